This design comes from an exercise in tuning for small area on the open sky130 flow, not from production work.
Only simulation tests tie the RTL to the original design; equivalence was not proved.
Runs are listed by start time; runs that overlapped did not see each other's results, and the first one shown may already differ from the original design.
Some runs may be left out. An edit can pass the tests and still lose a function that they never use.
Power figures rest on the tool's default switching activity, not on a simulated workload.

File: flow/config.mk
export PLATFORM = sky130hd
export DESIGN_NAME = trg_notes
export DESIGN_NICKNAME = trg_notes
export VERILOG_FILES = /design/flow/design.v
export SDC_FILE = /design/flow/constraint.sdc
export NUM_CORES = 4
export LEC_CHECK = 0
export ABC_AREA = 1
export CAP_MARGIN = 20
export CORE_MARGIN = 2
export CORE_UTILIZATION = 40
export PLACE_DENSITY = 0.6
export SLEW_MARGIN = 20
File: flow/run.sh
#!/bin/bash
# synth_recipe.tcl (not shown) runs the flow's synth.tcl, then flattens the netlist and writes it again
# the make line also repeats each setting of config.mk as NAME=value (left out here)
make -C /OpenROAD-flow-scripts/flow DESIGN_CONFIG=/design/flow/config.mk WORK_HOME=/design/flow/orfs CLKGATE_MAP_FILE= SYNTH_SCRIPT=/design/flow/synth_recipe.tcl finish
File: flow/constraint.sdc
create_clock -name core_clock -period 13.0 [get_ports {clk}]
set_input_delay 2.6000 -clock core_clock [delete_from_list [all_inputs] [get_ports {clk}]]
set_output_delay 2.6000 -clock core_clock [all_outputs]
set_load 0.01 [all_outputs]
File: flow/design.v
module trg_note (
    input  wire        clk,
    input  wire        rst,
    input  wire        arm,           
    input  wire        cfg_we,        
    input  wire [5:0]  cfg_wf,        
    input  wire [2:0]  cfg_field,
    input  wire [31:0] cfg_data,      
    input  wire [31:0] cfg_datan,     
    input  wire        smp,           
    input  wire        skip,          
    input  wire [15:0] y,
    output reg         te,            
    output reg         tl,            
    output wire        bad,
    output reg  [1:0]  abandoned      
);
    localparam T_OFF = 3'd0, T_EDGE = 3'd1, T_WINDOW = 3'd2, T_WIDTH = 3'd3,
               T_RUNT = 3'd4, T_SLOPE = 3'd5, T_TIMEOUT = 3'd6;
    reg [2:0]  typ;
    reg [1:0]  pol;
    reg [2:0]  qual;
    reg [15:0] lvl_an, lvl_bn, hystn;
    reg [31:0] tminn, tmaxn;
    wire [15:0] lvl_a = ~lvl_an, lvl_b = ~lvl_bn, hyst = ~hystn;
    wire [31:0] tmin = ~tminn, tmax = ~tmaxn;
    reg        init;
    reg        ua, wa, ub, wb;
    reg        open0, open1;
    reg        pend;                  
    reg [31:0] c0, c1;
    function automatic [16:0] sub17(input [15:0] a, input [15:0] b);
        reg [16:0] x, z;
        reg        c;
        integer    i;
        begin
            x = {a[15], a};
            z = ~{b[15], b};
            c = 1'b1;
            for (i = 0; i < 17; i = i + 1) begin
                sub17[i] = x[i] ^ z[i] ^ c;
                c = (x[i] & z[i]) | (x[i] & c) | (z[i] & c);
            end
        end
    endfunction
    function automatic abs_le(input [16:0] s, input [15:0] h);
        reg [15:0] m;
        reg c;
        integer i;
        begin
            m = s[15:0] ^ {16{s[16]}};
            c = !s[16];
            for (i = 0; i < 16; i = i + 1)
                c = (!m[i] & h[i]) | (!m[i] & c) | (h[i] & c);
            abs_le = c;
        end
    endfunction
    function automatic lt32(input [31:0] a, input [31:0] b, input ci);
        reg c;
        integer i;
        begin
            c = ci;
            for (i = 0; i < 32; i = i + 1)
                c = (!a[i] & b[i]) | (!a[i] & c) | (b[i] & c);
            lt32 = c;
        end
    endfunction
    function automatic lt16(input [15:0] a, input [15:0] b);
        reg c;
        integer i;
        begin
            c = 1'b0;
            for (i = 0; i < 16; i = i + 1)
                c = (!a[i] & b[i]) | (!a[i] & c) | (b[i] & c);
            lt16 = c;
        end
    endfunction
    function automatic [31:0] inc32(input [31:0] a, input inc);
        reg c;
        integer i;
        begin
            c = inc;
            for (i = 0; i < 32; i = i + 1) begin
                inc32[i] = a[i] ^ c;
                c = a[i] & c;
            end
        end
    endfunction
    wire [16:0] dab = sub17(lvl_a, lvl_b);                
    wire a_gt_b = !dab[16] && (dab[15:0] != 16'd0);
    wire a_gt_b2h = !dab[16] && !hyst[15] && lt16({hyst[14:0], 1'b0}, dab[15:0]);
    wire tmin_gt_tmax = lt32(tmax, tmin, 1'b0);
    wire t_edge    = typ == T_EDGE;
    wire t_window  = typ == T_WINDOW;
    wire t_width   = typ == T_WIDTH;
    wire t_runt    = typ == T_RUNT;
    wire t_slope   = typ == T_SLOPE;
    wire t_timeout = typ == T_TIMEOUT;
    reg ok;
    always @(*) begin
        ok = 1'b1;
        if (typ == 3'd7 || pol == 2'd3) ok = 1'b0;
        if ((t_edge || t_window) && qual != 3'd0) ok = 1'b0;
        if ((t_width || t_runt || t_slope) && qual > 3'd4) ok = 1'b0;
        if ((t_window || t_runt) && !a_gt_b2h) ok = 1'b0;
        if (t_slope && !a_gt_b) ok = 1'b0;
        if (!t_timeout && (qual == 3'd3 || qual == 3'd4) && tmin_gt_tmax) ok = 1'b0;
    end
    assign bad = (typ != T_OFF) && !ok;
    wire active = (typ != T_OFF) && ok;
    wire ini  = init | arm;
    wire [16:0] sa = sub17(y, lvl_a);                      
    wire [16:0] sb = sub17(y, lvl_b);                      
    wire ge_a = !sa[16];
    wire a_near = abs_le(sa, hyst);
    wire b_near = abs_le(sb, hyst);
    wire sa_z = sa == 17'd0;
    wire sb_z = sb == 17'd0;
    wire ua_n = !sa[16] || (ua && !ini && a_near);           
    wire wa_n = sa[16] || sa_z || (wa && !ini && a_near);    
    wire ub_n = !sb[16] || (ub && !ini && b_near);
    wire wb_n = sb[16] || sb_z || (wb && !ini && b_near);
    wire ua_up = !ua && ua_n;
    wire ua_dn =  ua && !ua_n;
    wire wa_up = !wa && wa_n;
    wire wa_dn =  wa && !wa_n;
    wire ub_up = !ub && ub_n;
    wire ub_dn =  ub && !ub_n;
    wire wb_up = !wb && wb_n;
    wire cin = (qual == 3'd3 || qual == 3'd4) && !t_timeout;
    function automatic qualify(input [2:0] q, input l_min, input l_max);
        case (q)
            3'd0:    qualify = 1'b1;
            3'd1:    qualify = l_max;
            3'd2:    qualify = l_min;
            3'd3:    qualify = l_min && l_max;
            3'd4:    qualify = !l_min || !l_max;
            default: qualify = 1'b0;
        endcase
    endfunction
    wire l_max0 = lt32(c0, tmax, cin);                     
    wire q0 = qualify(qual, lt32(tmin, c0, cin), l_max0);  
    wire q1 = qualify(qual, lt32(tmin, c1, cin), lt32(c1, tmax, cin));
    wire tmin_z = tmin == 32'd0;
    wire tmax_z = tmax == 32'd0;
    reg  q_zero;
    always @(*) begin
        case (qual)
            3'd0:    q_zero = 1'b1;
            3'd1:    q_zero = !tmax_z;
            3'd2:    q_zero = 1'b0;
            3'd3:    q_zero = tmin_z;
            3'd4:    q_zero = !tmin_z;
            default: q_zero = 1'b0;
        endcase
    end
    wire slot0 = (pol == 2'd0) || (pol == 2'd2);
    wire slot1 = (pol == 2'd1) || (pol == 2'd2);
    reg        n_init, n_open0, n_open1, n_pend;
    reg        set0, set1, restart;
    reg        ev, lev;
    reg [1:0]  meas;
    always @(*) begin
        n_init  = ini;
        n_open0 = arm ? 1'b0 : open0;
        n_open1 = arm ? 1'b0 : open1;
        n_pend  = arm ? 1'b0 : pend;
        set0    = 1'b0;
        set1    = 1'b0;
        restart = 1'b0;
        ev      = 1'b0;
        lev     = 1'b0;
        meas    = 2'd0;
        if (smp) begin
            if (skip) begin
                meas    = {1'b0, n_open0} + {1'b0, n_open1} + {1'b0, n_pend};
                n_open0 = 1'b0;
                n_open1 = 1'b0;
                n_pend  = 1'b0;
                n_init  = 1'b1;
            end else if (active) begin
                if (ini) begin
                    n_init  = 1'b0;
                    n_open0 = 1'b0;
                    n_open1 = 1'b0;
                    restart = t_timeout &&
                              (pol == 2'd2 || (pol == 2'd0 && ua_n) || (pol == 2'd1 && wa_n));
                    n_pend  = restart;
                end else begin
                    case (typ)
                        T_EDGE: begin
                            ev = (slot0 && ua_up) || (slot1 && wa_up);
                        end
                        T_WINDOW: begin
                            if ((!ua && !wb) != (!ua_n && !wb_n)) begin
                                if (pol == 2'd2) ev = 1'b1;
                                else if (pol == 2'd0) ev = !ua_n && !wb_n;
                                else ev = !(!ua_n && !wb_n);
                            end
                        end
                        T_WIDTH: begin
                            if (slot0) begin
                                if (ua_up) begin
                                    n_open0 = 1'b1;
                                    set0    = 1'b1;
                                end else if (ua_dn) begin
                                    if (open0 && q0) ev = 1'b1;
                                    n_open0 = 1'b0;
                                end
                            end
                            if (slot1) begin
                                if (wa_up) begin
                                    n_open1 = 1'b1;
                                    set1    = 1'b1;
                                end else if (wa_dn) begin
                                    if (open1 && q1) ev = 1'b1;
                                    n_open1 = 1'b0;
                                end
                            end
                        end
                        T_RUNT: begin
                            if (slot0) begin
                                if (ub_up && !ua) begin
                                    n_open0 = 1'b1;
                                    set0    = 1'b1;
                                end
                                if (ua_up)
                                    n_open0 = 1'b0;
                                if (ub_dn) begin
                                    if (open0 && q0) ev = 1'b1;
                                    n_open0 = 1'b0;
                                end
                            end
                            if (slot1) begin
                                if (wa_dn) begin
                                    if (open1 && q1) ev = 1'b1;
                                    n_open1 = 1'b0;
                                end
                                if (wa_up && !(wb && wb_n)) begin
                                    n_open1 = 1'b1;
                                    set1    = 1'b1;
                                end
                                if (wb_up)
                                    n_open1 = 1'b0;
                            end
                        end
                        T_SLOPE: begin
                            if (slot0) begin
                                if (ub_up) begin
                                    n_open0 = 1'b1;
                                    set0    = 1'b1;
                                end
                                if (ua_up && n_open0) begin
                                    if (ub_up ? q_zero : q0) ev = 1'b1;
                                    n_open0 = 1'b0;
                                end
                                if (ub_dn)
                                    n_open0 = 1'b0;
                            end
                            if (slot1) begin
                                if (wa_dn)
                                    n_open1 = 1'b0;
                                if (wa_up) begin
                                    n_open1 = 1'b1;
                                    set1    = 1'b1;
                                end
                                if (wb_up && n_open1) begin
                                    if (wa_up ? q_zero : q1) ev = 1'b1;
                                    n_open1 = 1'b0;
                                end
                            end
                        end
                        T_TIMEOUT: begin
                            if (pol == 2'd2) begin
                                if (ua_up || ua_dn || wa_up || wa_dn) restart = 1'b1;
                            end else if (pol == 2'd0) begin
                                if (ua_up) restart = 1'b1;
                                else if (ua_dn) n_pend = 1'b0;
                            end else begin
                                if (wa_up) restart = 1'b1;
                                else if (wa_dn) n_pend = 1'b0;
                            end
                            if (restart) n_pend = 1'b1;
                        end
                        default: ;
                    endcase
                end
                if (t_timeout && n_pend && (restart ? tmax_z : !l_max0)) begin
                    ev     = 1'b1;
                    n_pend = 1'b0;
                end
                case (typ)
                    T_EDGE:    lev = (pol == 2'd1) ? wa_n : ua_n;
                    T_WINDOW:  lev = !ua_n && !wb_n;
                    T_WIDTH, T_RUNT, T_SLOPE: lev = n_open0 || n_open1;
                    T_TIMEOUT: lev = (pol == 2'd2) ? 1'b1 : (pol == 2'd0) ? ua_n : wa_n;
                    default:   lev = 1'b0;
                endcase
            end
        end
        abandoned = meas;
        if (cfg_we && cfg_field <= 3'd5) begin
            abandoned = meas + {1'b0, n_open0} + {1'b0, n_open1} + {1'b0, n_pend};
            n_open0 = 1'b0;
            n_open1 = 1'b0;
            n_pend  = 1'b0;
            n_init  = 1'b1;
        end
    end
    wire evs = smp && !skip && active;
    always @(posedge clk) begin
        if (cfg_wf[0]) begin
            typ  <= cfg_data[2:0];
            pol  <= cfg_data[4:3];
            qual <= cfg_data[7:5];
        end
        if (cfg_wf[1]) lvl_an <= cfg_datan[15:0];
        if (cfg_wf[2]) lvl_bn <= cfg_datan[15:0];
        if (cfg_wf[3]) hystn  <= cfg_datan[15:0];
        if (cfg_wf[4]) tminn  <= cfg_datan;
        if (cfg_wf[5]) tmaxn  <= cfg_datan;
    end
    always @(posedge clk) begin
        if (rst) begin
            init  <= 1'b1;
            open0 <= 1'b0;
            open1 <= 1'b0;
            pend  <= 1'b0;
        end else begin
            init  <= n_init;
            open0 <= n_open0;
            open1 <= n_open1;
            pend  <= n_pend;
        end
    end
    always @(posedge clk) begin
        if (evs) begin
            ua <= ua_n;
            wa <= wa_n;
            ub <= ub_n;
            wb <= wb_n;
        end
        c0 <= (set0 || restart) ? 32'd1 : inc32(c0, smp);
        c1 <= set1 ? 32'd1 : inc32(c1, smp);
        te <= ev;
        tl <= lev;
    end
endmodule
module trg_notes (
    input  wire        clk,
    input  wire        rst,           
    input  wire        arm,           
    input  wire        cfg_we,
    input  wire [2:0]  cfg_note,
    input  wire [2:0]  cfg_field,     
    input  wire [31:0] cfg_data,
    input  wire        in_valid,
    input  wire [15:0] in_y,          
    input  wire [2:0]  in_flags,      
    output reg         o_valid,
    output wire [7:0]  o_te,          
    output wire [7:0]  o_tl,          
    output wire [7:0]  bad,           
    output reg  [31:0] skip_count     
);
    localparam N = 8;
    wire skip = !in_flags[0] || in_flags[1] || in_flags[2];
    wire [2*N-1:0] ab;
    wire [31:0] cfg_d = rst ? 32'd0 : cfg_data;
    wire        we_ok = cfg_we && !rst;
    genvar n;
    generate
        for (n = 0; n < N; n = n + 1) begin : g_note
            trg_note u_note (
                .clk       (clk),
                .rst       (rst),
                .arm       (arm),
                .cfg_we    (we_ok && cfg_note == n),
                .cfg_wf    ({6{rst}} | ({6{we_ok && cfg_note == n}} &
                                         {cfg_field == 3'd5, cfg_field == 3'd4, cfg_field == 3'd3,
                                          cfg_field == 3'd2, cfg_field == 3'd1, cfg_field == 3'd0})),
                .cfg_field (cfg_field),
                .cfg_data  (cfg_d),
                .cfg_datan (~cfg_d),
                .smp       (in_valid),
                .skip      (skip),
                .y         (in_y),
                .te        (o_te[n]),
                .tl        (o_tl[n]),
                .bad       (bad[n]),
                .abandoned (ab[2*n+1:2*n])
            );
        end
    endgenerate
    reg [2*N-1:0] ab_r;
    always @(posedge clk)
        ab_r <= rst ? {2*N{1'b0}} : ab;
    reg [4:0] ab_sum;
    integer i;
    always @(*) begin
        ab_sum = 5'd0;
        for (i = 0; i < N; i = i + 1)
            ab_sum = ab_sum + {3'd0, ab_r[2*i+1 -: 2]};
    end
    reg [31:0] sc_n;
    reg        c;
    integer    j;
    always @(*) begin
        c = 1'b0;
        for (j = 0; j < 32; j = j + 1) begin
            if (j < 5) begin
                sc_n[j] = skip_count[j] ^ ab_sum[j] ^ c;
                c = (skip_count[j] & ab_sum[j]) | (skip_count[j] & c) | (ab_sum[j] & c);
            end else begin
                sc_n[j] = skip_count[j] ^ c;
                c = skip_count[j] & c;
            end
        end
    end
    always @(posedge clk) begin
        if (rst) begin
            o_valid    <= 1'b0;
            skip_count <= 32'd0;
        end else begin
            o_valid    <= in_valid;
            skip_count <= sc_n;
        end
    end
endmodule
==> flow_metrics.py, run 1 <==
metrics = {
    "outcome": {
        "status": "finished clean",
    },
    "power": {
        "peakVddDrop_mv": 0.1483,
        "p_sw_mw": 4.963,
        "cellLeakagePower_nw": 54.83,
        "seq_power_share_pct": 39.5,
        "combPwrFrac_pct": 25.3,
        "p_sw_share_pct": 31.77,
        "p_clk_share_pct": 35.2,
        "cellPowerDensity_nw_per_um2": 132.0,
        "internal_power_mw": 10.66,
    },
    "cells_and_area": {
        "drive_above_1_share_pct": 8.737,
        "layoutNonFillerInstCount": 16350,
        "nFillCells": 24520,
        "multi_input_area_um2": 48990,
        "ff_latch_area_um2": 41980,
        "postLayoutCoreUtil_pct": 46.52,
        "syn2layout_area_growth_pct": 15.49,
        "num-nets-final": 13880,
    },
    "cts": {
        "cts_root_buf": "clkbuf_16",
        "cts_max_path_buffers": 3,
        "cts.sinks": 1601,
        "hold_buffers": 0,
        "path_clk_slew_ns": 0.06,
        "cts_buffers": 181,
        "clk_latency_ns": 0.85,
        "cts_tree": "done",
        "h-tree-depth": 4,
    },
    "placed_design": {
        "port-buffer-count": 118,
        "gp_congestion": 0.9457,
        "place_hpwl_um": 224000,
        "place_inst": 15960,
    },
    "routing": {
        "vias": 83130,
        "drc": 0,
        "antenna_left": 0,
        "drt-wirelength-per-cell_um": 19.06,
        "dr.pass1.iters": 6,
        "drtIter0Drc": 7776,
        "via_per_inst": 5.084,
        "wl_um": 311600,
    },
    "die": {
        "core_area_um2": 254400,
        "die_w_um": 510.2,
        "ios": 119,
        "rows": 185,
        "die-area_um2": 260300,
        "die_y_um": 510.2,
        "initial_core_util_pct": 40.28,
    },
    "logic_synthesis": {
        "async_flop_share_pct": 0,
        "synth_nets": 13290,
        "yosysMostFrequentCell": "inv_1",
        "synth-main-ff-cell": "edfxtp_1",
        "synth.distinct_cells": 63,
        "avgSynthCellArea_um2": 8.388,
        "netlist_top_cells_area": "edfxtp_1 29%, dfxtp_1 12%, inv_1 11%",
        "yosys_warnings": 2,
        "yosysTopAreaCell": "edfxtp_1",
        "ys_ff_latch": 1601,
        "synth_edf_count": 992,
        "synth_area_um2": 102500,
        "synthDominantCellAreaShare_pct": 29.07,
        "ys_seq_area_share_pct": 40.97,
        "synth_common_cells": "3112 x inv_1, 2425 x nand2_1, 992 x edfxtp_1",
        "syn_inst": 12220,
    },
    "grt": {
        "antenna_found_initial": 35,
        "grt_overflow_total": 0,
        "grt_pass1_wl_um": 474200,
        "grtUsageTotal_pct": 23.71,
        "grt_pass1_vias": 79130,
        "grt_max_degree": 44,
    },
    "worst_setup_path": {
        "path_class": "input pin to flip-flop",
        "end_kind": "flip-flop",
        "cpPeakStageDelay_ns": 0.48,
        "path_common_cell": "fa_2",
        "cpMaxStageDelayCell": "fa_1",
        "crit_fanout": 6,
        "arrival_ns": 13.58,
        "start_kind": "input pin",
        "cp.required_ns": 13.79,
    },
    "timing": {
        "final-setup-viol-count": 0,
        "fin_tns_setup_ns": 0,
        "clock.fmax_mhz": 78.15,
        "fin_skew_ns": 0.04951,
        "fin_crit_sh_pct": 98.43,
        "slew_violations": 0,
        "relSlewSlack_pct": 14.34,
        "rsz0062_at_grt": "yes",
        "final_hold_viol_count": 0,
        "fin_crit_ns": 12.80,
        "worst_pin_slew_ns": 1.285,
    },
    "run": {
        "maxCapViolations": 0,
    },
    "worst_hold_path": {
        "min_path_type": "flip-flop to flip-flop",
    },
}
## placed cells by master (no fill, tap or decap), types with 20 or more instances in the layout
master / instances
a21oi_1: 198
a22oi_1: 483
a31oi_1: 20
buf_12: 26
buf_4: 379
bufinv_16: 23
clkbuf_16: 189
clkdlybuf4s50_1: 109
clkinv_2: 34
clkinvlp_4: 21
dfxtp_1: 609
edfxtp_1: 992
fa_1: 291
fa_2: 108
ha_1: 609
inv_1: 3092
inv_2: 35
nand2_1: 2387
nand2_2: 28
nand3_1: 272
nand4_1: 220
nor2_1: 856
nor2_2: 73
nor3_1: 59
nor4_1: 101
o211ai_1: 26
o21ai_0: 166
o21ai_1: 76
o21bai_1: 20
o221ai_1: 108
o22ai_1: 738
or2_2: 34
xnor2_1: 108
xor2_1: 149
## area by class of cell
cell class / count / share of cell area, %
antenna: 16 / 0.03383
clock inverter: 125 / 1.235
clock buffer: 219 / 4.218
sequential: 1601 / 35.47
multi-input combinational: 7352 / 41.40
timing repair buffer: 537 / 4.133
inverter: 3134 / 9.951
tap: 3366 / 3.559
## final timing paths
check / from / endpoint / slack (ns) / depth (start not counted)
worst max-delay path: in_y[0] / ab_r[7] / 0.20 / 57
worst min-delay path: skip_count[31] / skip_count[31] / 0.52 / 2
worst max register to register: g_note[3].u_note.lvl_an[0] / ab_r[7] / 2.05 / 53
worst min register to register: skip_count[31] / skip_count[31] / 0.52 / 2
## per-stage QoR
step	setup slack, ns	power [mW]	hold WS, ns	instance area (um2)
global route	-0.2681	16.50	0.5417	118300
floorplan	-0.02309	8.953	0.5105	102600
global placement	-1.068	10.06	0.4918	110800
CTS	0.001749	15.66	0.5282	117600
detailed placement	-1.161	10.11	0.5121	111000
finish	0.2036	15.62	0.5165	118300
## critical path: cells and delay by family
kind                     cells  cell delay [ns]
AO/OA/AOI/OAI                6             0.87
XOR/XNOR                     2             0.30
buffers and inverters        6             0.55
adder cells (fa/ha/maj)     22             7.61
AND/OR/NAND/NOR             21             1.60
## layer usage
metal / wire [um] / track usage (%) / vias up
li1: - / - / 41170
met2: 143600 / 38.81 / 2561
met5: 0 / 0 / -
met1: 137000 / 32.28 / 38950
met4: 11020 / 8.168 / 0
met3: 20000 / 3.038 / 443
## flip-flops by register name, indices dropped and copies added (netlist names)
signal	count
g_note.u_note.ub	8
g_note.u_note.tl	8
g_note.u_note.lvl_bn	128
g_note.u_note.te	8
g_note.u_note.init	8
g_note.u_note.typ	24
g_note.u_note.lvl_an	128
g_note.u_note.tminn	256
g_note.u_note.c1	256
ab_r	16
g_note.u_note.pend	8
g_note.u_note.open0	8
g_note.u_note.ua	8
g_note.u_note.tmaxn	256
g_note.u_note.pol	16
g_note.u_note.hystn	128
g_note.u_note.wb	8
g_note.u_note.open1	8
g_note.u_note.c0	256
skip_count	32
g_note.u_note.wa	8
g_note.u_note.qual	24
o_valid	1
## kinds of logic after synthesis
logic type	count (synthesis)	synth area share [%]
buffers and inverters	3264	12.19
AOI/OAI and AO/OA	1957	12.46
xor gates and xnor gates	267	2.282
DFF	1601	40.97
and+or+nand+nor	4104	16.70
adders and majority gates	1024	15.41
## power groups by stage
stage,logic (mW),clock network [mW],registers [mW]
floorplan,2.77,0,6.19
global placement,3.80,0,6.26
detailed placement,3.84,0,6.27
CTS,3.88,5.61,6.17
global route,4.48,5.80,6.22
finish,3.96,5.49,6.17
## what timing repair did
action / in CTS / in global routing
gates resized for setup: 40 / 131
pin swaps: 24 / 81
endpoints found under the setup margin: 15 / 27
setup buffers: 5 / 16
==> run 2, diff against run 1 <==
--- a/flow/config.mk
+++ b/flow/config.mk
@@ -10,4 +10,4 @@
 export CORE_MARGIN = 2
-export CORE_UTILIZATION = 40
-export PLACE_DENSITY = 0.6
+export CORE_UTILIZATION = 65
+export PLACE_DENSITY = 0.75
 export SLEW_MARGIN = 20
==> run 2 against run 1 <==
Effect of this change:
- area after synthesis unchanged
- synthesized cell count unchanged
- clock skew decreased by 0.020 ns
- worst hold slack got worse by 0.00089 ns
- die area decreased by 38%
- register-to-register slack got worse by 0.06 ns
- total power decreased by 2.2%
- critical path type is now flip-flop to primary output
- critical endpoint is now bad[2]
==> flow_metrics.py, run 2 <==
metrics = {
    "timing": {
        "fin_skew_ns": 0.02934,
        "relSlewSlack_pct": 23.89,
        "whs_ns": 0.5156,
        "worst_pin_slew_ns": 1.142,
        "slew_violations": 0,
        "rsz0062_at_grt": "yes",
        "fin_crit_ns": 12.74,
        "clock.fmax_mhz": 78.50,
        "final_hold_viol_count": 0,
        "fin_crit_sh_pct": 97.99,
        "fin_tns_setup_ns": 0,
        "final-setup-viol-count": 0,
        "fin_ws_ns": 0.2608,
    },
    "worst_setup_path": {
        "end_kind": "primary output",
        "arrival_ns": 10.14,
        "cp.required_ns": 10.40,
        "path_class": "flip-flop to primary output",
        "crit_fanout": 5,
        "start_kind": "flip-flop",
    },
    "placed_design": {
        "gp_congestion": 0.9707,
        "place_hpwl_um": 221200,
        "port-buffer-count": 118,
        "place_ws_ns": -1.161,
    },
    "power": {
        "p_sw_mw": 4.907,
        "p_clk_share_pct": 33.0,
        "cellPowerDensity_nw_per_um2": 131.9,
        "p_sw_share_pct": 32.11,
        "combPwrFrac_pct": 26.6,
        "internal_power_mw": 10.38,
        "cellLeakagePower_nw": 54.42,
        "peakVddDrop_mv": 0.1445,
        "seq_power_share_pct": 40.4,
    },
    "run": {
        "maxCapViolations": 0,
    },
    "cts": {
        "h-tree-depth": 4,
        "clk_latency_ns": 0.83,
        "cts_max_path_buffers": 3,
        "cts_tree": "done",
        "cts_buffers": 172,
        "path_clk_slew_ns": 0.06,
        "cts_root_buf": "clkbuf_16",
        "cts.sinks": 1601,
    },
    "routing": {
        "dr.pass1.iters": 9,
        "vias": 88730,
        "drt-wirelength-per-cell_um": 20.55,
        "via_per_inst": 5.905,
        "antenna_left": 0,
        "drc": 0,
        "drtIter0Drc": 11160,
        "wl_um": 308900,
    },
    "cells_and_area": {
        "layout_common_cells": "3106 x inv_1, 2391 x nand2_1, 992 x edfxtp_1, 855 x nor2_1, 739 x o22ai_1",
        "drive_above_1_share_pct": 8.255,
        "syn2layout_area_growth_pct": 13.09,
        "num-nets-final": 13880,
        "final_common_cell": "inv_1",
    },
    "logic_synthesis": {
        "synth_area_um2": 102500,
        "avgSynthCellArea_um2": 8.388,
        "synthDominantCellAreaShare_pct": 29.07,
        "synth_edf_count": 992,
        "yosysMostFrequentCell": "inv_1",
        "async_flop_share_pct": 0,
        "synth.distinct_cells": 63,
        "netlist_top_cells_area": "edfxtp_1 29%, dfxtp_1 12%, inv_1 11%",
        "ys_seq_area_share_pct": 40.97,
        "yosys_warnings": 2,
        "yosysTopAreaCell": "edfxtp_1",
        "synth-main-ff-cell": "edfxtp_1",
        "synth_nets": 13290,
        "syn_inst": 12220,
        "synth_common_cells": "3112 x inv_1, 2425 x nand2_1, 992 x edfxtp_1",
        "ys_ff_latch": 1601,
    },
    "die": {
        "initial_core_util_pct": 65.53,
        "die_y_um": 401.1,
        "die-area_um2": 160800,
        "ios": 119,
        "die_w_um": 401.1,
        "rows": 145,
        "core_area_um2": 156400,
    },
    "grt": {
        "grt_pass1_vias": 86300,
        "antenna_found_initial": 30,
        "grtUsageTotal_pct": 37.61,
        "grt_overflow_total": 0,
        "grt_pass1_wl_um": 474500,
        "grt_max_degree": 63,
    },
    "outcome": {
        "status": "finished clean",
    },
    "worst_hold_path": {
        "min_path_type": "flip-flop to flip-flop",
    },
}
-- run 2: cell counts after synthesis --
Identical to the previous run, type by type.
-- run 2: logic make-up (layout without fill, tap and decap cells) --
group	count (synthesis)	after routing	synth area share (%)
XOR/XNOR	267	267	2.282
AND/OR/NAND/NOR	4104	4104	16.70
AO/OA/AOI/OAI	1957	1957	12.46
flip-flops	1601	1601	40.97
other	0	18	0
adder cells (fa/ha/maj)	1024	1024	15.41
buffers and inverters	3264	3997	12.19
-- run 2: timing repair --
action                                 CTS  global route
endpoints found under the hold margin    0             0
pin swaps                               38            53
gates cloned                             0             0
resized for setup                       55           135
setup buffers                           21            13
hold buffers                             0             0
setup endpoints to repair               21            23
-- run 2: critical path: stages, from the launching register on --
cell and delay, ns:
edfxtp_1 0.37, inv_1 0.11, ha_1 0.16, inv_1 0.06
fa_1 0.45, fa_1 0.47, fa_1 0.46, fa_1 0.48
fa_1 0.47, fa_1 0.47, fa_1 0.47, fa_1 0.47
fa_1 0.47, fa_1 0.47, fa_1 0.49, fa_1 0.48
fa_1 0.47, fa_1 0.44, inv_1 0.09, fa_1 0.22
nand3_1 0.10, nor3_1 0.34, o21ai_1 0.19, nand2_1 0.12
a21oi_2 0.06, a21oi_1 0.31, clkdlybuf4s50_1 0.61
-- run 2: path summary, 6_finish.rpt --
| path | startpoint | to | slack [ns] | cells past startpoint |
|---|---|---|---|---|
| max reg2reg | g_note[5].u_note.lvl_an[0] | ab_r[11] | 1.99 | 51 |
| max | g_note[2].u_note.lvl_bn[0] | bad[2] | 0.26 | 26 |
| min | skip_count[31] | skip_count[31] | 0.52 | 2 |
| min reg2reg | skip_count[31] | skip_count[31] | 0.52 | 2 |
-- run 2: area by class of cell --
type                    count  area, um2
clock inverters            89      950.9
multi-input cells        7352      48890
fillers                 11360      40490
clock buffers             232       4806
diodes                     18      45.04
inverters                3134      11790
repair buffers            542       4860
flip-flops and latches   1601      41980
well taps                2058       2575
-- run 2: stage by stage --
step / cells / total power [mW] / cell area (um2) / utilization [%]
CTS: 14990 / 15.18 / 115100 / 73.61
global placement: 14650 / 9.951 / 109100 / 69.73
global route: 15010 / 16.01 / 115900 / 74.08
finish: 15030 / 15.28 / 115900 / 74.11
floorplan: 12220 / 8.953 / 102600 / -
detailed placement: 14650 / 10.13 / 109100 / 69.73
-- run 2: power by group through the flow --
stage | logic [mW] | clock network (mW) | registers [mW]
after detailed placement | 3.85 | 0 | 6.27
after CTS | 3.92 | 5.08 | 6.17
after global routing | 4.50 | 5.28 | 6.23
after floorplan | 2.77 | 0 | 6.19
after global placement | 3.70 | 0 | 6.25
final | 4.06 | 5.05 | 6.18
-- run 2: per-layer routing --
| layer | wire length [um] | global-route usage [%] |
|---|---|---|
| met5 | 36 | 0 |
| met4 | 17300 | 18.60 |
| met3 | 32330 | 6.851 |
| met2 | 141000 | 60.88 |
| met1 | 118200 | 48.82 |
==> run 3, diff against run 2 <==
--- a/flow/config.mk
+++ b/flow/config.mk
@@ -10,4 +10,5 @@
 export CORE_MARGIN = 2
-export CORE_UTILIZATION = 65
-export PLACE_DENSITY = 0.75
+export CORE_UTILIZATION = 70
+export CTS_BUF_LIST = sky130_fd_sc_hd__clkbuf_4 sky130_fd_sc_hd__clkbuf_8
+export PLACE_DENSITY = 0.8
 export SLEW_MARGIN = 20
==> run 3 against run 2 <==
Effect of this change:
- die area shrank 7.1%
- worst hold slack gained 0.027 ns
- non-clock buffer count shrank 13
- core utilization grew 5.5 points
==> flow_metrics.py, run 3 <==
metrics = {
    "cts": {
        "hold_buffers": 0,
        "clk_latency_ns": 1.02,
        "cts_max_path_buffers": 4,
        "cts_tree": "done",
        "cts.sinks": 1601,
        "cts_root_buf": "clkbuf_8",
        "path_clk_slew_ns": 0.06,
        "h-tree-depth": 5,
        "cts_buffers": 289,
    },
    "cells_and_area": {
        "num-nets-final": 13980,
        "final_common_cell": "inv_1",
        "syn2layout_area_growth_pct": 13.14,
        "drive_above_1_share_pct": 9.967,
        "layout_common_cells": "3107 x inv_1, 2390 x nand2_1, 992 x edfxtp_1, 855 x nor2_1, 739 x o22ai_1",
    },
    "timing": {
        "worst_pin_slew_ns": 1.174,
        "slew_violations": 0,
        "final_hold_viol_count": 0,
        "clock.fmax_mhz": 78.26,
        "fin_ws_ns": 0.2213,
        "final-setup-viol-count": 0,
        "fin_crit_sh_pct": 98.30,
        "relSlewSlack_pct": 21.21,
        "fin_crit_ns": 12.78,
        "fin_skew_ns": 0.1021,
    },
    "logic_synthesis": {
        "syn_inst": 12220,
        "ys_ff_latch": 1601,
        "synth_common_cells": "3112 x inv_1, 2425 x nand2_1, 992 x edfxtp_1",
        "synth.distinct_cells": 63,
        "synth_area_um2": 102500,
        "synth_nets": 13290,
        "synthDominantCellAreaShare_pct": 29.07,
        "yosysTopAreaCell": "edfxtp_1",
        "synth-main-ff-cell": "edfxtp_1",
        "yosys_warnings": 2,
        "synth_edf_count": 992,
        "ys_seq_area_share_pct": 40.97,
        "avgSynthCellArea_um2": 8.388,
        "async_flop_share_pct": 0,
        "yosysMostFrequentCell": "inv_1",
        "netlist_top_cells_area": "edfxtp_1 29%, dfxtp_1 12%, inv_1 11%",
    },
    "die": {
        "die_w_um": 386.6,
        "initial_core_util_pct": 70.40,
        "core_area_um2": 145600,
        "ios": 119,
        "die-area_um2": 149500,
        "rows": 140,
        "die_y_um": 386.6,
    },
    "worst_setup_path": {
        "crit_fanout": 5,
        "start_kind": "flip-flop",
        "cp.required_ns": 10.40,
        "arrival_ns": 10.18,
        "path_class": "flip-flop to primary output",
        "end_kind": "primary output",
    },
    "outcome": {
        "status": "finished clean",
    },
    "routing": {
        "wl_um": 308400,
        "drt-wirelength-per-cell_um": 20.48,
        "vias": 90620,
        "antenna_left": 0,
        "drc": 0,
        "dr.pass1.iters": 9,
        "drtIter0Drc": 10780,
        "via_per_inst": 6.018,
    },
    "grt": {
        "grt_use_met3_pct": 8.135,
        "use_met1_pct": 48.89,
        "antenna_found_initial": 28,
        "busiest_layer": "met2",
        "grt_pass1_vias": 89570,
        "globalRouteMet2Util_pct": 66.25,
        "grt_max_degree": 42,
        "grtUsageTotal_pct": 40.25,
        "grt_pass1_wl_um": 472800,
        "grt_overflow_total": 0,
    },
    "power": {
        "cellPowerDensity_nw_per_um2": 131.3,
        "peakVddDrop_mv": 0.1520,
        "finalPower_mw": 15.22,
        "cellLeakagePower_nw": 54.68,
    },
    "run": {
        "maxCapViolations": 0,
    },
    "placed_design": {
        "gp_congestion": 0.9953,
        "place_hpwl_um": 217500,
        "port-buffer-count": 118,
        "place_ws_ns": -1.243,
    },
    "worst_hold_path": {
        "min_path_type": "flip-flop to flip-flop",
    },
}
[run 3: routing by layer]
layer / up-vias / wire length, um
li1: 41370 / -
met1: 42290 / 108900
met2: 5584 / 143400
met3: 1362 / 35170
met4: 8 / 20910
met5: - / 41
[run 3: logic make-up after synthesis]
kind of cell	count (synthesis)	share of synthesized area, %
adder cells (fa/ha/maj)	1024	15.41
AO/OA/AOI/OAI	1957	12.46
buffers and inverters	3264	12.19
flip-flops	1601	40.97
AND/OR/NAND/NOR	4104	16.70
XOR/XNOR	267	2.282
[run 3: repair_timing]
action                                  in CTS  in global routing
endpoints found under the setup margin      16                 23
setup buffers                                2                 21
gates resized for setup                     58                169
pin swaps                                   10                 87
[run 3: area by class of cell]
| cell class | instances | area, um2 |
|---|---|---|
| repair buffers | 529 | 4798 |
| diodes | 18 | 45.04 |
| clock buffers | 394 | 4954 |
| fillers | 9452 | 29620 |
| clock inverters | 113 | 969.7 |
| flip-flops and latches | 1601 | 41980 |
| well taps | 1917 | 2399 |
| multi-input cells | 7352 | 49030 |
| inverters | 3134 | 11780 |
[run 3: critical path: stages, from the launching register on]
cell and delay [ns]:
edfxtp_1 0.35, inv_1 0.10, ha_1 0.19, inv_1 0.09
fa_1 0.50, fa_1 0.49, fa_1 0.48, fa_1 0.48
fa_1 0.47, fa_1 0.47, fa_1 0.46, fa_1 0.46
fa_1 0.46, fa_1 0.50, fa_1 0.48, fa_1 0.49
fa_1 0.48, fa_1 0.45, inv_1 0.10, fa_1 0.43
a211oi_1 0.24, o21ai_0 0.33, a21oi_4 0.32, a21oi_1 0.14
clkbuf_2 0.20
[run 3: final timing paths]
path | from | end | slack, ns | cells past startpoint
worst max register to register | g_note[3].u_note.lvl_an[0] | ab_r[7] | 2.01 | 54
worst max-delay path | g_note[2].u_note.lvl_bn[0] | bad[2] | 0.22 | 24
worst min register to register | skip_count[31] | skip_count[31] | 0.54 | 2
worst min-delay path | skip_count[31] | skip_count[31] | 0.54 | 2
[run 3: stage by stage]
stage	hold WS (ns)	instance area, um2	std cells	setup TNS, ns	utilization [%]
final	0.5427	115900	15060	0	79.65
after global routing	0.5819	115900	15040	-0.08601	79.63
after CTS	0.5427	115000	15010	0	79.02
after detailed placement	0.5290	108900	14500	-78.90	74.80
after global placement	0.5160	108900	14500	-33.17	74.78
after floorplan	0.5105	102600	12220	-0.02309	-
[run 3: report_power, final]
group | internal [mW] | total, mW | switching, mW
sequential | 5.87 | 6.19 | 0.317
clock | 2.79 | 4.97 | 2.17
combinational | 1.58 | 4.07 | 2.49
total | 10.2 | 15.2 | 4.98
==> run 4, diff against run 3 <==
--- a/flow/design.v
+++ b/flow/design.v
@@ -162,2 +162,5 @@
     reg [1:0]  meas;
+    function automatic [1:0] count_meas(input o0, input o1, input p);
+        count_meas = {o0 & o1, (o0 ^ o1) | p};
+    endfunction
     always @(*) begin
@@ -175,3 +178,3 @@
             if (skip) begin
-                meas    = {1'b0, n_open0} + {1'b0, n_open1} + {1'b0, n_pend};
+                meas    = count_meas(n_open0, n_open1, n_pend);
                 n_open0 = 1'b0;
@@ -302,3 +305,3 @@
         if (cfg_we && cfg_field <= 3'd5) begin
-            abandoned = meas + {1'b0, n_open0} + {1'b0, n_open1} + {1'b0, n_pend};
+            abandoned = meas | count_meas(n_open0, n_open1, n_pend);    
             n_open0 = 1'b0;
==> flow/flow/run.sh (new file) <==
#!/bin/bash
# Standard layout, with an area-oriented ABC script for the mapping step.
# Each tool's output goes to a log file in this folder.
set -e
cp standard.sh standard.sh.log
cp synth_recipe.tcl synth_recipe.tcl.log
rm -rf myscripts
cp -r "$FLOW_HOME/scripts" myscripts
cp flow/abc_area.script myscripts/abc_area.script
export SCRIPTS_DIR="$PWD/myscripts"
bash standard.sh > standard_run.log 2>&1
==> flow/flow/abc_area.script (new file) <==
strash
dch
map -a
mfs2
strash
dch
map -a
topo
stime -c
buffer -c
upsize -c
dnsize -c
==> flow/standard.sh (new file) <==
#!/bin/bash
# synth_recipe.tcl (not shown) runs the flow's synth.tcl, then flattens the netlist and writes it again
# the make line also repeats each setting of config.mk as NAME=value (left out here)
make -C /OpenROAD-flow-scripts/flow DESIGN_CONFIG=/design/flow/config.mk WORK_HOME=/design/flow/orfs CLKGATE_MAP_FILE= SYNTH_SCRIPT=/design/flow/synth_recipe.tcl "${@:-finish}"
--- a/flow/config.mk
+++ b/flow/config.mk
@@ -10,5 +10,4 @@
 export CORE_MARGIN = 2
-export CORE_UTILIZATION = 70
-export CTS_BUF_LIST = sky130_fd_sc_hd__clkbuf_4 sky130_fd_sc_hd__clkbuf_8
-export PLACE_DENSITY = 0.8
+export CORE_UTILIZATION = 65
+export PLACE_DENSITY = 0.75
 export SLEW_MARGIN = 20
removed: flow/run.sh
==> run 4 against run 3 <==
Effect of this change:
- first-iteration DRC count is 10% lower
- highest routed layer unchanged
- largest power group unchanged
- clock skew fell by 0.060 ns
- global-route usage shrank 1.4 points
- clock power grew 2%
- critical path type is now input pin to flip-flop
- critical path depth grew 25
- via count down 12%
==> flow_metrics.py, run 4 <==
metrics = {
    "worst_setup_path": {
        "arrival_ns": 13.36,
        "cpPeakStageDelay_ns": 0.48,
        "cp.required_ns": 13.66,
        "rrSetupSlack_ns": 2.41,
        "start_kind": "input pin",
        "end_kind": "flip-flop",
        "path_class": "input pin to flip-flop",
        "cpMaxStageDelayCell": "clkdlybuf4s50_1",
        "path_common_cell": "fa_1",
        "crit_fanout": 7,
    },
    "die": {
        "core_area_um2": 143700,
        "die_w_um": 384.7,
        "rows": 139,
        "die_y_um": 384.7,
        "ios": 119,
        "initial_core_util_pct": 65.56,
        "die-area_um2": 148000,
    },
    "logic_synthesis": {
        "ys_seq_area_share_pct": 44.57,
        "ys_ff_latch": 1601,
        "synth_edf_count": 992,
        "synth-main-ff-cell": "edfxtp_1",
        "yosysMostFrequentCell": "inv_1",
        "synth_nets": 10750,
        "synth_area_um2": 94180,
        "synth_common_cells": "1894 x inv_1, 992 x edfxtp_1, 977 x nor2_1",
        "netlist_top_cells_area": "edfxtp_1 32%, dfxtp_1 13%, ha_1 8.2%",
        "synthDominantCellAreaShare_pct": 31.63,
        "yosysTopAreaCell": "edfxtp_1",
        "syn_inst": 9689,
        "async_flop_share_pct": 0,
        "yosys_warnings": 2,
        "synth.distinct_cells": 83,
        "avgSynthCellArea_um2": 9.721,
    },
    "routing": {
        "wl_um": 292900,
        "drc": 0,
        "via_per_inst": 6.462,
        "drtIter0Drc": 9651,
        "dr.pass1.iters": 29,
        "drt-wirelength-per-cell_um": 23.72,
        "antenna_left": 0,
        "vias": 79810,
    },
    "timing": {
        "slew_violations": 0,
        "fin_crit_sh_pct": 97.72,
        "clock.fmax_mhz": 78.72,
        "fin_crit_ns": 12.70,
        "fin_skew_ns": 0.04237,
        "relSlewSlack_pct": 21.54,
        "worst_pin_slew_ns": 1.177,
        "rsz0062_at_grt": "yes",
        "final_hold_viol_count": 0,
        "final-setup-viol-count": 0,
    },
    "cells_and_area": {
        "syn2layout_area_growth_pct": 14.82,
        "layout_common_cells": "1887 x inv_1, 992 x edfxtp_1, 968 x nor2_1, 616 x ha_1, 609 x dfxtp_1",
        "final_common_cell": "inv_1",
        "nFillCells": 9918,
        "drive_above_1_share_pct": 10.73,
        "postLayoutCoreUtil_pct": 75.28,
        "layoutNonFillerInstCount": 12350,
        "num-nets-final": 11350,
    },
    "power": {
        "cellLeakagePower_nw": 44.89,
        "finalPower_mw": 15.11,
        "peakVddDrop_mv": 0.1364,
        "cellPowerDensity_nw_per_um2": 139.7,
    },
    "cts": {
        "cts.sinks": 1601,
        "cts_buffers": 169,
        "path_clk_slew_ns": 0.06,
        "cts_root_buf": "clkbuf_16",
        "hold_buffers": 0,
        "cts_tree": "done",
        "h-tree-depth": 4,
        "clk_latency_ns": 0.83,
        "cts_max_path_buffers": 3,
    },
    "outcome": {
        "status": "finished clean",
    },
    "grt": {
        "grt_pass1_wl_um": 441900,
        "globalRouteMet2Util_pct": 61.39,
        "use_met1_pct": 51.76,
        "busiest_layer": "met2",
        "grt_overflow_total": 0,
        "grtUsageTotal_pct": 38.86,
        "grt_pass1_vias": 76630,
        "antenna_found_initial": 16,
        "grt_max_degree": 42,
        "grt_use_met3_pct": 8.295,
    },
    "placed_design": {
        "port-buffer-count": 118,
        "gp_congestion": 0.9759,
        "place_hpwl_um": 203900,
        "place_inst": 11990,
    },
    "run": {
        "maxCapViolations": 0,
    },
    "worst_hold_path": {
        "min_path_type": "flip-flop to flip-flop",
    },
}
## run 4: layout make-up
type	count	area, um2	area share (%)
Timing Repair Buffer	558	4989	4.613
Tap cell	1903	2381	2.202
Clock buffer	212	4502	4.163
Multi-Input combinational cell	6052	45730	42.29
Sequential cell	1601	41980	38.82
Clock inverter	107	1373	1.269
Antenna cell	9	22.52	0.02083
Inverter	1907	7164	6.625
## run 4: worst paths after layout
kind                                          endpoint  cells after the start                  startpoint
worst min-delay path                    skip_count[31]                      1              skip_count[31]
worst max-delay path                           ab_r[0]                     49                     in_y[0]
worst min register to register          skip_count[31]                      1              skip_count[31]
worst max register to register  g_note[2].u_note.c1[5]                     31  g_note[2].u_note.lvl_bn[0]
## run 4: critical path, delay by kind of cell
kind | cells | cell delay [ns]
fa+ha+maj | 17 | 6.10
compound gates | 18 | 2.30
buf+inv | 7 | 1.24
simple gates | 6 | 0.93
xor+xnor | 1 | 0.21
## run 4: through the flow
| stage | hold slack, ns | cell area, um2 | TNS, ns | setup slack (ns) |
|---|---|---|---|---|
| 2_1_floorplan | 0.5146 | 94230 | 0 | 0.01448 |
| 4_1_cts | 0.5181 | 107000 | 0 | 0.0004414 |
| 3_3_place_gp | 0.4606 | 100700 | -308.43 | -1.190 |
| 3_5_place_dp | 0.5038 | 100700 | -408.09 | -1.469 |
| 5_1_grt | 0.5272 | 108100 | -0.4971 | -0.1194 |
| 6_report | 0.5073 | 108100 | 0 | 0.2969 |
## run 4: report_power, final
group,internal (mW),total [mW],switching [mW]
Combinational,1.55,3.61,2.06
Clock,2.93,5.09,2.16
Sequential,5.87,6.41,0.535
## run 4: logic make-up after synthesis
group / count (synthesis) / share of synthesized area (%)
xor gates and xnor gates: 252 / 2.343
DFF: 1601 / 44.57
buffers and inverters: 2036 / 8.254
AOI/OAI and AO/OA: 2652 / 18.75
and+or+nand+nor: 2135 / 9.681
adders and majority gates: 1012 / 16.39
muxes: 1 / 0.01063
## run 4: repair_timing
item / in CTS / in global routing
pin swaps: 30 / 106
endpoints found under the setup margin: 288 / 437
setup buffers: 6 / 18
resized for setup: 99 / 237
## run 4: per-layer routing
metal / vias up / part of all wire [%]
li1: 35820 / -
met5: - / 0.0068
met3: 935 / 11
met4: 2 / 5.2
met1: 38280 / 38
met2: 4766 / 45
==> run 5, diff against run 4 <==
==> flow/flow/run.sh (replaced) <==
#!/bin/bash
# Standard layout with two changes: an area-oriented ABC script for the
# mapping step, and clock tree synthesis with larger sink clusters and no
# dummy loads. Each tool's output goes to a log file in this folder.
set -e
rm -rf myscripts
cp -r "$FLOW_HOME/scripts" myscripts
cp flow/abc_area.script myscripts/abc_area.script
export SCRIPTS_DIR="$PWD/myscripts"
export CTS_ARGS="-sink_clustering_enable -repair_clock_nets -dont_use_dummy_load -sink_clustering_size 24 -sink_clustering_max_diameter 80"
bash standard.sh > standard_run.log 2>&1
==> flow/flow/abc_area.script (replaced) <==
strash
dch
map -a
mfs2
strash
dch
map -a
mfs2
strash
dch
map -a
topo
stime -c
buffer -c
upsize -c
dnsize -c
==> run 5 against run 4 <==
Effect of this change:
- clock power is 42% lower
- clock skew rose by 0.076 ns
- cell area fell by 3.7%
- count of clock-buffer cells in the layout is 115 lower
- critical path depth grew 1
- largest power group unchanged
- setup slack better by 0.026 ns
- via count shrank 2.6%
- sequential share of layout area up 1.5 points
- still clean
- fmax is 0.20% higher
- worst hold slack lost 0.0046 ns
- critical path type unchanged
- routed wire length is 4.9% lower
==> flow_metrics.py, run 5 <==
metrics = {
    "worst_setup_path": {
        "crit_end": "ab_r[2]",
        "cp.required_ns": 13.59,
        "cpMaxStageDelayCell": "clkdlybuf4s50_1",
        "rrSetupSlack_ns": 2.40,
        "r2r_start": "g_note[1].u_note.lvl_bn[0]",
        "start_kind": "input pin",
        "r2r_cells": 33,
        "end_kind": "flip-flop",
        "crit_fanout": 9,
        "r2r-end": "ab_r[2]",
        "crit_start": "in_y[0]",
        "path_class": "input pin to flip-flop",
        "cpPeakStageDelay_ns": 0.47,
        "path_common_cell": "fa_2",
        "arrival_ns": 13.26,
    },
    "cells_and_area": {
        "syn2layout_area_growth_pct": 10.69,
        "drive_above_1_share_pct": 8.315,
        "nFillCells": 10450,
        "stdcell_area_um2": 104100,
        "ff_latch_area_um2": 41980,
        "layout_common_cells": "1928 x inv_1, 1003 x nor2_1, 992 x edfxtp_1, 620 x ha_1, 609 x dfxtp_1",
        "multi_input_area_um2": 45270,
        "num-nets-final": 11310,
        "layoutNonFillerInstCount": 12160,
        "postLayoutCoreUtil_pct": 72.49,
        "final_common_cell": "inv_1",
    },
    "timing": {
        "fin_crit_ns": 12.68,
        "slew_violations": 0,
        "final_hold_viol_count": 0,
        "whs_ns": 0.5027,
        "worst_pin_slew_ns": 1.095,
        "clock.fmax_mhz": 78.88,
        "final-setup-viol-count": 0,
        "relSlewSlack_pct": 26.20,
        "fin_skew_ns": 0.1183,
        "fin_crit_sh_pct": 97.52,
    },
    "worst_hold_path": {
        "hold_start": "skip_count[31]",
        "min_path_type": "flip-flop to flip-flop",
    },
    "logic_synthesis": {
        "synth_nets": 10810,
        "ys_ff_latch": 1601,
        "synth_edf_count": 992,
        "synth-main-ff-cell": "edfxtp_1",
        "netlist_top_cells_area": "edfxtp_1 32%, dfxtp_1 13%, ha_1 8.3%",
        "synth_area_um2": 94080,
        "ys_seq_area_share_pct": 44.62,
        "synthDominantCellAreaShare_pct": 31.66,
        "yosysTopAreaCell": "edfxtp_1",
        "async_flop_share_pct": 0,
        "synth.distinct_cells": 69,
        "synth_common_cells": "1939 x inv_1, 1006 x nor2_1, 992 x edfxtp_1",
        "avgSynthCellArea_um2": 9.653,
        "syn_inst": 9747,
        "yosys_warnings": 2,
        "yosysMostFrequentCell": "inv_1",
    },
    "grt": {
        "globalRouteMet2Util_pct": 60.39,
        "grt_pass1_vias": 75330,
        "use_met1_pct": 48.51,
        "busiest_layer": "met2",
        "grt_use_met3_pct": 6.485,
        "grt_pass1_wl_um": 422800,
        "grt_max_degree": 59,
        "grt_overflow_total": 0,
        "grtUsageTotal_pct": 37.04,
        "antenna_found_initial": 12,
    },
    "placed_design": {
        "gp_congestion": 1.006,
        "detailed_place.area_um2": 100500,
        "place_inst": 12020,
        "place_hpwl_um": 200400,
        "port-buffer-count": 118,
    },
    "die": {
        "initial_core_util_pct": 65.49,
        "die-area_um2": 147800,
        "core_area_um2": 143700,
        "die_y_um": 384.5,
        "die_w_um": 384.5,
        "rows": 139,
        "ios": 119,
    },
    "power": {
        "cellLeakagePower_nw": 43.24,
        "cellPowerDensity_nw_per_um2": 123.1,
        "finalPower_mw": 12.82,
        "peakVddDrop_mv": 0.1257,
    },
    "routing": {
        "drt-wirelength-per-cell_um": 22.92,
        "dr.pass1.iters": 26,
        "wl_um": 278700,
        "via_per_inst": 6.393,
        "vias": 77730,
        "drc": 0,
        "drtIter0Drc": 8167,
        "antenna_left": 0,
    },
    "cts": {
        "cts_max_path_buffers": 3,
        "cts_root_buf": "clkbuf_16",
        "h-tree-depth": 3,
        "cts_tree": "done",
        "cts_buffers": 97,
        "clk_latency_ns": 0.78,
        "cts.sinks": 1601,
        "path_clk_slew_ns": 0.10,
    },
    "run": {
        "maxCapViolations": 0,
    },
    "outcome": {
        "status": "finished clean",
    },
}
[run 5: cell count changes after synthesis, moves of 21 or more]
cell / change
a22oi_1: +62
inv_1: +45
nor2_1: +29
nor3_1: -37
o21ai_0: +55
o21ai_1: -46
o221ai_1: -52
o22ai_1: +54
xnor2_1: +21
[run 5: layer usage]
layer / wire [um] / vias up / share of wire, %
met3: 27740 / 791 / 10
met1: 107600 / 37370 / 39
met5: 13 / - / 0.0047
met2: 127900 / 4032 / 46
li1: - / 35530 / -
met4: 15440 / 2 / 5.5
[run 5: report_power, final]
group          switching, mW  leakage (nW)  internal (mW)
clock                   1.63          1.20           1.32
combinational           1.97          27.3           1.51
sequential             0.524          14.7           5.86
total                   4.13          43.2           8.69
[run 5: how the worst min path moves through the flow]
| stage | to | slack [ns] | cells past startpoint |
|---|---|---|---|
| final | skip_count[31] | 0.50 | 1 |
| after global routing | skip_count[31] | 0.52 | 1 |
| after CTS | skip_count[31] | 0.51 | 1 |
| after detailed placement | skip_count[31] | 0.49 | 1 |
| after global placement | skip_count[31] | 0.46 | 1 |
| after floorplan | skip_count[31] | 0.51 | 1 |
[run 5: area by class of cell]
cell class              instances  share of cell area, %
repair buffers                532                  4.573
well taps                    1903                  2.286
flip-flops and latches       1601                  40.31
inverters                    1944                  7.013
multi-input cells            6073                  43.47
diodes                          8                0.01922
clock buffers                  97                  2.331
[run 5: through the flow]
| stage | TNS [ns] | setup slack (ns) |
|---|---|---|
| 2_1_floorplan | 0 | 0.003706 |
| 3_3_place_gp | -156.01 | -0.9362 |
| 3_5_place_dp | -234.21 | -1.150 |
| 4_1_cts | 0 | 0.0007612 |
| 5_1_grt | -0.2001 | -0.07896 |
| 6_report | 0 | 0.3224 |
[run 5: kinds of logic (layout without fill, tap and decap cells)]
logic type               count (synthesis)  count (layout)  synth area share [%]
buffers and inverters                 2073            2573                 8.370
AND/OR/NAND/NOR                       2136            2136                 9.634
flip-flops                            1601            1601                 44.62
XOR/XNOR                               253             253                 2.355
other                                    0               8                     0
AO/OA/AOI/OAI                         2683            2683                 18.73
adder cells (fa/ha/maj)               1001            1001                 16.29
[run 5: critical path: cells and delay by family]
family / cells / cell delay (ns)
buf+inv: 8 / 1.31
fa+ha+maj: 17 / 6.12
compound gates: 17 / 2.34
simple gates: 8 / 0.84
[run 5: what timing repair did]
action	4_1_cts	5_1_grt
cloned	0	1
pin swaps	12	90
setup buffers	7	16
setup endpoints to repair	20	456
hold buffers	0	0
gates resized for setup	47	230
==> run 6, diff against run 5 <==
--- a/flow/config.mk
+++ b/flow/config.mk
@@ -8,6 +8,6 @@
 export ABC_AREA = 1
-export CAP_MARGIN = 20
+export CAP_MARGIN = 10
 export CORE_MARGIN = 2
-export CORE_UTILIZATION = 65
-export PLACE_DENSITY = 0.75
-export SLEW_MARGIN = 20
+export CORE_UTILIZATION = 60
+export PLACE_DENSITY = 0.7
+export SLEW_MARGIN = 10
==> run 6 against run 5 <==
Effect of this change:
- total power rose by 0.84%
- core utilization fell by 5.5 points
- via count fell by 1.8%
- die area rose by 8.2%
- register-to-register slack got worse by 0.10 ns
- cell area rose by 0.32%
- critical path depth fell by 26
- clock power rose by 2%
- first-iteration DRC count rose by 6.1%
- non-clock buffer count did not move
==> flow_metrics.py, run 6 <==
metrics = {
    "grt": {
        "antenna_found_initial": 27,
        "grt_pass1_vias": 73100,
        "grt_pass1_wl_um": 427000,
        "grtUsageTotal_pct": 34.90,
        "grt_max_degree": 48,
        "grt_overflow_total": 0,
    },
    "die": {
        "core_area_um2": 156000,
        "die-area_um2": 160000,
        "rows": 145,
        "die_y_um": 400.0,
        "initial_core_util_pct": 60.30,
        "die_w_um": 400.0,
        "ios": 119,
    },
    "logic_synthesis": {
        "synth.distinct_cells": 69,
        "async_flop_share_pct": 0,
        "synth_common_cells": "1939 x inv_1, 1006 x nor2_1, 992 x edfxtp_1",
        "synth-main-ff-cell": "edfxtp_1",
        "yosysMostFrequentCell": "inv_1",
        "synthDominantCellAreaShare_pct": 31.66,
        "ys_ff_latch": 1601,
        "netlist_top_cells_area": "edfxtp_1 32%, dfxtp_1 13%, ha_1 8.3%",
        "synth_nets": 10810,
        "yosysTopAreaCell": "edfxtp_1",
        "ys_seq_area_share_pct": 44.62,
        "synth_area_um2": 94080,
        "avgSynthCellArea_um2": 9.653,
        "synth_edf_count": 992,
        "yosys_warnings": 2,
        "syn_inst": 9747,
    },
    "cts": {
        "cts.sinks": 1601,
        "path_clk_slew_ns": 0.08,
        "h-tree-depth": 3,
        "cts_tree": "done",
        "cts_buffers": 100,
        "clk_latency_ns": 0.79,
        "cts_root_buf": "clkbuf_16",
        "cts_max_path_buffers": 3,
    },
    "timing": {
        "slew_violations": 0,
        "fin_skew_ns": 0.1148,
        "fin_crit_sh_pct": 97.46,
        "fin_crit_ns": 12.67,
        "final-setup-viol-count": 0,
        "worst_pin_slew_ns": 1.265,
        "relSlewSlack_pct": 15.45,
        "final_hold_viol_count": 0,
        "clock.fmax_mhz": 78.93,
        "fin_ws_ns": 0.3298,
        "whs_ns": 0.4796,
    },
    "power": {
        "seq_power_share_pct": 49.4,
        "cellLeakagePower_nw": 43.26,
        "internal_power_mw": 8.754,
        "p_sw_share_pct": 32.29,
        "p_sw_mw": 4.175,
        "combPwrFrac_pct": 27.4,
        "p_clk_share_pct": 23.2,
        "peakVddDrop_mv": 0.1554,
        "cellPowerDensity_nw_per_um2": 123.8,
    },
    "placed_design": {
        "port-buffer-count": 118,
        "place_ws_ns": -1.233,
        "place_inst": 12180,
        "detailed_place.area_um2": 100700,
        "place_hpwl_um": 204600,
        "gp_congestion": 0.9961,
    },
    "cells_and_area": {
        "syn2layout_area_growth_pct": 11.04,
        "nFillCells": 12420,
        "num-nets-final": 11310,
        "multi_input_area_um2": 45430,
        "postLayoutCoreUtil_pct": 66.96,
        "ff_latch_area_um2": 41980,
        "layout_common_cells": "1922 x inv_1, 998 x nor2_1, 992 x edfxtp_1, 619 x ha_1, 609 x dfxtp_1",
        "drive_above_1_share_pct": 8.595,
        "layoutNonFillerInstCount": 12310,
        "stdcell_area_um2": 104500,
        "final_common_cell": "inv_1",
    },
    "worst_hold_path": {
        "min_path_type": "flip-flop to flip-flop",
        "hold_depth": 1,
    },
    "worst_setup_path": {
        "end_kind": "primary output",
        "r2r-end": "g_note[1].u_note.c1[31]",
        "start_kind": "flip-flop",
        "crit_start": "g_note[2].u_note.lvl_bn[0]",
        "crit_fanout": 3,
        "path_class": "flip-flop to primary output",
        "r2r_start": "g_note[1].u_note.lvl_bn[0]",
        "arrival_ns": 10.07,
        "r2r_cells": 32,
        "cp.required_ns": 10.40,
        "rrSetupSlack_ns": 2.30,
        "crit_end": "bad[2]",
    },
    "routing": {
        "via_per_inst": 6.197,
        "wl_um": 282200,
        "antenna_left": 0,
        "drtIter0Drc": 8667,
        "drt-wirelength-per-cell_um": 22.92,
        "vias": 76300,
        "drc": 0,
        "dr.pass1.iters": 6,
    },
    "run": {
        "maxCapViolations": 0,
    },
    "outcome": {
        "status": "finished clean",
    },
}
==> run 6: how the worst min path moves through the flow <==
| stage | startpoint | endpoint |
|---|---|---|
| finish | skip_count[31] | skip_count[31] |
| global route | skip_count[31] | skip_count[31] |
| CTS | skip_count[31] | skip_count[31] |
| detailed placement | skip_count[31] | skip_count[31] |
| global placement | skip_count[31] | skip_count[31] |
| floorplan | skip_count[31] | skip_count[31] |
==> run 6: timing repair <==
action,CTS,global route
setup buffers,10,19
hold buffers,0,0
setup endpoints to repair,75,468
pin swaps,17,115
resized for setup,59,256
==> run 6: per-stage QoR <==
stage	power (mW)	setup TNS, ns
final	12.93	0
after global routing	13.58	-0.07344
after CTS	12.82	-0.03778
after detailed placement	9.828	-306.01
after global placement	9.712	-211.51
after floorplan	8.669	0
==> run 6: power groups by stage <==
stage | combinational, mW | clock, mW | sequential, mW
after floorplan | 2.34 | 0 | 6.33
after global placement | 3.25 | 0 | 6.46
after detailed placement | 3.35 | 0 | 6.48
after CTS | 3.40 | 3.05 | 6.37
after global routing | 3.92 | 3.21 | 6.45
final | 3.54 | 3.01 | 6.38
==> run 6: logic make-up (layout without fill, tap and decap cells) <==
kind of cell / after synthesis / count (layout) / share of synthesized area, %
xor gates and xnor gates: 253 / 253 / 2.355
DFF: 1601 / 1601 / 44.62
adders and majority gates: 1001 / 1001 / 16.29
buffers and inverters: 2073 / 2576 / 8.370
AOI/OAI and AO/OA: 2683 / 2683 / 18.73
and+or+nand+nor: 2136 / 2136 / 9.634
other: 0 / 4 / 0
==> run 6: layer usage <==
metal | vias to the layer above | GRT usage (%) | part of all wire, %
li1 | 35510 | - | -
met1 | 36790 | 48.27 | 41
met2 | 3380 | 54.77 | 45
met3 | 611 | 6.237 | 9.5
met4 | 6 | 13.74 | 4.7
met5 | - | 0 | 0.014
==> run 6: critical path: stages (launching register included) <==
cell	delay [ns]
edfxtp_1	0.36
inv_1	0.08
ha_1	0.14
inv_1	0.05
fa_1	0.44
fa_1	0.46
fa_1	0.47
fa_1	0.46
fa_1	0.46
fa_1	0.48
fa_1	0.48
fa_1	0.48
fa_1	0.46
fa_1	0.49
fa_1	0.47
fa_1	0.47
fa_1	0.47
fa_1	0.44
inv_1	0.12
fa_1	0.50
o221ai_1	0.29
a31oi_2	0.24
a2111oi_2	0.43
nor2_1	0.09
clkdlybuf4s50_1	0.52
==> run 6: area by class of cell <==
cell class	instances	share of cell area, %
multi-input combinational	6073	43.48
sequential	1601	40.18
inverter	1944	6.993
timing repair buffer	532	4.474
tap	2058	2.465
clock buffer	100	2.395
antenna	4	0.009581
==> run 7, diff against run 6 <==
--- a/flow/flow/run.sh
+++ b/flow/flow/run.sh
@@ -9,3 +9,3 @@
 export SCRIPTS_DIR="$PWD/myscripts"
-export CTS_ARGS="-sink_clustering_enable -repair_clock_nets -dont_use_dummy_load -sink_clustering_size 24 -sink_clustering_max_diameter 80"
+export CTS_ARGS="-sink_clustering_enable -repair_clock_nets -dont_use_dummy_load -sink_clustering_size 24 -sink_clustering_max_diameter 80 -buf_list {sky130_fd_sc_hd__clkbuf_8 sky130_fd_sc_hd__clkbuf_16}"
 bash standard.sh > standard_run.log 2>&1
--- a/flow/config.mk
+++ b/flow/config.mk
@@ -8,3 +8,3 @@
 export ABC_AREA = 1
-export CAP_MARGIN = 10
+export CAP_MARGIN = 20
 export CORE_MARGIN = 2
@@ -12,2 +12,2 @@
 export PLACE_DENSITY = 0.7
-export SLEW_MARGIN = 10
+export SLEW_MARGIN = 20
==> run 7 against run 6 <==
Effect of this change:
- clock power rose by 1%
- routed wire length rose by 0.43%
- synthesized cell count did not move
- count of clock-buffer cells in the layout rose by 2
- sequential power barely moved
- sequential share of layout area fell by 0.15 points
- core utilization rose by 0.25 points
- via count rose by 0.41%
- critical endpoint unchanged
- largest power group unchanged
==> flow_metrics.py, run 7 <==
metrics = {
    "cts": {
        "clk_latency_ns": 0.79,
        "cts_buffers": 102,
        "cts_tree": "done",
        "cts_root_buf": "clkbuf_16",
        "h-tree-depth": 3,
        "path_clk_slew_ns": 0.08,
        "cts.sinks": 1601,
        "cts_max_path_buffers": 3,
    },
    "worst_setup_path": {
        "r2r_start": "g_note[7].u_note.lvl_bn[0]",
        "crit_end": "bad[2]",
        "rrSetupSlack_ns": 2.43,
        "start_kind": "flip-flop",
        "crit_start": "g_note[2].u_note.lvl_bn[0]",
        "arrival_ns": 10.03,
        "path_class": "flip-flop to primary output",
        "end_kind": "primary output",
        "crit_fanout": 3,
        "cp.required_ns": 10.40,
        "r2r-end": "g_note[7].u_note.c0[18]",
        "r2r_cells": 33,
    },
    "die": {
        "die_y_um": 400.0,
        "ios": 119,
        "die_w_um": 400.0,
        "core_area_um2": 156000,
        "initial_core_util_pct": 60.30,
        "rows": 145,
        "die-area_um2": 160000,
    },
    "routing": {
        "dr.pass1.iters": 9,
        "wl_um": 283400,
        "drc": 0,
        "vias": 76610,
        "drtIter0Drc": 9383,
        "drt-wirelength-per-cell_um": 22.99,
        "via_per_inst": 6.214,
        "antenna_left": 0,
    },
    "outcome": {
        "status": "finished clean",
    },
    "cells_and_area": {
        "layoutNonFillerInstCount": 12330,
        "drive_above_1_share_pct": 8.660,
        "postLayoutCoreUtil_pct": 67.21,
        "nFillCells": 12380,
        "final_common_cell": "inv_1",
        "layout_common_cells": "1926 x inv_1, 997 x nor2_1, 992 x edfxtp_1, 619 x ha_1, 609 x dfxtp_1",
        "syn2layout_area_growth_pct": 11.45,
        "num-nets-final": 11330,
    },
    "logic_synthesis": {
        "syn_inst": 9747,
        "yosysMostFrequentCell": "inv_1",
        "synthDominantCellAreaShare_pct": 31.66,
        "synth_nets": 10810,
        "yosysTopAreaCell": "edfxtp_1",
        "synth_common_cells": "1939 x inv_1, 1006 x nor2_1, 992 x edfxtp_1",
        "netlist_top_cells_area": "edfxtp_1 32%, dfxtp_1 13%, ha_1 8.3%",
        "avgSynthCellArea_um2": 9.653,
        "synth_edf_count": 992,
        "synth-main-ff-cell": "edfxtp_1",
        "ys_seq_area_share_pct": 44.62,
        "synth_area_um2": 94080,
        "async_flop_share_pct": 0,
        "synth.distinct_cells": 69,
        "yosys_warnings": 2,
        "ys_ff_latch": 1601,
    },
    "power": {
        "peakVddDrop_mv": 0.1696,
        "cellLeakagePower_nw": 43.43,
        "cellPowerDensity_nw_per_um2": 123.9,
        "finalPower_mw": 12.99,
    },
    "grt": {
        "antenna_found_initial": 28,
        "grt_pass1_wl_um": 427400,
        "grt_max_degree": 48,
        "grt_overflow_total": 0,
        "grtUsageTotal_pct": 34.97,
        "grt_pass1_vias": 73170,
    },
    "timing": {
        "fin_skew_ns": 0.1003,
        "whs_ns": 0.4858,
        "slew_violations": 0,
        "fin_crit_sh_pct": 97.16,
        "final-setup-viol-count": 0,
        "worst_pin_slew_ns": 1.235,
        "fin_tns_setup_ns": 0,
        "relSlewSlack_pct": 17.55,
        "fin_crit_ns": 12.63,
        "final_hold_viol_count": 0,
        "clock.fmax_mhz": 79.18,
    },
    "placed_design": {
        "place_hpwl_um": 204600,
        "port-buffer-count": 118,
        "gp_congestion": 0.9961,
        "place_inst": 12180,
    },
    "worst_hold_path": {
        "min_path_type": "flip-flop to flip-flop",
    },
    "run": {
        "maxCapViolations": 0,
    },
}
==> run 7: worst min-delay path by stage <==
stage                               from        endpoint  slack [ns]  depth (start not counted)
after global placement    skip_count[31]  skip_count[31]        0.46                          1
after global routing      skip_count[31]  skip_count[31]        0.52                          1
after CTS                 skip_count[31]  skip_count[31]        0.49                          1
after detailed placement  skip_count[31]  skip_count[31]        0.47                          1
final                     skip_count[31]  skip_count[31]        0.49                          1
after floorplan           skip_count[31]  skip_count[31]        0.51                          1
==> run 7: logic make-up (layout without fill, tap and decap cells) <==
kind of cell               Yosys count  after routing  share of synthesized area (%)
adders and majority gates         1001           1001                          16.29
xor gates and xnor gates           253            253                          2.355
DFF                               1601           1601                          44.62
buffers and inverters             2073           2591                          8.370
other                                0              5                              0
AOI/OAI and AO/OA                 2683           2683                          18.73
and+or+nand+nor                   2136           2136                          9.634
==> run 7: cell type report <==
class / count / area [um2] / area share [%]
antenna: 5 / 12.51 / 0.01193
clock buffer: 102 / 2552 / 2.434
inverter: 1944 / 7306 / 6.967
multi-input combinational: 6073 / 45440 / 43.33
sequential: 1601 / 41980 / 40.03
tap: 2058 / 2575 / 2.456
timing repair buffer: 545 / 4995 / 4.763
==> run 7: critical path, stage by stage, from the launching register on <==
cell	delay, ns
edfxtp_1	0.36
inv_1	0.08
ha_1	0.14
inv_1	0.05
fa_1	0.44
fa_1	0.46
fa_1	0.47
fa_1	0.46
fa_1	0.46
fa_1	0.49
fa_1	0.48
fa_1	0.48
fa_1	0.46
fa_1	0.49
fa_1	0.47
fa_1	0.47
fa_1	0.46
fa_1	0.43
inv_1	0.10
fa_1	0.50
nand3_1	0.14
nor4_1	0.05
buf_4	0.16
o21ai_2	0.23
nand2_1	0.15
a2111oi_4	0.24
nor2_1	0.08
clkdlybuf4s50_1	0.52
==> run 7: timing repair <==
item,CTS,global route
gates resized for setup,51,247
pin swaps,12,83
setup buffers,7,22
hold buffers,0,0
setup endpoints to repair,61,504
==> run 7: power breakdown <==
| group | leakage, nW | total (mW) | internal (mW) | switching [mW] |
|---|---|---|---|---|
| clock network | 1.26 | 3.05 | 1.38 | 1.66 |
| logic | 27.4 | 3.56 | 1.54 | 2.01 |
| registers | 14.7 | 6.38 | 5.86 | 0.519 |
| total | 43.4 | 13.0 | 8.79 | 4.20 |
==> run 7: per-layer routing <==
metal / global-route usage [%] / vias to the layer above / wire [um]
li1: - / 35530 / -
met1: 48.67 / 36900 / 115600
met2: 55.36 / 3554 / 127900
met3: 5.627 / 620 / 27250
met4: 13.05 / 8 / 12610
met5: 0 / - / 46
==> run 7: metrics by stage <==
step | instance area [um2] | setup slack [ns]
final | 104900 | 0.3698
after global routing | 104800 | -0.03826
after CTS | 103500 | 0.02003
after detailed placement | 100700 | -1.204
after global placement | 100700 | -1.135
after floorplan | 94120 | 0.003706
==> run 8, diff against run 7 <==
--- a/flow/flow/run.sh
+++ b/flow/flow/run.sh
@@ -9,3 +9,3 @@
 export SCRIPTS_DIR="$PWD/myscripts"
-export CTS_ARGS="-sink_clustering_enable -repair_clock_nets -dont_use_dummy_load -sink_clustering_size 24 -sink_clustering_max_diameter 80 -buf_list {sky130_fd_sc_hd__clkbuf_8 sky130_fd_sc_hd__clkbuf_16}"
+export CTS_ARGS="-sink_clustering_enable -repair_clock_nets -dont_use_dummy_load -sink_clustering_size 28 -sink_clustering_max_diameter 90"
 bash standard.sh > standard_run.log 2>&1
==> run 8 against run 7 <==
Effect of this change:
- critical path depth rose by 19
- flip-flop and latch count stayed put
- total power shrank 2.5%
- fmax fell by 0.25%
- synthesized cell count unchanged
- area after synthesis is the same
- worst hold slack better by 0.0012 ns
- die area unchanged
- global-route usage is 0.097 points lower
- clock power fell by about 10%
- critical path type is now input pin to flip-flop
- largest power group unchanged
==> flow_metrics.py, run 8 <==
metrics = {
    "cts": {
        "cts_tree": "done",
        "cts.sinks": 1601,
        "hold_buffers": 0,
        "cts_buffers": 82,
        "clk_latency_ns": 0.76,
        "cts_root_buf": "clkbuf_16",
        "h-tree-depth": 3,
        "cts_max_path_buffers": 3,
        "path_clk_slew_ns": 0.08,
    },
    "power": {
        "combPwrFrac_pct": 28.1,
        "cellPowerDensity_nw_per_um2": 121.4,
        "peakVddDrop_mv": 0.1463,
        "p_clk_share_pct": 21.6,
        "seq_power_share_pct": 50.4,
        "cellLeakagePower_nw": 43.18,
        "p_sw_mw": 4.137,
        "internal_power_mw": 8.532,
        "p_sw_share_pct": 32.66,
    },
    "timing": {
        "clock.fmax_mhz": 78.98,
        "fin_crit_sh_pct": 97.40,
        "worst_pin_slew_ns": 1.202,
        "fin_skew_ns": 0.1057,
        "slew_violations": 0,
        "relSlewSlack_pct": 19.75,
        "fin_crit_ns": 12.66,
        "final_hold_viol_count": 0,
        "rsz0062_at_grt": "yes",
        "final-setup-viol-count": 0,
        "fin_tns_setup_ns": 0,
    },
    "cells_and_area": {
        "postLayoutCoreUtil_pct": 66.90,
        "multi_input_area_um2": 45450,
        "layoutNonFillerInstCount": 12310,
        "layout_common_cells": "1922 x inv_1, 996 x nor2_1, 992 x edfxtp_1, 619 x ha_1, 609 x dfxtp_1",
        "num-nets-final": 11310,
        "ff_latch_area_um2": 41980,
        "final_common_cell": "inv_1",
        "nFillCells": 12420,
        "syn2layout_area_growth_pct": 10.94,
        "drive_above_1_share_pct": 8.569,
    },
    "grt": {
        "grt_max_degree": 48,
        "grt_overflow_total": 0,
        "grt_pass1_wl_um": 426500,
        "antenna_found_initial": 27,
        "grtUsageTotal_pct": 34.88,
        "grt_pass1_vias": 73120,
    },
    "logic_synthesis": {
        "syn_inst": 9747,
        "synth_edf_count": 992,
        "yosysMostFrequentCell": "inv_1",
        "synth_nets": 10810,
        "synthDominantCellAreaShare_pct": 31.66,
        "synth_common_cells": "1939 x inv_1, 1006 x nor2_1, 992 x edfxtp_1",
        "synth_area_um2": 94080,
        "netlist_top_cells_area": "edfxtp_1 32%, dfxtp_1 13%, ha_1 8.3%",
        "avgSynthCellArea_um2": 9.653,
        "ys_ff_latch": 1601,
        "synth-main-ff-cell": "edfxtp_1",
        "ys_seq_area_share_pct": 44.62,
        "yosys_warnings": 2,
        "async_flop_share_pct": 0,
        "synth.distinct_cells": 69,
        "yosysTopAreaCell": "edfxtp_1",
    },
    "die": {
        "rows": 145,
        "die_y_um": 400.0,
        "die_w_um": 400.0,
        "core_area_um2": 156000,
        "ios": 119,
        "initial_core_util_pct": 60.30,
        "die-area_um2": 160000,
    },
    "outcome": {
        "status": "finished clean",
    },
    "worst_setup_path": {
        "crit_start": "in_y[0]",
        "crit_fanout": 6,
        "r2r_cells": 32,
        "end_kind": "flip-flop",
        "arrival_ns": 13.22,
        "rrSetupSlack_ns": 2.50,
        "crit_end": "ab_r[4]",
        "start_kind": "input pin",
        "r2r_start": "g_note[7].u_note.lvl_bn[0]",
        "r2r-end": "g_note[7].u_note.c0[25]",
        "path_common_cell": "fa_1",
        "cpMaxStageDelayCell": "clkdlybuf4s50_1",
        "path_class": "input pin to flip-flop",
        "cpPeakStageDelay_ns": 0.47,
        "cp.required_ns": 13.56,
    },
    "placed_design": {
        "port-buffer-count": 118,
        "place_inst": 12180,
        "gp_congestion": 0.9961,
        "place_hpwl_um": 204600,
    },
    "routing": {
        "antenna_left": 0,
        "vias": 76330,
        "wl_um": 282100,
        "drtIter0Drc": 9092,
        "via_per_inst": 6.201,
        "dr.pass1.iters": 8,
        "drt-wirelength-per-cell_um": 22.92,
        "drc": 0,
    },
    "worst_hold_path": {
        "min_path_type": "flip-flop to flip-flop",
    },
    "run": {
        "maxCapViolations": 0,
    },
}
## run 8: cell counts after synthesis
Identical to the previous run, type by type.
## run 8: through the flow
stage	setup WS (ns)	instance area [um2]	power, mW	hold WS (ns)
after floorplan	0.003706	94120	8.669	0.5146
after global placement	-1.135	100700	9.712	0.4612
after detailed placement	-1.204	100700	9.829	0.4684
after CTS	-0.08388	103100	12.55	0.4886
after global routing	-0.1439	104400	13.32	0.5237
final	0.3379	104400	12.67	0.4870
## run 8: what timing repair did
action | CTS | global route
resized for setup | 67 | 238
pin swaps | 23 | 94
hold endpoints to repair | 0 | 0
setup buffers | 12 | 18
setup endpoints to repair | 79 | 529
## run 8: kinds of logic after synthesis
kind of cell               synth area share (%)
xor gates and xnor gates                  2.355
DFF                                       44.62
and+or+nand+nor                           9.634
AOI/OAI and AO/OA                         18.73
buffers and inverters                     8.370
adders and majority gates                 16.29
## run 8: layer usage
metal	track usage (%)	wire, um	vias up
met1	48.49	115100	36750
met3	5.778	27780	563
met5	0	59	-
met4	13.52	12210	10
met2	54.89	126900	3518
li1	-	-	35500
## run 8: worst min-delay path by stage
stage / start / end / slack, ns / cells past startpoint
after floorplan: skip_count[31] / skip_count[31] / 0.51 / 1
after global placement: skip_count[31] / skip_count[31] / 0.46 / 1
after detailed placement: skip_count[31] / skip_count[31] / 0.47 / 1
after CTS: skip_count[31] / skip_count[31] / 0.49 / 1
after global routing: skip_count[31] / skip_count[31] / 0.52 / 1
final: skip_count[31] / skip_count[31] / 0.49 / 1
## run 8: power by group through the flow
stage	Combinational, mW	Sequential, mW	Clock, mW
after floorplan	2.34	6.33	0
after global placement	3.25	6.46	0
after detailed placement	3.35	6.48	0
after CTS	3.40	6.36	2.78
after global routing	3.94	6.45	2.93
final	3.56	6.38	2.73
## run 8: worst max-delay path, delay by kind of cell
kind	cells	cell delay, ns
buffers and inverters	6	1.10
adder cells (fa/ha/maj)	17	6.63
AND/OR/NAND/NOR	5	0.41
AO/OA/AOI/OAI	17	2.31
XOR/XNOR	1	0.14
## run 8: layout make-up
| class | instances | share of cell area [%] |
|---|---|---|
| inverter | 1944 | 6.997 |
| clock buffer | 82 | 1.966 |
| multi-input combinational | 6073 | 43.54 |
| sequential | 1601 | 40.22 |
| timing repair buffer | 546 | 4.798 |
| antenna | 5 | 0.01199 |
| tap | 2058 | 2.467 |
==> run 9, diff against run 8 <==
--- a/flow/flow/run.sh
+++ b/flow/flow/run.sh
@@ -9,3 +9,3 @@
 export SCRIPTS_DIR="$PWD/myscripts"
-export CTS_ARGS="-sink_clustering_enable -repair_clock_nets -dont_use_dummy_load -sink_clustering_size 28 -sink_clustering_max_diameter 90"
+export CTS_ARGS="-sink_clustering_enable -repair_clock_nets -dont_use_dummy_load -sink_clustering_size 30 -sink_clustering_max_diameter 70"
 bash standard.sh > standard_run.log 2>&1
==> run 9 against run 8 <==
Effect of this change:
- core utilization is 0.56 points higher
- count of clock-buffer cells in the layout is 33 higher
- non-clock buffer count is 3 lower
- sequential power hardly changed
- critical path type unchanged
==> flow_metrics.py, run 9 <==
metrics = {
    "logic_synthesis": {
        "netlist_top_cells_area": "edfxtp_1 32%, dfxtp_1 13%, ha_1 8.3%",
        "avgSynthCellArea_um2": 9.653,
        "synth_edf_count": 992,
        "synthDominantCellAreaShare_pct": 31.66,
        "synth_area_um2": 94080,
        "syn_inst": 9747,
        "ys_seq_area_share_pct": 44.62,
        "yosysMostFrequentCell": "inv_1",
        "yosysTopAreaCell": "edfxtp_1",
        "async_flop_share_pct": 0,
        "synth.distinct_cells": 69,
        "synth_nets": 10810,
        "ys_ff_latch": 1601,
        "synth_common_cells": "1939 x inv_1, 1006 x nor2_1, 992 x edfxtp_1",
        "synth-main-ff-cell": "edfxtp_1",
        "yosys_warnings": 2,
    },
    "timing": {
        "final_hold_viol_count": 0,
        "relSlewSlack_pct": 18.62,
        "clock.fmax_mhz": 79.02,
        "fin_skew_ns": 0.08603,
        "worst_pin_slew_ns": 1.219,
        "final-setup-viol-count": 0,
        "fin_crit_sh_pct": 97.35,
        "fin_tns_setup_ns": 0,
        "slew_violations": 0,
        "fin_crit_ns": 12.66,
        "rsz0062_at_grt": "yes",
    },
    "die": {
        "core_area_um2": 156000,
        "rows": 145,
        "initial_core_util_pct": 60.30,
        "ios": 119,
        "die_y_um": 400.0,
        "die_w_um": 400.0,
        "die-area_um2": 160000,
    },
    "cts": {
        "cts_buffers": 115,
        "cts_max_path_buffers": 3,
        "cts.sinks": 1601,
        "cts_root_buf": "clkbuf_16",
        "path_clk_slew_ns": 0.07,
        "h-tree-depth": 3,
        "clk_latency_ns": 0.79,
        "cts_tree": "done",
    },
    "grt": {
        "grt_pass1_wl_um": 427500,
        "grt_overflow_total": 0,
        "use_met1_pct": 48.37,
        "globalRouteMet2Util_pct": 54.87,
        "busiest_layer": "met2",
        "grt_pass1_vias": 73290,
        "grt_max_degree": 48,
        "grtUsageTotal_pct": 34.98,
        "grt_use_met3_pct": 6.176,
        "antenna_found_initial": 28,
    },
    "power": {
        "cellLeakagePower_nw": 43.57,
        "peakVddDrop_mv": 0.1478,
        "cellPowerDensity_nw_per_um2": 125.2,
    },
    "routing": {
        "wl_um": 283200,
        "drc": 0,
        "vias": 76740,
        "drtIter0Drc": 8941,
        "antenna_left": 0,
        "drt-wirelength-per-cell_um": 22.95,
        "dr.pass1.iters": 6,
        "via_per_inst": 6.219,
    },
    "worst_setup_path": {
        "r2r_start": "g_note[7].u_note.lvl_bn[0]",
        "end_kind": "flip-flop",
        "path_buf_inv": 7,
        "crit_fanout": 6,
        "cp.required_ns": 13.59,
        "crit_end": "ab_r[4]",
        "cpPeakStageDelay_ns": 0.51,
        "r2r_cells": 33,
        "cp_top_family": "adder cells",
        "arrival_ns": 13.25,
        "cpMaxStageDelayCell": "clkdlybuf4s50_1",
        "rrSetupSlack_ns": 2.45,
        "cp.depth": 46,
        "path_common_cell": "fa_2",
        "path_class": "input pin to flip-flop",
        "start_kind": "input pin",
        "crit_start": "in_y[1]",
        "r2r-end": "g_note[7].u_note.c0[10]",
    },
    "cells_and_area": {
        "final_common_cell": "inv_1",
        "stdcell_area_um2": 105300,
        "layout_common_cells": "1926 x inv_1, 997 x nor2_1, 992 x edfxtp_1, 618 x ha_1, 609 x dfxtp_1",
        "syn2layout_area_growth_pct": 11.87,
        "num-nets-final": 11340,
        "drive_above_1_share_pct": 8.943,
        "nFillCells": 12360,
    },
    "outcome": {
        "status": "finished clean",
    },
    "placed_design": {
        "gp_congestion": 0.9961,
        "port-buffer-count": 118,
        "detailed_place.area_um2": 100700,
        "place_hpwl_um": 204600,
    },
    "worst_hold_path": {
        "min_path_type": "flip-flop to flip-flop",
    },
    "run": {
        "maxCapViolations": 0,
    },
}
==> run 9: cell types whose count changed in the layout (fill, tap and decap cells not counted), sizes merged <==
cell    change
buf         -3
clkbuf     +33
==> run 9: power breakdown <==
group | switching [mW] | leakage, nW | internal [mW] | total [mW]
logic | 2.02 | 27.4 | 1.55 | 3.56
registers | 0.519 | 14.7 | 5.87 | 6.38
clock network | 1.69 | 1.42 | 1.55 | 3.23
==> run 9: worst min-delay path by stage <==
stage,startpoint,end,slack [ns],cells past startpoint
after floorplan,skip_count[31],skip_count[31],0.51,1
after global placement,skip_count[31],skip_count[31],0.46,1
after detailed placement,skip_count[31],skip_count[31],0.47,1
after CTS,skip_count[31],skip_count[31],0.48,1
after global routing,skip_count[31],skip_count[31],0.51,1
final,skip_count[31],skip_count[31],0.48,1
==> run 9: cells by family (layout without fill, tap and decap cells) <==
kind of cell | after synthesis | after routing | share of synthesized area, %
DFF | 1601 | 1601 | 44.62
adders and majority gates | 1001 | 1001 | 16.29
AOI/OAI and AO/OA | 2683 | 2683 | 18.73
buffers and inverters | 2073 | 2602 | 8.370
xor gates and xnor gates | 253 | 253 | 2.355
and+or+nand+nor | 2136 | 2136 | 9.634
other | 0 | 5 | 0
==> run 9: cell type report <==
cell class	count	area [um2]	area share, %
antenna	5	12.51	0.01189
clock buffer	115	2878	2.734
inverter	1944	7306	6.941
multi-input combinational	6073	45500	43.23
sequential	1601	41980	39.88
tap	2058	2575	2.446
timing repair buffer	543	5002	4.753
==> run 9: routing by layer <==
layer | part of all wire [%] | wire length [um]
met2 | 45 | 126600
met4 | 4.8 | 13700
met3 | 9.6 | 27270
met1 | 41 | 115600
met5 | 0.012 | 33
==> run 9: repair_timing <==
item / CTS / global route
pin swaps: 9 / 97
setup endpoints to repair: 53 / 522
resized for setup: 47 / 274
setup buffers: 6 / 21
hold buffers: 0 / 0
==> run 9: per-stage QoR <==
| stage | hold WS (ns) | util [%] | total power, mW | instances | worst slack [ns] |
|---|---|---|---|---|---|
| after floorplan | 0.5146 | - | 8.669 | 9747 | 0.003706 |
| after global placement | 0.4612 | 64.55 | 9.712 | 12180 | -1.135 |
| after detailed placement | 0.4684 | 64.57 | 9.829 | 12180 | -1.204 |
| after CTS | 0.4790 | 66.55 | 13.04 | 12300 | -0.1082 |
| after global routing | 0.5131 | 67.45 | 13.84 | 12330 | -0.07627 |
| final | 0.4771 | 67.46 | 13.18 | 12340 | 0.3443 |

port drivers added, routing unchanged:
Ports are ideal in the flow. The routed layouts listed here were re-timed in OpenROAD. Step 1 (the two cells are an assumption about what drives the block):
set clk [get_ports {clk}]
set_driving_cell -lib_cell sky130_fd_sc_hd__clkbuf_16 $clk
set_driving_cell -lib_cell sky130_fd_sc_hd__buf_2 [delete_from_list [all_inputs] $clk]
Step 2, shift: input delay + t, output delay - t, t = (earliest + latest rising clock arrival at the registers) / 2. This alone moves slack from input paths to output paths. Slacks: no drivers / after step 1 / after step 2; pairs: no drivers / after step 1.
run	shift t [ns]	slack for setup (ns)	hold slack, ns	slew at the worst register clock pin (ns)
run 1	0.926	0.204 / 0.259 / -0.668	0.516 / 0.516 / 0.516	0.07 / 0.07
run 2	0.903	0.261 / 0.172 / -0.548	0.516 / 0.516 / 0.516	0.07 / 0.07
run 3	1.055	0.221 / 0.130 / -0.669	0.543 / 0.543 / 0.543	0.08 / 0.08
run 4	0.889	0.297 / 0.332 / -0.556	0.507 / 0.507 / 0.507	0.07 / 0.07
run 5	0.806	0.322 / 0.337 / -0.422	0.503 / 0.503 / 0.503	0.10 / 0.10
run 6	0.814	0.330 / 0.246 / -0.322	0.480 / 0.480 / 0.480	0.10 / 0.10
run 7	0.823	0.370 / 0.286 / -0.372	0.486 / 0.486 / 0.486	0.10 / 0.10
run 8	0.789	0.338 / 0.286 / -0.396	0.487 / 0.487 / 0.487	0.11 / 0.11
run 9	0.838	0.344 / 0.282 / -0.435	0.477 / 0.477 / 0.477	0.11 / 0.11
Met with ideal ports but missed after step 2: setup timing in every run listed. The setup slack of run 3, which loses most, moves by -0.091 ns with the drivers and by -0.890 ns with both steps.
